This is an optimization exercise on Yosys and OpenROAD, whose aim is small area and a short achievable clock period, not a production implementation.
Function was checked by simulation only, so behaviour that the tests miss may differ from the original.
Runs are listed by start time; runs that overlapped did not see each other's results, and the first one shown may already differ from the original design.
The series may have gaps, and a smaller design here may also do less where the tests do not look.

`design/flow/design.v`:
```
module jx_dl_arb (
    input  wire        clk,
    input  wire        rst,
    input  wire [37:0] devtime,       
    input  wire [14:0] cfg_horizon,   
    input  wire        enq_valid,
    input  wire [4:0]  enq_slot,
    input  wire        enq_tagged,
    input  wire [15:0] enq_dl,
    input  wire [3:0]  enq_weight,
    input  wire [15:0] enq_floor,
    input  wire [31:0] elig,
    input  wire        grant_en,
    output reg         grant_valid,
    output reg  [4:0]  grant_slot,
    output reg         grant_tagged,
    output reg  [15:0] grant_dl,
    output reg  [15:0] grant_late_by,
    output reg         enq_late,
    output reg         enq_clamped,
    output wire [31:0] occupied
);
    localparam NS = 32;
    reg [31:0] key    [0:NS-1];
    reg        is_tag [0:NS-1];
    reg [NS-1:0] valid;
    reg [4:0]  last;
    assign occupied = valid;
    wire [31:0] now = devtime[37:6];
    wire [15:0] r16   = enq_dl - now[15:0];
    wire signed [16:0] r_s = {r16[15], r16};
    wire [31:0] k_raw = now + {{16{r16[15]}}, r16};
    wire clamp = (enq_floor != 16'd0) && (r_s < $signed({1'b0, enq_floor}));
    wire [31:0] k_floor = now + {16'd0, enq_floor};
    wire [31:0] k_tagged = clamp ? k_floor : k_raw;
    wire late_arr = !clamp &&
                    (r16[15] || ((r16 == 16'd0) && (devtime[5:0] != 6'd0)));
    wire [14:0] hor_eff = (cfg_horizon == 15'd0) ? 15'd1 : cfg_horizon;
    wire [3:0]  w_eff   = (enq_weight  == 4'd0)  ? 4'd1  : enq_weight;
    wire [17:0] h_f     = {hor_eff, 3'b000} / {14'd0, w_eff};
    wire [17:0] off_u   = (h_f > {2'b00, enq_floor}) ? h_f : {2'b00, enq_floor};
    wire [31:0] k_untagged = now + {14'd0, off_u};
    wire [31:0] k_new = enq_tagged ? k_tagged : k_untagged;
    reg        found;
    reg [4:0]  best;
    reg [31:0] best_key;
    reg        best_untag;
    reg [4:0]  best_pos;
    reg [4:0]  pos;
    integer    c;
    always @(*) begin
        found      = 1'b0;
        best       = 5'd0;
        best_key   = 32'd0;
        best_untag = 1'b0;
        best_pos   = 5'd0;
        for (c = 0; c < NS; c = c + 1) begin
            pos = c[4:0] - last - 5'd1;
            if (valid[c] && elig[c]) begin
                if (!found ||
                    ({key[c], !is_tag[c], pos} < {best_key, best_untag, best_pos})) begin
                    found      = 1'b1;
                    best       = c[4:0];
                    best_key   = key[c];
                    best_untag = !is_tag[c];
                    best_pos   = pos;
                end
            end
        end
    end
    wire do_grant = grant_en && found;
    wire [37:0] k_ns     = {best_key, 6'd0};
    wire        is_late  = !best_untag && (devtime > k_ns);
    wire [38:0] late_ns  = {1'b0, devtime} - {1'b0, k_ns} + 39'd63;
    wire [32:0] late_u   = late_ns[38:6];
    wire [15:0] late_by  = !is_late ? 16'd0 :
                           (late_u > 33'd65535) ? 16'hFFFF : late_u[15:0];
    integer s;
    always @(posedge clk) begin
        if (rst) begin
            valid         <= {NS{1'b0}};
            last          <= 5'd31;
            grant_valid   <= 1'b0;
            grant_slot    <= 5'd0;
            grant_tagged  <= 1'b0;
            grant_dl      <= 16'd0;
            grant_late_by <= 16'd0;
            enq_late      <= 1'b0;
            enq_clamped   <= 1'b0;
        end else begin
            if (do_grant) begin
                valid[best]   <= 1'b0;
                last          <= best;
                grant_valid   <= 1'b1;
                grant_slot    <= best;
                grant_tagged  <= !best_untag;
                grant_dl      <= best_key[15:0];
                grant_late_by <= late_by;
            end else begin
                grant_valid   <= 1'b0;
                grant_slot    <= 5'd0;
                grant_tagged  <= 1'b0;
                grant_dl      <= 16'd0;
                grant_late_by <= 16'd0;
            end
            if (enq_valid) begin
                valid[enq_slot] <= 1'b1;
                enq_late        <= enq_tagged && late_arr;
                enq_clamped     <= enq_tagged && clamp;
            end else begin
                enq_late        <= 1'b0;
                enq_clamped     <= 1'b0;
            end
        end
    end
    always @(posedge clk) begin
        for (s = 0; s < NS; s = s + 1) begin
            if (enq_valid && enq_slot == s[4:0]) begin
                key[s]    <= k_new;
                is_tag[s] <= enq_tagged;
            end
        end
    end
endmodule
```
`design/flow/constraint.sdc`:
```
create_clock -name core_clock -period 125.0 [get_ports {clk}]
set_input_delay 25.0000 -clock core_clock [delete_from_list [all_inputs] [get_ports {clk}]]
set_output_delay 25.0000 -clock core_clock [all_outputs]
set_load 0.01 [all_outputs]
```
`design/flow/config.mk`:
```
export PLATFORM = sky130hd
export DESIGN_NAME = jx_dl_arb
export DESIGN_NICKNAME = jx_dl_arb
export VERILOG_FILES = /design/flow/design.v
export SDC_FILE = /design/flow/constraint.sdc
export NUM_CORES = 4
export LEC_CHECK = 0
export CAP_MARGIN = 20
export CORE_MARGIN = 2
export CORE_UTILIZATION = 40
export SLEW_MARGIN = 20
```
`design/flow/run.sh`:
```
#!/bin/bash
# synth_recipe.tcl (not shown) runs the flow's synth.tcl, then flattens the netlist and writes it again
# the make line also repeats each setting of config.mk as NAME=value (left out here)
make -C /OpenROAD-flow-scripts/flow DESIGN_CONFIG=/design/flow/config.mk WORK_HOME=/design/flow/orfs CLKGATE_MAP_FILE= SYNTH_SCRIPT=/design/flow/synth_recipe.tcl finish
```
==> results_dict.tcl, run 1 <==
set metrics [dict create \
    startpoint "elig[0]" \
    yosys.area_share.simple_pct 13.55 \
    cts_tree "done" \
    crit_buf_inv 68 \
    coreArea_mm2 0.2202 \
    routed_wl_mm 347.2 \
    clock-sinks 1134 \
    drc 0 \
    tightest_slew_ns 1.434 \
    endpoint "grant_late_by[13]" \
    whs_endpoint "valid[19]" \
    fin_skew_ns 0.04853 \
    cp.depth 532 \
    crit_family "compound AO/OA/AOI/OAI gates" \
    crit_path_start_kind "primary input" \
    vias_per_cell 5.795 \
    synth_xor_area_share_pct 1.378 \
    path_common_cell "a21oi_1" \
    synth_area_mm2 0.08879 \
    start_util_pct 40.33 \
    routabilityCongestion 1.044 \
    synth_compound_area_share_pct 16.46 \
    pin_count 204 \
    clk_latency_ns 0.83 \
    finalCriticalPeriod_ns 119.51 \
    synthArstFlopShare_pct 0 \
    arrival_ns 120.17 \
    setup_violations 0 \
    grt_antenna_before_repair 38 \
    die_area_mm2 0.2257 \
    path_clk_slew_ns 0.06 \
    rr_worst_depth 536 \
    root_buffer "clkbuf_16" \
    yosys_warnings 3 \
    min_path_cells 2 \
    max_cap_violations 0 \
    synth_comb_area_leader "adder cells" \
    postCtsHoldBufs 0 \
    synthFlopType "edfxtp_1" \
    r2r_end "grant_late_by[13]" \
    grt_pass1_vias 77090 \
    post-route-period-util_pct 95.60 \
    portBuffers 203 \
    max_freq_mhz 8.368 \
    chipWidth_um 475.1 \
    nets 12120 \
    cts_inserted_buffers 143 \
    hpwl_mm 256.2 \
    synth_adder_area_share_pct 19.55 \
    yosys-top-cells-area "edfxtp_1, ha_1, a21oi_1" \
    slew_headroom_pct 4.415 \
    synthMuxAreaShare_pct 6.359 \
    cts_max_level 4 \
    cp_max_fo 48 \
    synth_edf_count 1056 \
    multi_input_area_mm2 0.05285 \
    postRouteAntennaNets 0 \
    endpoint_kind "register" \
    grt.overflow.total 0 \
    ff2ff_setup_slack_ns 28.10 \
    drive_above_1_share_pct 19.53 \
    via_count 79410 \
    seq_area_frac_synth_pct 37.47 \
    grt_usage_pct 29.63 \
    grt_pass1_wl_mm 497.3 \
    max_stage_delay_ns 0.61 \
    avgRoutedWirePerCell_um 25.34 \
    criticalPathCategory "primary input to register" \
    cp_slowest_cell "or4_4" \
    hold_viol 0 \
    clock_path_buffers 3 \
    nFillCells 20030 \
    worstPathRequired_ns 125.67 \
    synth_seq_cells 1134 \
    yosysTopAreaCell "edfxtp_1" \
    fin_util_pct 50.06 \
    dieHeight_um 475.1 \
    syn2layout_area_growth_pct 24.13 \
    timing.rr.start "last[2]" \
    syn-instance-count 9218 \
    finalMaxSlewViolations 0 \
    outcome "finished clean" \
    drtPass1Iterations 6 \
    synth_top_area_share_pct 35.72 \
    holdCritStartpoint "valid[19]" \
    hold_path_class "register to register" \
    drtIter0Drc 7793 \
    syn_avg_cell_area_um2 9.632 \
    seqCellArea_mm2 0.03327 \
    synth.distinct_cells 133 \
    grt_max_degree 49 \
    rows 172 \
]
-- cell families (layout without fill, tap and decap cells) --
logic type      count (synthesis)  after routing
compound gates               2363           2376
xor+xnor                      138            138
fa+ha+maj                    1376           1376
buf+inv                      1223           2720
flops                        1134           1134
mux                           532            532
other cells                     0             15
simple gates                 2452           2455
-- synth_stat cells, drive strengths merged, types with 17 or more instances --
| cell | n |
|---|---|
| nand3 | 118 |
| o311ai | 19 |
| a21oi | 785 |
| and2 | 48 |
| or2 | 28 |
| nand2 | 720 |
| a21boi | 21 |
| nor2b | 172 |
| and4 | 37 |
| o31ai | 41 |
| a21o | 264 |
| o21ai | 689 |
| o211ai | 49 |
| o21a | 114 |
| xnor2 | 103 |
| or3 | 31 |
| nor3 | 128 |
| dfxtp | 78 |
| fa | 19 |
| or4 | 26 |
| buf | 77 |
| a211oi | 55 |
| nor4 | 43 |
| a31oi | 59 |
| nand4 | 262 |
| a311oi | 17 |
| xor2 | 35 |
| nand2b | 134 |
| edfxtp | 1056 |
| and3 | 46 |
| inv | 954 |
| clkbuf | 189 |
| mux2i | 298 |
| nor2 | 605 |
| ha | 1355 |
| mux2 | 234 |
| o21bai | 43 |
-- flip-flops by register name, indices dropped and copies added (netlist names) --
register	cells
enq_clamped	1
enq_late	1
grant_dl	16
grant_late_by	16
grant_slot	5
grant_tagged	1
grant_valid	1
is_tag	32
key	1024
last	5
valid	32
-- layout by cell type, fill, tap and decap left out, drive strengths merged, types with 201 or more instances in the layout --
cell type      synthesis  final
mux2i                298    298
nand2                720    720
clkdlybuf4s50          0    201
mux2                 234    234
o21ai                689    693
inv                  954    960
a21o                 264    264
ha                  1355   1355
a21oi                785    785
nand4                262    262
buf                   77   1292
edfxtp              1056   1056
nor2                 605    605
-- metrics by stage --
stage	setup slack [ns]	instances	instance area (um2)	hold WS (ns)	setup TNS, ns
2_1_floorplan	0.09831	9218	88920	0.5051	0
3_3_place_gp	-0.6061	13290	103100	0.6073	-9.011
3_5_place_dp	-2.769	13290	103100	0.6142	-43.49
4_1_cts	0.01607	13570	107800	0.6224	0
5_1_grt	-0.6410	13690	110200	0.6483	-9.487
6_report	5.494	13700	110200	0.6171	0
-- layer usage --
metal  global-route usage [%]  routed length, um  vias up
met1                    37.41             140600    38190
met5                        0                 38        -
met3                    4.357              25240      910
met2                    48.61             159700     3528
li1                         -                  -    36780
met4                    16.42              21720        6
-- repair_timing --
action | CTS | global route
pin swaps | 5 | 77
setup endpoints to repair | 16 | 75
gates resized for setup | 22 | 362
cloned | 5 | 15
setup buffers | 7 | 100
-- area by class of cell --
| class | count | share of cell area [%] |
|---|---|---|
| Sequential cell | 1134 | 30.19 |
| Clock buffer | 196 | 3.594 |
| Inverter | 957 | 3.259 |
| Multi-Input combinational cell | 6877 | 47.96 |
| Tap cell | 2958 | 3.358 |
| Antenna cell | 15 | 0.03406 |
| Clock inverter | 70 | 0.4780 |
| Timing Repair Buffer | 1497 | 11.13 |
Power of run 1 is not shown: the default activity estimate is doubtful for this run.
==> run 2: changes to the inputs <==
==> design/flow/design.v (replaced) <==
module dl_lt_rip #(parameter W = 34) (
    input  wire [W-1:0] a,
    input  wire [W-1:0] b,
    output wire         lt
);
    reg r;
    integer i;
    always @(*) begin
        r = 1'b0;
        for (i = 0; i < W; i = i + 1)
            r = (!a[i] && b[i]) || (!(a[i] && !b[i]) && r);
    end
    assign lt = r;
endmodule
module dl_lt_pre #(parameter W = 34) (
    input  wire [W-1:0] a,
    input  wire [W-1:0] b,
    output wire         lt
);
    reg [63:0] l, g;
    integer i, d;
    always @(*) begin
        l = 64'd0;
        g = 64'd0;
        for (i = 0; i < W; i = i + 1) begin
            l[i] = !a[i] && b[i];
            g[i] = a[i] && !b[i];
        end
        for (d = 1; d < 64; d = d * 2)
            for (i = 0; i + d < 64; i = i + 2 * d) begin
                l[i] = l[i + d] || (!g[i + d] && l[i]);
                g[i] = g[i + d] || (!l[i + d] && g[i]);
            end
    end
    assign lt = l[0];
endmodule
module dl_add_pre #(parameter W = 32) (
    input  wire [W-1:0] a,
    input  wire [W-1:0] b,
    input  wire         ci,
    output wire [W-1:0] s,
    output wire         co
);
    reg [W:0] g, p, c;
    reg [W-1:0] x;
    integer i, d;
    always @(*) begin
        g = {a & b, ci};
        p = {a ^ b, 1'b0};
        x = a ^ b;
        for (d = 1; d <= W; d = d * 2)
            for (i = W; i >= 0; i = i - 1)
                if ((i / d) % 2 == 1) begin
                    g[i] = g[i] || (p[i] && g[(i / d) * d - 1]);
                    p[i] = p[i] && p[(i / d) * d - 1];
                end
        c = g;
    end
    assign s  = x ^ c[W-1:0];
    assign co = c[W];
endmodule
module dl_node #(parameter W = 34, parameter IW = 1, parameter FAST = 1) (
    input  wire          vl,
    input  wire [W-1:0]  kl,
    input  wire [IW-1:0] il,
    input  wire          vr,
    input  wire [W-1:0]  kr,
    input  wire [IW-1:0] ir,
    output wire          vo,
    output wire [W-1:0]  ko,
    output wire [IW:0]   io
);
    wire lt;
    generate
        if (FAST) begin : g_f
            dl_lt_pre #(.W(W)) u_lt (.a(kr), .b(kl), .lt(lt));
        end else begin : g_s
            dl_lt_rip #(.W(W)) u_lt (.a(kr), .b(kl), .lt(lt));
        end
    endgenerate
    wire sr = !vl || (vr && lt);
    assign vo = vl || vr;
    assign ko = sr ? kr : kl;
    assign io = sr ? {1'b1, ir} : {1'b0, il};
endmodule
module dl_keygen (
    input  wire [31:0] now,
    input  wire        tg,
    input  wire [16:0] fa,       
    input  wire [14:0] hor,
    input  wire [3:0]  wgt,
    output wire [31:0] k
);
    wire [14:0] hor_eff = (hor == 15'd0) ? 15'd1 : hor;
    wire [3:0]  w_eff   = (wgt == 4'd0)  ? 4'd1  : wgt;
    reg  [17:0] h_f;
    reg  [4:0]  dv_r;
    integer     i;
    always @(*) begin
        dv_r = 5'd0;
        for (i = 17; i >= 0; i = i - 1) begin
            dv_r = {dv_r[3:0], (i >= 3) ? hor_eff[(i >= 3) ? i - 3 : 0] : 1'b0};
            h_f[i] = (dv_r >= {1'b0, w_eff});
            if (h_f[i]) dv_r = dv_r - {1'b0, w_eff};
        end
    end
    wire [17:0] off_u = (h_f > {2'b00, fa[15:0]}) ? h_f : {2'b00, fa[15:0]};
    wire [18:0] off   = tg ? {{2{fa[16]}}, fa} : {1'b0, off_u};
    dl_add_pre #(.W(32)) u_add (.a(now), .b({{13{off[18]}}, off}), .ci(1'b0), .s(k), .co());
endmodule
module dl_late (
    input  wire [32:0] now_up,    
    input  wire [31:0] k,
    input  wire        untag,
    output wire [15:0] late_by
);
    wire [32:0] d;
    wire        nb;
    dl_add_pre #(.W(33)) u_sub (.a(now_up), .b({1'b1, ~k}), .ci(1'b1), .s(d), .co(nb));
    wire is_late = !untag && nb && (d != 33'd0);
    assign late_by = !is_late ? 16'd0 :
                     (d[32:16] != 17'd0) ? 16'hFFFF : d[15:0];
endmodule
module jx_dl_arb (
    input  wire        clk,
    input  wire        rst,
    input  wire [37:0] devtime,       
    input  wire [14:0] cfg_horizon,   
    input  wire        enq_valid,
    input  wire [4:0]  enq_slot,
    input  wire        enq_tagged,
    input  wire [15:0] enq_dl,
    input  wire [3:0]  enq_weight,
    input  wire [15:0] enq_floor,
    input  wire [31:0] elig,
    input  wire        grant_en,
    output reg         grant_valid,
    output reg  [4:0]  grant_slot,
    output reg         grant_tagged,
    output reg  [15:0] grant_dl,
    output reg  [15:0] grant_late_by,
    output reg         enq_late,
    output reg         enq_clamped,
    output wire [31:0] occupied
);
    localparam NS = 32;
    localparam KW = 34;              
    reg [31:0]   key    [0:NS-1];
    reg [NS-1:0] is_tag;
    reg [NS-1:0] valid;
    reg [4:0]    last;
    assign occupied = valid;
    wire [31:0] now = devtime[37:6];
    wire [15:0] r16 = enq_dl - now[15:0];
    wire clamp = (enq_floor != 16'd0) && (r16[15] || (r16 < enq_floor));
    wire late_arr = !clamp &&
                    (r16[15] || ((r16 == 16'd0) && (devtime[5:0] != 6'd0)));
    reg         pv;
    reg  [4:0]  ps;
    reg         pt;
    reg  [31:0] pnow;
    reg  [16:0] pfa;
    reg  [14:0] phor;
    reg  [3:0]  pwgt;
    always @(posedge clk) begin
        pv   <= enq_valid && !rst;
        ps   <= enq_slot;
        pt   <= enq_tagged;
        pnow <= now;
        pfa  <= !enq_tagged ? {1'b0, enq_floor} :
                clamp       ? {1'b0, enq_floor} : {r16[15], r16};
        phor <= cfg_horizon;
        pwgt <= enq_weight;
    end
    wire [31:0] pkey;
    dl_keygen u_kg (.now(pnow), .tg(pt), .fa(pfa), .hor(phor), .wgt(pwgt), .k(pkey));
    wire [NS-1:0] pmask = pv ? (32'd1 << ps) : 32'd0;
    wire [KW-1:0] k0 [0:31];
    wire [31:0]   v0 = valid & elig & ~pmask;
    genvar g;
    generate
        for (g = 0; g < 32; g = g + 1) begin : g_leaf
            assign k0[g] = {key[g], !is_tag[g], (g[4:0] <= last)};
        end
    endgenerate
    wire [KW-1:0] k1 [0:15];
    wire [15:0]   v1;
    wire [0:0]    i1 [0:15];
    generate
        for (g = 0; g < 16; g = g + 1) begin : g_l1
            wire [1:0] io1;
            dl_node #(.W(KW), .IW(1), .FAST(0)) u_n (
                .vl(v0[2*g]), .kl(k0[2*g]), .il(1'b0),
                .vr(v0[2*g+1]), .kr(k0[2*g+1]), .ir(1'b0),
                .vo(v1[g]), .ko(k1[g]), .io(io1));
            assign i1[g] = io1[1];
        end
    endgenerate
    wire [KW-1:0] k2 [0:7];
    wire [7:0]    v2;
    wire [1:0]    i2 [0:7];
    generate
        for (g = 0; g < 8; g = g + 1) begin : g_l2
            dl_node #(.W(KW), .IW(1)) u_n (
                .vl(v1[2*g]), .kl(k1[2*g]), .il(i1[2*g]),
                .vr(v1[2*g+1]), .kr(k1[2*g+1]), .ir(i1[2*g+1]),
                .vo(v2[g]), .ko(k2[g]), .io(i2[g]));
        end
    endgenerate
    wire [KW-1:0] k3 [0:3];
    wire [3:0]    v3;
    wire [2:0]    i3 [0:3];
    generate
        for (g = 0; g < 4; g = g + 1) begin : g_l3
            dl_node #(.W(KW), .IW(2)) u_n (
                .vl(v2[2*g]), .kl(k2[2*g]), .il(i2[2*g]),
                .vr(v2[2*g+1]), .kr(k2[2*g+1]), .ir(i2[2*g+1]),
                .vo(v3[g]), .ko(k3[g]), .io(i3[g]));
        end
    endgenerate
    wire [KW-1:0] k4 [0:1];
    wire [1:0]    v4;
    wire [3:0]    i4 [0:1];
    generate
        for (g = 0; g < 2; g = g + 1) begin : g_l4
            dl_node #(.W(KW), .IW(3)) u_n (
                .vl(v3[2*g]), .kl(k3[2*g]), .il(i3[2*g]),
                .vr(v3[2*g+1]), .kr(k3[2*g+1]), .ir(i3[2*g+1]),
                .vo(v4[g]), .ko(k4[g]), .io(i4[g]));
        end
    endgenerate
    wire          pc   = pv && elig[ps];
    wire [KW+4:0] kp_f = {pkey, !pt, (ps <= last), ps};
    wire [KW+4:0] kl_f = {k4[0], 1'b0, i4[0]};
    wire [KW+4:0] kr_f = {k4[1], 1'b1, i4[1]};
    wire r_lt_l, p_lt_l, p_lt_r;
    dl_lt_pre #(.W(KW))   u_rl (.a(k4[1]), .b(k4[0]), .lt(r_lt_l));
    dl_lt_pre #(.W(KW+5)) u_pl (.a(kp_f),  .b(kl_f),  .lt(p_lt_l));
    dl_lt_pre #(.W(KW+5)) u_pr (.a(kp_f),  .b(kr_f),  .lt(p_lt_r));
    wire r_beats_l = v4[1] && (!v4[0] || r_lt_l);
    wire p_beats_l = !v4[0] || p_lt_l;
    wire p_beats_r = !v4[1] || p_lt_r;
    wire sel_p     = pc && p_beats_l && p_beats_r;
    wire sel_r     = !sel_p && r_beats_l;
    wire found     = v4[0] || v4[1] || pc;
    wire [KW+4:0] best_f = sel_p ? kp_f : sel_r ? kr_f : kl_f;
    wire [4:0]    best       = best_f[4:0];
    wire [31:0]   best_key   = best_f[KW+4:7];
    wire          best_untag = best_f[6];
    wire do_grant = grant_en && found;
    wire [32:0] now_up = {1'b0, now} + {32'd0, (devtime[5:0] != 6'd0)};
    wire [15:0] late_by;
    dl_late u_late (.now_up(now_up), .k(best_key), .untag(best_untag), .late_by(late_by));
    integer s;
    always @(posedge clk) begin
        if (rst) begin
            valid         <= {NS{1'b0}};
            last          <= 5'd31;
            grant_valid   <= 1'b0;
            grant_slot    <= 5'd0;
            grant_tagged  <= 1'b0;
            grant_dl      <= 16'd0;
            grant_late_by <= 16'd0;
            enq_late      <= 1'b0;
            enq_clamped   <= 1'b0;
        end else begin
            if (do_grant) begin
                valid[best]   <= 1'b0;
                last          <= best;
                grant_valid   <= 1'b1;
                grant_slot    <= best;
                grant_tagged  <= !best_untag;
                grant_dl      <= best_key[15:0];
                grant_late_by <= late_by;
            end else begin
                grant_valid   <= 1'b0;
                grant_slot    <= 5'd0;
                grant_tagged  <= 1'b0;
                grant_dl      <= 16'd0;
                grant_late_by <= 16'd0;
            end
            if (enq_valid) begin
                valid[enq_slot] <= 1'b1;
                enq_late        <= enq_tagged && late_arr;
                enq_clamped     <= enq_tagged && clamp;
            end else begin
                enq_late        <= 1'b0;
                enq_clamped     <= 1'b0;
            end
        end
    end
    always @(posedge clk) begin
        for (s = 0; s < NS; s = s + 1) begin
            if (pv && ps == s[4:0]) begin
                key[s]    <= pkey;
                is_tag[s] <= pt;
            end
        end
    end
endmodule
--- a/design/flow/config.mk
+++ b/design/flow/config.mk
@@ -5,6 +5,7 @@
 export SDC_FILE = /design/flow/constraint.sdc
 export NUM_CORES = 4
 export LEC_CHECK = 0
+export ABC_AREA = 1
 export CAP_MARGIN = 20
 export CORE_MARGIN = 2
 export CORE_UTILIZATION = 40
==> run 2 against run 1 <==
Via count increased by 1.3%. Core utilization shrank 4.7 points. Global-route usage shrank 1.0 points. Critical endpoint unchanged. Highest routed layer unchanged.
==> results_dict.tcl, run 2 <==
set metrics [dict create \
    outcome "finished clean" \
    ff2ff_setup_slack_ns 77.80 \
    cts_inserted_buffers 147 \
    r2r_end "grant_late_by[13]" \
    min_path_cells 2 \
    finalCriticalPeriod_ns 47.20 \
    endpoint_kind "register" \
    grt_pass1_wl_mm 463.1 \
    regMostFlops "key" \
    setup-tns-final_ns 0 \
    whs_endpoint "valid[15]" \
    synth_edf_count 1056 \
    hold_path_class "register to register" \
    coreArea_mm2 0.2098 \
    drive_above_1_share_pct 4.827 \
    portBuffers 203 \
    hpwl_mm 235.7 \
    crit_path_start_kind "register" \
    dieHeight_um 463.7 \
    postCtsSetupBuffers 0 \
    slew_headroom_pct 18.68 \
    routed_wl_mm 316.5 \
    drc 0 \
    synthArstFlopShare_pct 0 \
    pin_count 204 \
    setup_violations 0 \
    rr_worst_depth 244 \
    avgRoutedWirePerCell_um 20.57 \
    max_stage_delay_ns 0.62 \
    cp_slowest_cell "a21oi_1" \
    grt_pass1_vias 73560 \
    nets 12800 \
    finalMaxSlewViolations 0 \
    grt_max_degree 74 \
    max_freq_mhz 21.19 \
    largest_reg_flops 1024 \
    yosysTopAreaCell "edfxtp_1" \
    cts_max_level 4 \
    dp_cells 15100 \
    syn-instance-count 12240 \
    cp_max_fo 46 \
    path_clk_slew_ns 0.06 \
    max_cap_violations 0 \
    synth.distinct_cells 66 \
    drtPass1Iterations 6 \
    arrival_ns 47.91 \
    layout_commonest_cell "nand2_1" \
    clock-sinks 1209 \
    clock_path_buffers 3 \
    synthTopCellsByCount "nand2_1, inv_1, edfxtp_1, nand3_1, nor2_1" \
    yosys-top-cells-area "edfxtp_1, nand2_1, inv_1" \
    start_util_pct 40.30 \
    fin_util_pct 45.32 \
    tightest_slew_ns 1.214 \
    root_buffer "clkbuf_16" \
    drtIter0Drc 8050 \
    syn2layout_area_growth_pct 12.47 \
    synth_area_mm2 0.08454 \
    yosys_warnings 9 \
    clk_latency_ns 0.85 \
    hold_viol 0 \
    grt_usage_pct 28.59 \
    routabilityCongestion 0.9882 \
    criticalPathCategory "register to register" \
    rsz0062_at_grt "false" \
    whs_ns 0.5100 \
    synth_seq_cells 1209 \
    path_common_cell "a21oi_1" \
    rows 168 \
    final_cells 15390 \
    die_area_mm2 0.2150 \
    vias_per_cell 5.227 \
    grt.overflow.total 0 \
    chipWidth_um 463.7 \
    synthFlopType "edfxtp_1" \
    final_cell_mix "nand2_1, inv_1, edfxtp_1" \
    via_count 80440 \
    cts_tree "done" \
    grt_antenna_before_repair 19 \
    timing.rr.start "pwgt[1]" \
    syn_avg_cell_area_um2 6.910 \
    postCtsHoldBufs 0 \
    yosys.cell_count.top_type "nand2_1" \
    worstPathRequired_ns 125.71 \
    postRouteAntennaNets 0 \
    holdCritStartpoint "valid[15]" \
    seq_area_frac_synth_pct 41.13 \
    synth_top_area_share_pct 37.51 \
    fin_skew_ns 0.04487 \
    cts_resized 0 \
    post-route-period-util_pct 37.76 \
]
==> run 2: per-layer routing <==
metal / up-vias / GRT usage (%) / wire, um
met5: - / 0 / 18
met4: 2 / 15.31 / 19220
met3: 606 / 3.114 / 21190
met2: 2928 / 46.96 / 144800
met1: 37470 / 36.95 / 131300
li1: 39430 / - / -
==> run 2: through the flow <==
stage | worst slack (ns) | cell area (um2)
after floorplan | 86.59 | 84540
after global routing | 72.80 | 95070
after global placement | 79.19 | 90010
after detailed placement | 78.33 | 90110
after CTS | 78.14 | 94990
final | 77.80 | 95080
==> run 2: how the worst max path moves through the flow <==
stage / endpoint / cells after the start / start / slack (ns)
2_1_floorplan: grant_late_by[13] / 243 / pwgt[1] / 86.59
3_3_place_gp: grant_late_by[13] / 243 / pwgt[1] / 79.19
3_5_place_dp: grant_late_by[13] / 246 / pwgt[1] / 78.33
4_1_cts: grant_late_by[13] / 244 / pwgt[1] / 78.14
5_1_grt: grant_late_by[13] / 247 / pwgt[1] / 72.80
6_report: grant_late_by[13] / 244 / pwgt[1] / 77.80
==> run 2: logic make-up (layout without fill, tap and decap cells) <==
logic type | Yosys count | after routing | share of synthesized area, %
buf+inv | 2390 | 2729 | 11.48
fa+ha+maj | 215 | 215 | 3.404
compound gates | 1746 | 1746 | 11.44
other cells | 0 | 9 | 0
flops | 1209 | 1209 | 41.13
xor+xnor | 112 | 112 | 1.160
simple gates | 6563 | 6563 | 31.39
==> run 2: critical path: cells and delay by family (launching register included) <==
kind / cells / cell delay (ns)
AOI/OAI and AO/OA: 134 / 26.58
xor gates and xnor gates: 1 / 0.14
adders and majority gates: 22 / 7.10
buffers and inverters: 25 / 4.46
DFF: 1 / 0.31
and+or+nand+nor: 62 / 8.41
==> run 2: area by class of cell <==
cell class                 instances  area, um2
sequential                      1209      34770
multi-input combinational       8636      40800
tap                             2805       3510
clock inverter                    79      892.1
fill                           21230     114700
inverter                        2121       7969
timing repair buffer             334       3117
clock buffer                     195       3994
antenna                            9      22.52
Power of run 2 is left out: the tool's default activity adds up to more than one toggle a clock period on the data nets, which glitch-free logic cannot reach.
==> run 3: changes to the inputs <==
--- a/design/flow/config.mk
+++ b/design/flow/config.mk
@@ -10,3 +10,5 @@
 export CORE_MARGIN = 2
 export CORE_UTILIZATION = 40
 export SLEW_MARGIN = 20
+export SYNTH_HIERARCHICAL = 1
+export SYNTH_MINIMUM_KEEP_SIZE = 0
==> run 3 against run 2 <==
First-iteration DRC count is 3.0% lower. Synthesized cell count increased by 9.4%. Count of clock-buffer cells in the layout is 15 lower. Non-clock buffer count down 22. Wire length is 0.77% lower. Sequential share of layout area fell by 2.1 points. Sequential cell count unchanged. Largest cell class unchanged.
==> results_dict.tcl, run 3 <==
set metrics [dict create \
    final_cell_mix "nand2_1, inv_1, nand3_1" \
    routabilityCongestion 0.9790 \
    nets 13810 \
    cts_inserted_buffers 144 \
    finalCriticalPeriod_ns 39.37 \
    path_common_cell "nand2_1" \
    root_buffer "clkbuf_16" \
    slew_headroom_pct 34.67 \
    drc 0 \
    finalMaxSlewViolations 0 \
    setup-tns-final_ns 0 \
    setup_violations 0 \
    postCtsSetupBuffers 0 \
    grt_usage_pct 26.31 \
    nFillCells 23350 \
    clk_latency_ns 0.86 \
    drive_above_1_share_pct 8.307 \
    path_clk_slew_ns 0.06 \
    fin_area_mm2 0.1009 \
    coreArea_mm2 0.2279 \
    outcome "finished clean" \
    syn-instance-count 13380 \
    criticalPathCategory "primary input to register" \
    rsz0062_at_grt "false" \
    drtIter0Drc 7807 \
    dieHeight_um 483.3 \
    chipWidth_um 483.3 \
    pin_count 204 \
    cp_max_fo 73 \
    max_stage_delay_ns 0.60 \
    vias_per_cell 5.031 \
    endpoint_kind "register" \
    crit_family "simple AND/OR/NAND/NOR gates" \
    crit_buf_inv 14 \
    post-route-period-util_pct 31.50 \
    clock_path_buffers 3 \
    crit_path_start_kind "primary input" \
    avgRoutedWirePerCell_um 18.93 \
    die_area_mm2 0.2336 \
    portBuffers 203 \
    seqCellArea_mm2 0.03477 \
    grt_pass1_vias 76660 \
    syn_avg_cell_area_um2 6.867 \
    arrival_ns 40.08 \
    postRouteAntennaNets 0 \
    start_util_pct 40.32 \
    max_cap_violations 0 \
    via_count 83480 \
    worstPathRequired_ns 125.71 \
    largest_reg_flops 1024 \
    cp_slowest_cell "nand2_4" \
    grt.overflow.total 0 \
    rows 175 \
    hold_path_class "register to register" \
    cts_resized 0 \
    clock-sinks 1209 \
    place_area_mm2 0.09591 \
    hold_viol 0 \
    grt_pass1_wl_mm 470.0 \
    grt_max_degree 74 \
    layout_commonest_cell "nand2_1" \
    yosys_warnings 15 \
    multi_input_area_mm2 0.04512 \
    tightest_slew_ns 0.9800 \
    syn2layout_area_growth_pct 9.800 \
    max_freq_mhz 25.40 \
    fin_skew_ns 0.07257 \
    grt_antenna_before_repair 28 \
    drtPass1Iterations 6 \
    regMostFlops "key" \
    cts_tree "done" \
    synth_area_mm2 0.09190 \
    cts_max_level 4 \
    routed_wl_mm 314.1 \
    hpwl_mm 221.0 \
    postCtsHoldBufs 0 \
]
## run 3: cell count changes in the layout (fill, tap and decap cells not counted), moves of 84 or more
cell     before   now
nand2_1    4916  5176
nand2_2      50   329
inv_2        52   145
nand3_1     717  1289
nor2_1      569   653
o21ai_1     343    24
## run 3: metrics by stage
step	utilization, %	hold WS [ns]	setup WS [ns]	cells
2_1_floorplan	-	0.4946	90.61	13390
3_3_place_gp	42.07	0.4767	85.03	16310
3_5_place_dp	42.08	0.4783	85.10	16310
4_1_cts	44.16	0.4871	85.93	16580
5_1_grt	44.26	0.5085	82.08	16590
6_report	44.27	0.4893	85.63	16590
## run 3: worst reg2reg max path: cells and delay by family, from the launching register on
family / cells / cell delay, ns
adders and majority gates: 24 / 7.52
DFF: 1 / 0.30
muxes: 1 / 0.36
AOI/OAI and AO/OA: 59 / 11.59
xor gates and xnor gates: 1 / 0.13
buffers and inverters: 30 / 4.39
and+or+nand+nor: 100 / 14.05
## run 3: layout make-up
| cell class | count | area share (%) |
|---|---|---|
| diodes | 5 | 0.01240 |
| well taps | 3009 | 3.731 |
| clock buffers | 180 | 3.838 |
| multi-input cells | 9445 | 44.71 |
| inverters | 2348 | 9.389 |
| clock inverters | 85 | 0.8531 |
| flip-flops and latches | 1209 | 34.46 |
| repair buffers | 312 | 3.001 |
## run 3: per-layer routing
metal  track usage [%]  up-vias  wire length, um
met2             42.14     2674           139200
met5                 0        -               12
met4             14.01        2            18960
met3             3.535      578            22480
li1                  -    42170                -
met1             34.51    38060           133400
## run 3: path summary, 6_finish.rpt
path	from	to	slack (ns)	cells after the start
worst max register to register	pwgt[1]	grant_late_by[11]	86.48	215
worst min register to register	valid[7]	valid[7]	0.49	2
worst min-delay path	valid[7]	valid[7]	0.49	2
worst max-delay path	elig[29]	grant_late_by[11]	85.63	93
Power of run 3 is left out for the same reason.
==> run 4: changes to the inputs <==
--- a/design/flow/design.v
+++ b/design/flow/design.v
@@ -83,13 +83,34 @@
     assign ko = sr ? kr : kl;
     assign io = sr ? {1'b1, ir} : {1'b0, il};
 endmodule
-module dl_keygen (
-    input  wire [31:0] now,
-    input  wire        tg,
-    input  wire [16:0] fa,       
-    input  wire [14:0] hor,
-    input  wire [3:0]  wgt,
-    output wire [31:0] k
+module dl_div_head #(parameter DS = 6) (
+    input  wire [14:0]   hor,
+    input  wire [3:0]    wgt,
+    output reg  [DS-1:0] q,
+    output reg  [3:0]    rem
+);
+    wire [3:0] w_eff = (wgt == 4'd0) ? 4'd1 : wgt;
+    reg  [4:0] r;
+    integer    i;
+    always @(*) begin
+        r = 5'd0;
+        for (i = 0; i < DS; i = i + 1) begin
+            r = {r[3:0], hor[14 - i]};
+            q[DS-1-i] = (r >= {1'b0, w_eff});
+            if (q[DS-1-i]) r = r - {1'b0, w_eff};
+        end
+        rem = r[3:0];
+    end
+endmodule
+module dl_keygen #(parameter DS = 6) (
+    input  wire [31:0]   now,
+    input  wire          tg,
+    input  wire [16:0]   fa,       
+    input  wire [14:0]   hor,
+    input  wire [3:0]    wgt,
+    input  wire [DS-1:0] q_hd,     
+    input  wire [3:0]    r_hd,     
+    output wire [31:0]   k
 );
     wire [14:0] hor_eff = (hor == 15'd0) ? 15'd1 : hor;
     wire [3:0]  w_eff   = (wgt == 4'd0)  ? 4'd1  : wgt;
@@ -97,8 +118,10 @@
     reg  [4:0]  dv_r;
     integer     i;
     always @(*) begin
-        dv_r = 5'd0;
-        for (i = 17; i >= 0; i = i - 1) begin
+        h_f  = 18'd0;
+        h_f[17:18-DS] = q_hd;
+        dv_r = {1'b0, r_hd};
+        for (i = 17 - DS; i >= 0; i = i - 1) begin
             dv_r = {dv_r[3:0], (i >= 3) ? hor_eff[(i >= 3) ? i - 3 : 0] : 1'b0};
             h_f[i] = (dv_r >= {1'b0, w_eff});
             if (h_f[i]) dv_r = dv_r - {1'b0, w_eff};
@@ -162,6 +185,11 @@
     reg  [16:0] pfa;
     reg  [14:0] phor;
     reg  [3:0]  pwgt;
+    reg  [5:0]  pq;
+    reg  [3:0]  prem;
+    wire [5:0]  q_hd;
+    wire [3:0]  r_hd;
+    dl_div_head #(.DS(6)) u_dh (.hor(cfg_horizon), .wgt(enq_weight), .q(q_hd), .rem(r_hd));
     always @(posedge clk) begin
         pv   <= enq_valid && !rst;
         ps   <= enq_slot;
@@ -171,9 +199,12 @@
                 clamp       ? {1'b0, enq_floor} : {r16[15], r16};
         phor <= cfg_horizon;
         pwgt <= enq_weight;
+        pq   <= q_hd;
+        prem <= r_hd;
     end
     wire [31:0] pkey;
-    dl_keygen u_kg (.now(pnow), .tg(pt), .fa(pfa), .hor(phor), .wgt(pwgt), .k(pkey));
+    dl_keygen #(.DS(6)) u_kg (.now(pnow), .tg(pt), .fa(pfa), .hor(phor), .wgt(pwgt),
+                             .q_hd(pq), .r_hd(prem), .k(pkey));
     wire [NS-1:0] pmask = pv ? (32'd1 << ps) : 32'd0;
     wire [KW-1:0] k0 [0:31];
     wire [31:0]   v0 = valid & elig & ~pmask;
--- a/design/flow/config.mk
+++ b/design/flow/config.mk
@@ -8,7 +8,7 @@
 export ABC_AREA = 1
 export CAP_MARGIN = 20
 export CORE_MARGIN = 2
-export CORE_UTILIZATION = 40
+export CORE_UTILIZATION = 60
 export SLEW_MARGIN = 20
 export SYNTH_HIERARCHICAL = 1
 export SYNTH_MINIMUM_KEEP_SIZE = 0
==> run 4 against run 3 <==
Sequential share of layout area increased by 0.67 points. Register-to-register slack improved by 7.8 ns. Sequential cell count increased by 10. Worst hold slack improved by 0.063 ns. Wire length increased by 2.1%. Global-route usage increased by 14 points. Count of clock-buffer cells in the layout decreased by 7. Setup slack got worse by 0.39 ns. Non-clock buffer count decreased by 23. Critical endpoint is now grant_late_by[12]. Highest routed layer unchanged.
==> results_dict.tcl, run 4 <==
set metrics [dict create \
    syn_avg_cell_area_um2 6.871 \
    yosys_warnings 16 \
    largest_reg_flops 1024 \
    via_count 88560 \
    portBuffers 203 \
    post-route-period-util_pct 31.81 \
    regMostFlops "key" \
    clock_path_buffers 3 \
    arrival_ns 40.40 \
    setup-tns-final_ns 0 \
    postCtsSetupBuffers 0 \
    finalCriticalPeriod_ns 39.76 \
    multi_input_area_mm2 0.04519 \
    drtIter0Drc 11100 \
    drive_above_1_share_pct 8.086 \
    grt.overflow.total 0 \
    dieHeight_um 395.9 \
    min_path_cells 2 \
    max_cap_violations 0 \
    nets 13800 \
    rr_worst_depth 168 \
    seqCellArea_mm2 0.03497 \
    drtPass1Iterations 9 \
    crit_path_start_kind "primary input" \
    syn-instance-count 13410 \
    tightest_slew_ns 1.229 \
    clk_latency_ns 0.81 \
    postCtsHoldBufs 0 \
    chipWidth_um 395.9 \
    coreArea_mm2 0.1523 \
    crit_buf_inv 14 \
    syn2layout_area_growth_pct 8.019 \
    grt_antenna_before_repair 24 \
    grt_pass1_wl_mm 476.1 \
    grt_usage_pct 40.08 \
    highest-signal-layer "met5" \
    start_util_pct 60.53 \
    endpoint_kind "register" \
    m1WireLength_mm 123.3 \
    rsz0062_at_grt "false" \
    synth_area_mm2 0.09217 \
    hold_path_class "register to register" \
    drc 0 \
    layout_commonest_cell "nand2_1" \
    fin_skew_ns 0.03265 \
    outcome "finished clean" \
    slew_headroom_pct 17.34 \
    dr_wl_met3_mm 37.88 \
    max_freq_mhz 25.15 \
    rows 143 \
    worstPathRequired_ns 125.64 \
    cts_max_level 4 \
    pin_count 204 \
    final_cell_mix "nand2_1, inv_1, nand3_1" \
    cp_max_fo 40 \
    routabilityCongestion 1.059 \
    path_clk_slew_ns 0.06 \
    cts_resized 0 \
    cp_slowest_cell "o21ai_4" \
    vias_per_cell 5.677 \
    finalMaxSlewViolations 0 \
    hpwl_mm 229.9 \
    root_buffer "clkbuf_16" \
    grt_pass1_vias 81050 \
    criticalPathCategory "primary input to register" \
    path_common_cell "nand2_1" \
    grt_max_degree 74 \
    routed_wl_mm 320.8 \
    postRouteAntennaNets 0 \
    cts_tree "done" \
    max_stage_delay_ns 0.88 \
    cp.depth 96 \
    cts_inserted_buffers 135 \
    crit_family "simple AND/OR/NAND/NOR gates" \
    avgRoutedWirePerCell_um 20.56 \
    dr_wl_met2_mm 139.2 \
    clock-sinks 1219 \
    hold_viol 0 \
    die_area_mm2 0.1568 \
    nFillCells 13270 \
    setup_violations 0 \
]
-- run 4: worst paths after layout --
path              from                 to  slack, ns
max            elig[6]  grant_late_by[12]      85.24
min          valid[13]          valid[13]       0.55
max reg2reg    pwgt[1]  grant_late_by[12]      94.29
min reg2reg  valid[13]          valid[13]       0.55
-- run 4: cell type report --
cell class | instances | share of cell area [%]
timing repair buffer | 289 | 2.863
tap | 2030 | 2.551
sequential | 1219 | 35.13
inverter | 2336 | 9.476
clock buffer | 173 | 3.707
antenna | 5 | 0.01257
clock inverter | 74 | 0.8684
multi-input combinational | 9475 | 45.39
-- run 4: worst register-to-register path: cells and delay by family (launching register included) --
family	cells	cell delay [ns]
fa+ha+maj	18	5.88
xor+xnor	1	0.54
simple gates	87	11.53
mux	1	0.31
compound gates	36	7.62
flops	1	0.91
buf+inv	25	3.76
-- run 4: stage by stage --
step           hold slack, ns  utilization [%]  setup WS, ns  instance area (um2)  instances
4_1_cts                0.5352            65.28         85.64                99390      15590
3_5_place_dp           0.5166            62.28         84.90                94830      15340
6_report               0.5522            65.39         85.24                99560      15600
3_3_place_gp           0.5221            62.22         85.17                94730      15340
5_1_grt                0.5514            65.38         83.92                99550      15600
2_1_floorplan          0.4945                -         90.67                92180      13420
-- run 4: layer usage --
layer	up-vias	global-route usage (%)
li1	42200	-
met1	40590	52.78
met2	4826	61.78
met3	937	8.343
met4	12	22.04
met5	-	0
Power of run 4 is left out for the same reason.
==> run 5: changes to the inputs <==
--- a/design/flow/design.v
+++ b/design/flow/design.v
@@ -280,8 +280,11 @@
     wire          best_untag = best_f[6];
     wire do_grant = grant_en && found;
     wire [32:0] now_up = {1'b0, now} + {32'd0, (devtime[5:0] != 6'd0)};
-    wire [15:0] late_by;
-    dl_late u_late (.now_up(now_up), .k(best_key), .untag(best_untag), .late_by(late_by));
+    wire [15:0] late_l, late_r, late_p;
+    dl_late u_late_l (.now_up(now_up), .k(kl_f[KW+4:7]), .untag(kl_f[6]), .late_by(late_l));
+    dl_late u_late_r (.now_up(now_up), .k(kr_f[KW+4:7]), .untag(kr_f[6]), .late_by(late_r));
+    dl_late u_late_p (.now_up(now_up), .k(kp_f[KW+4:7]), .untag(kp_f[6]), .late_by(late_p));
+    wire [15:0] late_by = sel_p ? late_p : sel_r ? late_r : late_l;
     integer s;
     always @(posedge clk) begin
         if (rst) begin
--- a/design/flow/config.mk
+++ b/design/flow/config.mk
@@ -8,7 +8,7 @@
 export ABC_AREA = 1
 export CAP_MARGIN = 20
 export CORE_MARGIN = 2
-export CORE_UTILIZATION = 60
+export CORE_UTILIZATION = 40
 export SLEW_MARGIN = 20
 export SYNTH_HIERARCHICAL = 1
 export SYNTH_MINIMUM_KEEP_SIZE = 0
==> run 5 against run 4 <==
Still clean on timing, DRC and antenna. Wire length rose by 5.1%. Sequential share of layout area fell by 2.0 points. Synthesized area rose by 4.6%. Global-route usage fell by 13 points. Cell area rose by 6.0%. Register-to-register slack improved by 2.8 ns. Clock skew rose by 0.016 ns. Core utilization fell by 21 points. Count of clock-buffer cells in the layout rose by 9. Highest routed layer unchanged.
==> results_dict.tcl, run 5 <==
set metrics [dict create \
    ff2ff_setup_slack_ns 97.13 \
    syn-instance-count 14180 \
    dr_wl_met2_mm 145.1 \
    routed_wl_mm 337.2 \
    m1WireLength_mm 146.5 \
    nets 14670 \
    drtPass1Iterations 6 \
    finalMaxSlewViolations 0 \
    drive_above_1_share_pct 8.176 \
    largest_reg_flops 1024 \
    holdCritStartpoint "valid[25]" \
    criticalPathCategory "primary input to register" \
    coreArea_mm2 0.2401 \
    syn2layout_area_growth_pct 9.447 \
    clock_path_buffers 3 \
    grt_pass1_wl_mm 497.6 \
    cp_slowest_cell "nor2_4" \
    die_area_mm2 0.2451 \
    grt_antenna_before_repair 27 \
    final_cell_mix "nand2_1, inv_1, nand3_1" \
    yosys_warnings 16 \
    dp_cells 17280 \
    r2r_end "valid[3]" \
    chipWidth_um 495.1 \
    drtIter0Drc 8842 \
    post-route-period-util_pct 29.84 \
    root_buffer "clkbuf_16" \
    cts_inserted_buffers 146 \
    fin_util_pct 43.97 \
    pin_count 204 \
    grt.overflow.total 0 \
    grt_usage_pct 26.97 \
    synth_area_mm2 0.09645 \
    syn_avg_cell_area_um2 6.801 \
    max_freq_mhz 26.81 \
    regMostFlops "key" \
    fin_skew_ns 0.04867 \
    postCtsSetupBuffers 0 \
    routabilityCongestion 1.002 \
    tightest_slew_ns 1.267 \
    endpoint_kind "register" \
    final_cells 17560 \
    postRouteAntennaNets 0 \
    clock-sinks 1219 \
    setup-tns-final_ns 0 \
    vias_per_cell 5.068 \
    postCtsHoldBufs 0 \
    rr_worst_depth 155 \
    cp_max_fo 38 \
    path_clk_slew_ns 0.06 \
    arrival_ns 38.00 \
    slew_headroom_pct 14.97 \
    setup_violations 0 \
    portBuffers 203 \
    max_cap_violations 0 \
    timing.rr.start "pwgt[2]" \
    layout_commonest_cell "nand2_1" \
    highest-signal-layer "met5" \
    worstPathRequired_ns 125.70 \
    finalCriticalPeriod_ns 37.30 \
    via_count 89020 \
    hold_viol 0 \
    max_stage_delay_ns 0.87 \
    clk_latency_ns 0.84 \
    hpwl_mm 245.7 \
    outcome "finished clean" \
    avgRoutedWirePerCell_um 19.20 \
    cts_tree "done" \
    place_area_mm2 0.1006 \
    crit_path_start_kind "primary input" \
    path_common_cell "nand2_1" \
    hold_path_class "register to register" \
    fin_area_mm2 0.1056 \
    cts_resized 0 \
    grt_max_degree 72 \
    drc 0 \
    grt_pass1_vias 79840 \
    rows 180 \
    start_util_pct 40.18 \
    rsz0062_at_grt "false" \
    dr_wl_met3_mm 29.89 \
    cts_max_level 4 \
    whs_endpoint "valid[25]" \
    dieHeight_um 495.1 \
    min_path_cells 2 \
]
## run 5: changes by cell type in the layout (fill, tap and decap cells not counted), sizes merged, moves of 12 or more
| cell | before | now |
|---|---|---|
| nor2 | 768 | 844 |
| fa | 28 | 40 |
| a311oi | 0 | 18 |
| o21ai | 556 | 524 |
| buf | 87 | 105 |
| inv | 2277 | 2433 |
| xor2 | 66 | 88 |
| a21oi | 396 | 452 |
| nand2 | 5571 | 5886 |
| clkinv | 67 | 87 |
| nand3 | 1301 | 1333 |
| ha | 189 | 253 |
## run 5: through the flow
step | setup WS, ns | hold slack [ns]
3_5_place_dp | 87.26 | 0.4941
6_report | 87.70 | 0.5033
3_3_place_gp | 87.27 | 0.4913
2_1_floorplan | 92.62 | 0.4946
5_1_grt | 86.40 | 0.5263
4_1_cts | 88.11 | 0.5027
## run 5: final cells by class
type                       instances  area, um2
clock buffer                     182       3839
fill                           24900     134500
multi-input combinational      10080      48840
antenna                            8      20.02
clock inverter                    87      865.8
inverter                        2495      10030
sequential                      1219      34970
tap                             3185       3985
timing repair buffer             307       3005
## run 5: metal layers
layer | global-route usage (%) | vias up
met5 | 0 | -
met4 | 11.05 | 14
met3 | 5.049 | 518
met2 | 41.64 | 3101
met1 | 37.01 | 40790
li1 | - | 44600
## run 5: how the worst max path moves through the flow
stage | slack [ns] | depth (start not counted) | from | endpoint
2_1_floorplan | 92.62 | 78 | elig[31] | grant_late_by[0]
3_3_place_gp | 87.27 | 79 | elig[14] | valid[2]
3_5_place_dp | 87.26 | 77 | elig[14] | valid[3]
4_1_cts | 88.11 | 75 | elig[14] | valid[3]
5_1_grt | 86.40 | 82 | elig[14] | valid[3]
6_report | 87.70 | 78 | elig[14] | valid[3]
## run 5: critical path, delay by kind of cell
family	cells	cell delay, ns
simple gates	58	8.60
compound gates	11	2.28
buf+inv	8	1.69
fa+ha+maj	1	0.34
Power of run 5 is left out for the same reason.
==> run 6: changes to the inputs <==
--- a/design/flow/config.mk
+++ b/design/flow/config.mk
@@ -9,6 +9,8 @@
 export CAP_MARGIN = 20
 export CORE_MARGIN = 2
 export CORE_UTILIZATION = 40
+export CTS_CLUSTER_DIAMETER = 150
+export CTS_CLUSTER_SIZE = 16
 export SLEW_MARGIN = 20
 export SYNTH_HIERARCHICAL = 1
 export SYNTH_MINIMUM_KEEP_SIZE = 0
==> run 6 against run 5 <==
Setup slack got worse by 0.11 ns. Still clean. Fmax fell by 0.30%. Worst hold slack barely moved. Register-to-register slack improved by 0.03 ns. Final cell count fell by 0.85%. First-iteration DRC count fell by 3.1%. Core utilization fell by 0.95 points. Wire length fell by 0.47%. Cell area fell by 2.2%. Clock skew rose by 0.020 ns.
==> results_dict.tcl, run 6 <==
set metrics [dict create \
    syn2layout_area_growth_pct 7.072 \
    arrival_ns 38.04 \
    crit_path_start_kind "primary input" \
    drtIter0Drc 8572 \
    rsz0062_at_grt "false" \
    syn_avg_cell_area_um2 6.801 \
    postCtsHoldBufs 0 \
    cp_max_fo 38 \
    hold_viol 0 \
    final_cell_mix "nand2_1, inv_1, nand3_1" \
    nFillCells 25090 \
    max_cap_violations 0 \
    crit_family "simple AND/OR/NAND/NOR gates" \
    drtPass1Iterations 6 \
    clock-sinks 1219 \
    chipWidth_um 495.1 \
    root_buffer "clkbuf_16" \
    setup_violations 0 \
    max_stage_delay_ns 0.88 \
    cts_max_level 3 \
    criticalPathCategory "primary input to register" \
    grt_pass1_vias 78880 \
    drive_above_1_share_pct 7.454 \
    pin_count 204 \
    coreArea_mm2 0.2401 \
    grt_usage_pct 26.79 \
    outcome "finished clean" \
    path_common_cell "nand2_1" \
    hold_path_class "register to register" \
    finalCriticalPeriod_ns 37.41 \
    max_freq_mhz 26.73 \
    grt_max_degree 72 \
    cts_resized 0 \
    largest_reg_flops 1024 \
    rr_worst_depth 155 \
    syn-instance-count 14180 \
    die_area_mm2 0.2451 \
    via_count 88400 \
    hpwl_mm 245.7 \
    endpoint_kind "register" \
    worstPathRequired_ns 125.63 \
    regMostFlops "key" \
    postRouteAntennaNets 0 \
    start_util_pct 40.18 \
    synth_area_mm2 0.09645 \
    finalMaxSlewViolations 0 \
    yosys_warnings 16 \
    avgRoutedWirePerCell_um 19.27 \
    routed_wl_mm 335.6 \
    rows 180 \
    post-route-period-util_pct 29.93 \
    path_clk_slew_ns 0.08 \
    crit_buf_inv 6 \
    grt.overflow.total 0 \
    drc 0 \
    cp.depth 79 \
    grt_antenna_before_repair 28 \
    nets 14610 \
    vias_per_cell 5.076 \
    cp_slowest_cell "nor2_4" \
    layout_commonest_cell "nand2_1" \
    place_ws_ns 87.26 \
    tightest_slew_ns 1.173 \
    portBuffers 203 \
    dieHeight_um 495.1 \
    fin_ws_ns 87.59 \
    fin_skew_ns 0.06832 \
    clk_latency_ns 0.80 \
    postCtsSetupBuffers 0 \
    clock_path_buffers 3 \
    cts_tree "done" \
    grt_pass1_wl_mm 494.6 \
    min_path_cells 2 \
    setup-tns-final_ns 0 \
    routabilityCongestion 1.002 \
    slew_headroom_pct 21.80 \
    cts_inserted_buffers 86 \
]
-- run 6: changes by cell type in the layout (fill, tap and decap cells not counted), moves of 3 or more --
cell	change
inv_6	-3
inv_16	-4
clkinv_16	-3
clkinv_2	-28
bufinv_16	-8
clkinvlp_4	-6
clkbuf_16	-60
clkbuf_8	-4
clkbuf_1	-7
clkinv_1	-27
-- run 6: stage by stage --
step / utilization [%] / cell area [um2] / instances / hold slack, ns
6_report: 43.02 / 103300 / 17420 / 0.5033
5_1_grt: 43.01 / 103300 / 17410 / 0.5298
4_1_cts: 42.90 / 103000 / 17390 / 0.5061
3_5_place_dp: 41.89 / 100600 / 17280 / 0.4941
3_3_place_gp: 41.88 / 100500 / 17270 / 0.4913
2_1_floorplan: - / 96470 / 14190 / 0.4946
-- run 6: cell type report --
type / instances / area [um2] / area share [%]
diodes: 9 / 22.52 / 0.02181
multi-input cells: 10080 / 48850 / 47.30
inverters: 2495 / 10030 / 9.713
well taps: 3185 / 3985 / 3.859
clock buffers: 111 / 2256 / 2.184
clock inverters: 8 / 150.1 / 0.1454
repair buffers: 307 / 3005 / 2.910
flip-flops and latches: 1219 / 34970 / 33.87
-- run 6: worst paths after layout --
path,startpoint,end,slack [ns]
setup / recovery,elig[14],valid[3],87.59
hold / removal,valid[25],valid[25],0.50
setup reg to reg,pwgt[2],valid[3],97.16
hold reg to reg,valid[25],valid[25],0.50
-- run 6: worst register-to-register path, delay by kind of cell (launching register included) --
kind | cells | cell delay [ns]
xor+xnor | 1 | 0.74
fa+ha+maj | 17 | 5.20
flops | 1 | 0.40
mux | 1 | 0.34
compound gates | 34 | 6.83
buf+inv | 21 | 3.00
simple gates | 81 | 11.20
-- run 6: layer usage --
| metal | GRT usage (%) | wire (um) |
|---|---|---|
| met4 | 10.27 | 14710 |
| met2 | 41.64 | 144900 |
| met1 | 37.02 | 146400 |
| met3 | 4.681 | 29530 |
| met5 | 0 | 97 |
Power of run 6 is left out for the same reason.
==> run 7: changes to the inputs <==
--- a/design/flow/design.v
+++ b/design/flow/design.v
@@ -129,7 +129,7 @@
     end
     wire [17:0] off_u = (h_f > {2'b00, fa[15:0]}) ? h_f : {2'b00, fa[15:0]};
     wire [18:0] off   = tg ? {{2{fa[16]}}, fa} : {1'b0, off_u};
-    dl_add_pre #(.W(32)) u_add (.a(now), .b({{13{off[18]}}, off}), .ci(1'b0), .s(k), .co());
+    assign k = now + {{13{off[18]}}, off};
 endmodule
 module dl_late (
     input  wire [32:0] now_up,    
@@ -208,7 +208,7 @@
     wire [NS-1:0] pmask = pv ? (32'd1 << ps) : 32'd0;
     wire [KW-1:0] k0 [0:31];
     wire [31:0]   v0 = valid & elig & ~pmask;
-    genvar g;
+    genvar g, lv, bt;
     generate
         for (g = 0; g < 32; g = g + 1) begin : g_leaf
             assign k0[g] = {key[g], !is_tag[g], (g[4:0] <= last)};
@@ -219,12 +219,16 @@
     wire [0:0]    i1 [0:15];
     generate
         for (g = 0; g < 16; g = g + 1) begin : g_l1
-            wire [1:0] io1;
-            dl_node #(.W(KW), .IW(1), .FAST(0)) u_n (
-                .vl(v0[2*g]), .kl(k0[2*g]), .il(1'b0),
-                .vr(v0[2*g+1]), .kr(k0[2*g+1]), .ir(1'b0),
-                .vo(v1[g]), .ko(k1[g]), .io(io1));
-            assign i1[g] = io1[1];
+            wire [KW:0] rc;
+            assign rc[0] = 1'b0;
+            for (bt = 0; bt < KW; bt = bt + 1) begin : g_rc
+                assign rc[bt+1] = (k0[2*g+1][bt] == k0[2*g][bt]) ? rc[bt] : k0[2*g][bt];
+            end
+            wire lt = rc[KW];
+            wire sr = !v0[2*g] || (v0[2*g+1] && lt);
+            assign v1[g] = v0[2*g] | v0[2*g+1];
+            assign k1[g] = sr ? k0[2*g+1] : k0[2*g];
+            assign i1[g] = sr;
         end
     endgenerate
     wire [KW-1:0] k2 [0:7];
@@ -232,10 +236,24 @@
     wire [1:0]    i2 [0:7];
     generate
         for (g = 0; g < 8; g = g + 1) begin : g_l2
-            dl_node #(.W(KW), .IW(1)) u_n (
-                .vl(v1[2*g]), .kl(k1[2*g]), .il(i1[2*g]),
-                .vr(v1[2*g+1]), .kr(k1[2*g+1]), .ir(i1[2*g+1]),
-                .vo(v2[g]), .ko(k2[g]), .io(i2[g]));
+            wire lt;
+            wire [63:0] cl [0:6];
+            wire [63:0] cg [0:6];
+            assign cl[0] = {{(64-KW){1'b0}}, ~(k1[2*g+1]) & (k1[2*g])};
+            assign cg[0] = {{(64-KW){1'b0}}, (k1[2*g+1]) & ~(k1[2*g])};
+            for (lv = 0; lv < 6; lv = lv + 1) begin : g_lv
+                for (bt = 0; bt < (32 >> lv); bt = bt + 1) begin : g_bt
+                    assign cl[lv+1][bt] = cl[lv][2*bt+1] | (~cg[lv][2*bt+1] & cl[lv][2*bt]);
+                    assign cg[lv+1][bt] = cg[lv][2*bt+1] | (~cl[lv][2*bt+1] & cg[lv][2*bt]);
+                end
+                assign cl[lv+1][63:(32 >> lv)] = {(64 - (32 >> lv)){1'b0}};
+                assign cg[lv+1][63:(32 >> lv)] = {(64 - (32 >> lv)){1'b0}};
+            end
+            assign lt = cl[6][0];
+            wire sr = !v1[2*g] || (v1[2*g+1] && lt);
+            assign v2[g] = v1[2*g] | v1[2*g+1];
+            assign k2[g] = sr ? k1[2*g+1] : k1[2*g];
+            assign i2[g] = sr ? {1'b1, i1[2*g+1]} : {1'b0, i1[2*g]};
         end
     endgenerate
     wire [KW-1:0] k3 [0:3];
@@ -243,10 +261,24 @@
     wire [2:0]    i3 [0:3];
     generate
         for (g = 0; g < 4; g = g + 1) begin : g_l3
-            dl_node #(.W(KW), .IW(2)) u_n (
-                .vl(v2[2*g]), .kl(k2[2*g]), .il(i2[2*g]),
-                .vr(v2[2*g+1]), .kr(k2[2*g+1]), .ir(i2[2*g+1]),
-                .vo(v3[g]), .ko(k3[g]), .io(i3[g]));
+            wire lt;
+            wire [63:0] cl [0:6];
+            wire [63:0] cg [0:6];
+            assign cl[0] = {{(64-KW){1'b0}}, ~(k2[2*g+1]) & (k2[2*g])};
+            assign cg[0] = {{(64-KW){1'b0}}, (k2[2*g+1]) & ~(k2[2*g])};
+            for (lv = 0; lv < 6; lv = lv + 1) begin : g_lv
+                for (bt = 0; bt < (32 >> lv); bt = bt + 1) begin : g_bt
+                    assign cl[lv+1][bt] = cl[lv][2*bt+1] | (~cg[lv][2*bt+1] & cl[lv][2*bt]);
+                    assign cg[lv+1][bt] = cg[lv][2*bt+1] | (~cl[lv][2*bt+1] & cg[lv][2*bt]);
+                end
+                assign cl[lv+1][63:(32 >> lv)] = {(64 - (32 >> lv)){1'b0}};
+                assign cg[lv+1][63:(32 >> lv)] = {(64 - (32 >> lv)){1'b0}};
+            end
+            assign lt = cl[6][0];
+            wire sr = !v2[2*g] || (v2[2*g+1] && lt);
+            assign v3[g] = v2[2*g] | v2[2*g+1];
+            assign k3[g] = sr ? k2[2*g+1] : k2[2*g];
+            assign i3[g] = sr ? {1'b1, i2[2*g+1]} : {1'b0, i2[2*g]};
         end
     endgenerate
     wire [KW-1:0] k4 [0:1];
@@ -254,10 +286,24 @@
     wire [3:0]    i4 [0:1];
     generate
         for (g = 0; g < 2; g = g + 1) begin : g_l4
-            dl_node #(.W(KW), .IW(3)) u_n (
-                .vl(v3[2*g]), .kl(k3[2*g]), .il(i3[2*g]),
-                .vr(v3[2*g+1]), .kr(k3[2*g+1]), .ir(i3[2*g+1]),
-                .vo(v4[g]), .ko(k4[g]), .io(i4[g]));
+            wire lt;
+            wire [63:0] cl [0:6];
+            wire [63:0] cg [0:6];
+            assign cl[0] = {{(64-KW){1'b0}}, ~(k3[2*g+1]) & (k3[2*g])};
+            assign cg[0] = {{(64-KW){1'b0}}, (k3[2*g+1]) & ~(k3[2*g])};
+            for (lv = 0; lv < 6; lv = lv + 1) begin : g_lv
+                for (bt = 0; bt < (32 >> lv); bt = bt + 1) begin : g_bt
+                    assign cl[lv+1][bt] = cl[lv][2*bt+1] | (~cg[lv][2*bt+1] & cl[lv][2*bt]);
+                    assign cg[lv+1][bt] = cg[lv][2*bt+1] | (~cl[lv][2*bt+1] & cg[lv][2*bt]);
+                end
+                assign cl[lv+1][63:(32 >> lv)] = {(64 - (32 >> lv)){1'b0}};
+                assign cg[lv+1][63:(32 >> lv)] = {(64 - (32 >> lv)){1'b0}};
+            end
+            assign lt = cl[6][0];
+            wire sr = !v3[2*g] || (v3[2*g+1] && lt);
+            assign v4[g] = v3[2*g] | v3[2*g+1];
+            assign k4[g] = sr ? k3[2*g+1] : k3[2*g];
+            assign i4[g] = sr ? {1'b1, i3[2*g+1]} : {1'b0, i3[2*g]};
         end
     endgenerate
     wire          pc   = pv && elig[ps];
@@ -265,9 +311,53 @@
     wire [KW+4:0] kl_f = {k4[0], 1'b0, i4[0]};
     wire [KW+4:0] kr_f = {k4[1], 1'b1, i4[1]};
     wire r_lt_l, p_lt_l, p_lt_r;
-    dl_lt_pre #(.W(KW))   u_rl (.a(k4[1]), .b(k4[0]), .lt(r_lt_l));
-    dl_lt_pre #(.W(KW+5)) u_pl (.a(kp_f),  .b(kl_f),  .lt(p_lt_l));
-    dl_lt_pre #(.W(KW+5)) u_pr (.a(kp_f),  .b(kr_f),  .lt(p_lt_r));
+    generate
+        begin : g_rl
+            wire [63:0] cl [0:6];
+            wire [63:0] cg [0:6];
+            assign cl[0] = {{(64-KW){1'b0}}, ~(k4[1]) & (k4[0])};
+            assign cg[0] = {{(64-KW){1'b0}}, (k4[1]) & ~(k4[0])};
+            for (lv = 0; lv < 6; lv = lv + 1) begin : g_lv
+                for (bt = 0; bt < (32 >> lv); bt = bt + 1) begin : g_bt
+                    assign cl[lv+1][bt] = cl[lv][2*bt+1] | (~cg[lv][2*bt+1] & cl[lv][2*bt]);
+                    assign cg[lv+1][bt] = cg[lv][2*bt+1] | (~cl[lv][2*bt+1] & cg[lv][2*bt]);
+                end
+                assign cl[lv+1][63:(32 >> lv)] = {(64 - (32 >> lv)){1'b0}};
+                assign cg[lv+1][63:(32 >> lv)] = {(64 - (32 >> lv)){1'b0}};
+            end
+            assign r_lt_l = cl[6][0];
+        end
+        begin : g_pl
+            wire [63:0] cl [0:6];
+            wire [63:0] cg [0:6];
+            assign cl[0] = {{(64-KW+5){1'b0}}, ~(kp_f) & (kl_f)};
+            assign cg[0] = {{(64-KW+5){1'b0}}, (kp_f) & ~(kl_f)};
+            for (lv = 0; lv < 6; lv = lv + 1) begin : g_lv
+                for (bt = 0; bt < (32 >> lv); bt = bt + 1) begin : g_bt
+                    assign cl[lv+1][bt] = cl[lv][2*bt+1] | (~cg[lv][2*bt+1] & cl[lv][2*bt]);
+                    assign cg[lv+1][bt] = cg[lv][2*bt+1] | (~cl[lv][2*bt+1] & cg[lv][2*bt]);
+                end
+                assign cl[lv+1][63:(32 >> lv)] = {(64 - (32 >> lv)){1'b0}};
+                assign cg[lv+1][63:(32 >> lv)] = {(64 - (32 >> lv)){1'b0}};
+            end
+            assign p_lt_l = cl[6][0];
+        end
+        begin : g_pr
+            wire [63:0] cl [0:6];
+            wire [63:0] cg [0:6];
+            assign cl[0] = {{(64-KW+5){1'b0}}, ~(kp_f) & (kr_f)};
+            assign cg[0] = {{(64-KW+5){1'b0}}, (kp_f) & ~(kr_f)};
+            for (lv = 0; lv < 6; lv = lv + 1) begin : g_lv
+                for (bt = 0; bt < (32 >> lv); bt = bt + 1) begin : g_bt
+                    assign cl[lv+1][bt] = cl[lv][2*bt+1] | (~cg[lv][2*bt+1] & cl[lv][2*bt]);
+                    assign cg[lv+1][bt] = cg[lv][2*bt+1] | (~cl[lv][2*bt+1] & cg[lv][2*bt]);
+                end
+                assign cl[lv+1][63:(32 >> lv)] = {(64 - (32 >> lv)){1'b0}};
+                assign cg[lv+1][63:(32 >> lv)] = {(64 - (32 >> lv)){1'b0}};
+            end
+            assign p_lt_r = cl[6][0];
+        end
+    endgenerate
     wire r_beats_l = v4[1] && (!v4[0] || r_lt_l);
     wire p_beats_l = !v4[0] || p_lt_l;
     wire p_beats_r = !v4[1] || p_lt_r;
@@ -283,7 +373,10 @@
     wire [15:0] late_l, late_r, late_p;
     dl_late u_late_l (.now_up(now_up), .k(kl_f[KW+4:7]), .untag(kl_f[6]), .late_by(late_l));
     dl_late u_late_r (.now_up(now_up), .k(kr_f[KW+4:7]), .untag(kr_f[6]), .late_by(late_r));
-    dl_late u_late_p (.now_up(now_up), .k(kp_f[KW+4:7]), .untag(kp_f[6]), .late_by(late_p));
+    wire [33:0] ld_p      = {1'b0, now_up} - {2'b00, pkey};
+    wire        is_late_p = pt && !ld_p[33] && (ld_p[32:0] != 33'd0);
+    assign late_p = !is_late_p ? 16'd0 :
+                    (ld_p[32:16] != 17'd0) ? 16'hFFFF : ld_p[15:0];
     wire [15:0] late_by = sel_p ? late_p : sel_r ? late_r : late_l;
     integer s;
     always @(posedge clk) begin
==> run 7 against run 6 <==
Still clean. Wire length decreased by 2.0%. Setup slack worse by 1.5 ns. Critical path type unchanged. Count of clock-buffer cells in the layout up 33. Highest routed layer unchanged. Via count shrank 4.1%. First-iteration DRC count shrank 1.5%. Non-clock buffer count grew 3. Synthesized area is 5.5% lower. Register-to-register slack worse by 2.0 ns. Worst hold slack improved by 0.0058 ns. Sequential share of layout area increased by 1.4 points. Largest cell class unchanged. Final cell count decreased by 4.9%.
==> results_dict.tcl, run 7 <==
set metrics [dict create \
    drtPass1Iterations 7 \
    via_count 84740 \
    setup_violations 0 \
    cp_max_fo 66 \
    pin_count 204 \
    whs_ns 0.5091 \
    synthTopCellsByCount "nand2_1, inv_1, edfxtp_1, nand3_1" \
    grt_pass1_vias 76480 \
    chipWidth_um 481.2 \
    dp_cells 16380 \
    routed_wl_mm 329.0 \
    syn-instance-count 13350 \
    crit_path_start_kind "primary input" \
    synthFlopType "edfxtp_1" \
    path_common_cell "nand2_1" \
    synth_seq_cells 1219 \
    whs_endpoint "valid[10]" \
    synth_top_area_share_pct 34.81 \
    clock-sinks 1219 \
    max_cap_violations 0 \
    routabilityCongestion 1.015 \
    drc 0 \
    hpwl_mm 243.2 \
    yosys.cell_count.top_type "nand2_1" \
    synth_area_mm2 0.09110 \
    yosysTopAreaCell "edfxtp_1" \
    holdCritStartpoint "valid[10]" \
    cp_slowest_cell "o21ai_1" \
    endpoint_kind "register" \
    rows 175 \
    cts_inserted_buffers 87 \
    layout_commonest_cell "nand2_1" \
    criticalPathCategory "primary input to register" \
    cts_tree "done" \
    grt_usage_pct 27.83 \
    syn2layout_area_growth_pct 8.959 \
    outcome "finished clean" \
    crit_buf_inv 8 \
    grt_pass1_wl_mm 482.6 \
    final_cell_mix "nand2_1, inv_1, edfxtp_1" \
    hold_viol 0 \
    drtIter0Drc 8440 \
    vias_per_cell 5.119 \
    max_freq_mhz 25.70 \
    dieHeight_um 481.2 \
    synthArstFlopShare_pct 0 \
    finalCriticalPeriod_ns 38.91 \
    path_clk_slew_ns 0.09 \
    postCtsSetupBuffers 0 \
    clock_path_buffers 3 \
    seq_area_frac_synth_pct 38.39 \
    crit_family "simple AND/OR/NAND/NOR gates" \
    hold_path_class "register to register" \
    start_util_pct 40.16 \
    coreArea_mm2 0.2268 \
    clk_latency_ns 0.79 \
    largest_reg_flops 1024 \
    grt.overflow.total 0 \
    die_area_mm2 0.2316 \
    yosys_warnings 11 \
    cts_max_level 3 \
    root_buffer "clkbuf_16" \
    rsz0062_at_grt "false" \
    syn_avg_cell_area_um2 6.825 \
    max_stage_delay_ns 1.08 \
    cts_resized 0 \
    synth.distinct_cells 73 \
    setup-tns-final_ns 0 \
    post-route-period-util_pct 31.13 \
    r2r_end "grant_late_by[0]" \
    postRouteAntennaNets 0 \
    synth_edf_count 1056 \
    postCtsHoldBufs 0 \
    final_cells 16550 \
    rr_worst_depth 160 \
    fin_util_pct 43.76 \
    arrival_ns 39.56 \
    drive_above_1_share_pct 4.414 \
    avgRoutedWirePerCell_um 19.87 \
    worstPathRequired_ns 125.65 \
    tightest_slew_ns 1.142 \
    nets 13880 \
    fin_skew_ns 0.04848 \
    yosys-top-cells-area "edfxtp_1, nand2_1, inv_1" \
    timing.rr.start "pwgt[1]" \
    finalMaxSlewViolations 0 \
    slew_headroom_pct 23.52 \
    min_path_cells 2 \
    grt_antenna_before_repair 28 \
    grt_max_degree 82 \
    portBuffers 203 \
    ff2ff_setup_slack_ns 95.19 \
    regMostFlops "key" \
]
run 7: how the worst max path moves through the flow:
stage	startpoint	end	slack, ns	cells past startpoint
detailed placement	elig[7]	grant_late_by[9]	85.60	69
CTS	elig[7]	grant_late_by[9]	86.44	69
finish	elig[31]	valid[6]	86.09	74
floorplan	elig[31]	grant_late_by[13]	92.27	71
global route	elig[7]	grant_late_by[4]	84.97	72
global placement	elig[7]	grant_late_by[1]	85.60	69
run 7: modules after synthesis, one instance, submodules excluded, a selection:
module	cells	times used	area, um2	flip-flops and latches
dl_late	99	2	414.1	0
jx_dl_arb	11610	1	80710	1219
run 7: worst min-delay path, stage by stage, from the launching register on:
cell,delay [ns]
dfxtp_1,0.35
nand2_1,0.07
a21oi_1,0.05
run 7: routing by layer:
layer	global-route usage, %	share of wire [%]
met5	0	0.0094
met2	45.36	45
met3	3.588	7.0
met4	15.21	6.2
met1	35.77	41
run 7: through the flow:
step / setup slack (ns) / cell area (um2)
3_3_place_gp: 85.60 / 96600
5_1_grt: 84.97 / 99250
3_5_place_dp: 85.60 / 96600
2_1_floorplan: 92.27 / 91110
6_report: 86.09 / 99260
4_1_cts: 86.44 / 99150
run 7: final cells by class:
type | instances | area [um2]
Antenna cell | 19 | 47.55
Clock buffer | 144 | 2435
Clock inverter | 8 | 115.1
Fill cell | 23560 | 127600
Inverter | 2580 | 9697
Multi-Input combinational cell | 9265 | 45360
Sequential cell | 1219 | 34970
Tap cell | 3009 | 3765
Timing Repair Buffer | 310 | 2863
run 7: cell families after synthesis:
family          synth area share (%)
compound gates                 12.53
xor+xnor                       1.500
fa+ha+maj                      4.175
buf+inv                        12.65
flops                          38.39
other cells                 0.008244
simple gates                   30.74
Power of run 7 is left out for the same reason.
==> run 8: changes to the inputs <==
--- a/design/flow/design.v
+++ b/design/flow/design.v
@@ -129,7 +129,7 @@
     end
     wire [17:0] off_u = (h_f > {2'b00, fa[15:0]}) ? h_f : {2'b00, fa[15:0]};
     wire [18:0] off   = tg ? {{2{fa[16]}}, fa} : {1'b0, off_u};
-    assign k = now + {{13{off[18]}}, off};
+    dl_add_pre #(.W(32)) u_add (.a(now), .b({{13{off[18]}}, off}), .ci(1'b0), .s(k), .co());
 endmodule
 module dl_late (
     input  wire [32:0] now_up,    
@@ -208,7 +208,7 @@
     wire [NS-1:0] pmask = pv ? (32'd1 << ps) : 32'd0;
     wire [KW-1:0] k0 [0:31];
     wire [31:0]   v0 = valid & elig & ~pmask;
-    genvar g, lv, bt;
+    genvar g;
     generate
         for (g = 0; g < 32; g = g + 1) begin : g_leaf
             assign k0[g] = {key[g], !is_tag[g], (g[4:0] <= last)};
@@ -217,6 +217,7 @@
     wire [KW-1:0] k1 [0:15];
     wire [15:0]   v1;
     wire [0:0]    i1 [0:15];
+    genvar bt;
     generate
         for (g = 0; g < 16; g = g + 1) begin : g_l1
             wire [KW:0] rc;
@@ -236,24 +237,10 @@
     wire [1:0]    i2 [0:7];
     generate
         for (g = 0; g < 8; g = g + 1) begin : g_l2
-            wire lt;
-            wire [63:0] cl [0:6];
-            wire [63:0] cg [0:6];
-            assign cl[0] = {{(64-KW){1'b0}}, ~(k1[2*g+1]) & (k1[2*g])};
-            assign cg[0] = {{(64-KW){1'b0}}, (k1[2*g+1]) & ~(k1[2*g])};
-            for (lv = 0; lv < 6; lv = lv + 1) begin : g_lv
-                for (bt = 0; bt < (32 >> lv); bt = bt + 1) begin : g_bt
-                    assign cl[lv+1][bt] = cl[lv][2*bt+1] | (~cg[lv][2*bt+1] & cl[lv][2*bt]);
-                    assign cg[lv+1][bt] = cg[lv][2*bt+1] | (~cl[lv][2*bt+1] & cg[lv][2*bt]);
-                end
-                assign cl[lv+1][63:(32 >> lv)] = {(64 - (32 >> lv)){1'b0}};
-                assign cg[lv+1][63:(32 >> lv)] = {(64 - (32 >> lv)){1'b0}};
-            end
-            assign lt = cl[6][0];
-            wire sr = !v1[2*g] || (v1[2*g+1] && lt);
-            assign v2[g] = v1[2*g] | v1[2*g+1];
-            assign k2[g] = sr ? k1[2*g+1] : k1[2*g];
-            assign i2[g] = sr ? {1'b1, i1[2*g+1]} : {1'b0, i1[2*g]};
+            dl_node #(.W(KW), .IW(1)) u_n (
+                .vl(v1[2*g]), .kl(k1[2*g]), .il(i1[2*g]),
+                .vr(v1[2*g+1]), .kr(k1[2*g+1]), .ir(i1[2*g+1]),
+                .vo(v2[g]), .ko(k2[g]), .io(i2[g]));
         end
     endgenerate
     wire [KW-1:0] k3 [0:3];
@@ -261,24 +248,10 @@
     wire [2:0]    i3 [0:3];
     generate
         for (g = 0; g < 4; g = g + 1) begin : g_l3
-            wire lt;
-            wire [63:0] cl [0:6];
-            wire [63:0] cg [0:6];
-            assign cl[0] = {{(64-KW){1'b0}}, ~(k2[2*g+1]) & (k2[2*g])};
-            assign cg[0] = {{(64-KW){1'b0}}, (k2[2*g+1]) & ~(k2[2*g])};
-            for (lv = 0; lv < 6; lv = lv + 1) begin : g_lv
-                for (bt = 0; bt < (32 >> lv); bt = bt + 1) begin : g_bt
-                    assign cl[lv+1][bt] = cl[lv][2*bt+1] | (~cg[lv][2*bt+1] & cl[lv][2*bt]);
-                    assign cg[lv+1][bt] = cg[lv][2*bt+1] | (~cl[lv][2*bt+1] & cg[lv][2*bt]);
-                end
-                assign cl[lv+1][63:(32 >> lv)] = {(64 - (32 >> lv)){1'b0}};
-                assign cg[lv+1][63:(32 >> lv)] = {(64 - (32 >> lv)){1'b0}};
-            end
-            assign lt = cl[6][0];
-            wire sr = !v2[2*g] || (v2[2*g+1] && lt);
-            assign v3[g] = v2[2*g] | v2[2*g+1];
-            assign k3[g] = sr ? k2[2*g+1] : k2[2*g];
-            assign i3[g] = sr ? {1'b1, i2[2*g+1]} : {1'b0, i2[2*g]};
+            dl_node #(.W(KW), .IW(2)) u_n (
+                .vl(v2[2*g]), .kl(k2[2*g]), .il(i2[2*g]),
+                .vr(v2[2*g+1]), .kr(k2[2*g+1]), .ir(i2[2*g+1]),
+                .vo(v3[g]), .ko(k3[g]), .io(i3[g]));
         end
     endgenerate
     wire [KW-1:0] k4 [0:1];
@@ -286,24 +259,10 @@
     wire [3:0]    i4 [0:1];
     generate
         for (g = 0; g < 2; g = g + 1) begin : g_l4
-            wire lt;
-            wire [63:0] cl [0:6];
-            wire [63:0] cg [0:6];
-            assign cl[0] = {{(64-KW){1'b0}}, ~(k3[2*g+1]) & (k3[2*g])};
-            assign cg[0] = {{(64-KW){1'b0}}, (k3[2*g+1]) & ~(k3[2*g])};
-            for (lv = 0; lv < 6; lv = lv + 1) begin : g_lv
-                for (bt = 0; bt < (32 >> lv); bt = bt + 1) begin : g_bt
-                    assign cl[lv+1][bt] = cl[lv][2*bt+1] | (~cg[lv][2*bt+1] & cl[lv][2*bt]);
-                    assign cg[lv+1][bt] = cg[lv][2*bt+1] | (~cl[lv][2*bt+1] & cg[lv][2*bt]);
-                end
-                assign cl[lv+1][63:(32 >> lv)] = {(64 - (32 >> lv)){1'b0}};
-                assign cg[lv+1][63:(32 >> lv)] = {(64 - (32 >> lv)){1'b0}};
-            end
-            assign lt = cl[6][0];
-            wire sr = !v3[2*g] || (v3[2*g+1] && lt);
-            assign v4[g] = v3[2*g] | v3[2*g+1];
-            assign k4[g] = sr ? k3[2*g+1] : k3[2*g];
-            assign i4[g] = sr ? {1'b1, i3[2*g+1]} : {1'b0, i3[2*g]};
+            dl_node #(.W(KW), .IW(3)) u_n (
+                .vl(v3[2*g]), .kl(k3[2*g]), .il(i3[2*g]),
+                .vr(v3[2*g+1]), .kr(k3[2*g+1]), .ir(i3[2*g+1]),
+                .vo(v4[g]), .ko(k4[g]), .io(i4[g]));
         end
     endgenerate
     wire          pc   = pv && elig[ps];
@@ -311,53 +270,9 @@
     wire [KW+4:0] kl_f = {k4[0], 1'b0, i4[0]};
     wire [KW+4:0] kr_f = {k4[1], 1'b1, i4[1]};
     wire r_lt_l, p_lt_l, p_lt_r;
-    generate
-        begin : g_rl
-            wire [63:0] cl [0:6];
-            wire [63:0] cg [0:6];
-            assign cl[0] = {{(64-KW){1'b0}}, ~(k4[1]) & (k4[0])};
-            assign cg[0] = {{(64-KW){1'b0}}, (k4[1]) & ~(k4[0])};
-            for (lv = 0; lv < 6; lv = lv + 1) begin : g_lv
-                for (bt = 0; bt < (32 >> lv); bt = bt + 1) begin : g_bt
-                    assign cl[lv+1][bt] = cl[lv][2*bt+1] | (~cg[lv][2*bt+1] & cl[lv][2*bt]);
-                    assign cg[lv+1][bt] = cg[lv][2*bt+1] | (~cl[lv][2*bt+1] & cg[lv][2*bt]);
-                end
-                assign cl[lv+1][63:(32 >> lv)] = {(64 - (32 >> lv)){1'b0}};
-                assign cg[lv+1][63:(32 >> lv)] = {(64 - (32 >> lv)){1'b0}};
-            end
-            assign r_lt_l = cl[6][0];
-        end
-        begin : g_pl
-            wire [63:0] cl [0:6];
-            wire [63:0] cg [0:6];
-            assign cl[0] = {{(64-KW+5){1'b0}}, ~(kp_f) & (kl_f)};
-            assign cg[0] = {{(64-KW+5){1'b0}}, (kp_f) & ~(kl_f)};
-            for (lv = 0; lv < 6; lv = lv + 1) begin : g_lv
-                for (bt = 0; bt < (32 >> lv); bt = bt + 1) begin : g_bt
-                    assign cl[lv+1][bt] = cl[lv][2*bt+1] | (~cg[lv][2*bt+1] & cl[lv][2*bt]);
-                    assign cg[lv+1][bt] = cg[lv][2*bt+1] | (~cl[lv][2*bt+1] & cg[lv][2*bt]);
-                end
-                assign cl[lv+1][63:(32 >> lv)] = {(64 - (32 >> lv)){1'b0}};
-                assign cg[lv+1][63:(32 >> lv)] = {(64 - (32 >> lv)){1'b0}};
-            end
-            assign p_lt_l = cl[6][0];
-        end
-        begin : g_pr
-            wire [63:0] cl [0:6];
-            wire [63:0] cg [0:6];
-            assign cl[0] = {{(64-KW+5){1'b0}}, ~(kp_f) & (kr_f)};
-            assign cg[0] = {{(64-KW+5){1'b0}}, (kp_f) & ~(kr_f)};
-            for (lv = 0; lv < 6; lv = lv + 1) begin : g_lv
-                for (bt = 0; bt < (32 >> lv); bt = bt + 1) begin : g_bt
-                    assign cl[lv+1][bt] = cl[lv][2*bt+1] | (~cg[lv][2*bt+1] & cl[lv][2*bt]);
-                    assign cg[lv+1][bt] = cg[lv][2*bt+1] | (~cl[lv][2*bt+1] & cg[lv][2*bt]);
-                end
-                assign cl[lv+1][63:(32 >> lv)] = {(64 - (32 >> lv)){1'b0}};
-                assign cg[lv+1][63:(32 >> lv)] = {(64 - (32 >> lv)){1'b0}};
-            end
-            assign p_lt_r = cl[6][0];
-        end
-    endgenerate
+    dl_lt_pre #(.W(KW))   u_rl (.a(k4[1]), .b(k4[0]), .lt(r_lt_l));
+    dl_lt_pre #(.W(KW+5)) u_pl (.a(kp_f),  .b(kl_f),  .lt(p_lt_l));
+    dl_lt_pre #(.W(KW+5)) u_pr (.a(kp_f),  .b(kr_f),  .lt(p_lt_r));
     wire r_beats_l = v4[1] && (!v4[0] || r_lt_l);
     wire p_beats_l = !v4[0] || p_lt_l;
     wire p_beats_r = !v4[1] || p_lt_r;
@@ -373,10 +288,7 @@
     wire [15:0] late_l, late_r, late_p;
     dl_late u_late_l (.now_up(now_up), .k(kl_f[KW+4:7]), .untag(kl_f[6]), .late_by(late_l));
     dl_late u_late_r (.now_up(now_up), .k(kr_f[KW+4:7]), .untag(kr_f[6]), .late_by(late_r));
-    wire [33:0] ld_p      = {1'b0, now_up} - {2'b00, pkey};
-    wire        is_late_p = pt && !ld_p[33] && (ld_p[32:0] != 33'd0);
-    assign late_p = !is_late_p ? 16'd0 :
-                    (ld_p[32:16] != 17'd0) ? 16'hFFFF : ld_p[15:0];
+    dl_late u_late_p (.now_up(now_up), .k(kp_f[KW+4:7]), .untag(kp_f[6]), .late_by(late_p));
     wire [15:0] late_by = sel_p ? late_p : sel_r ? late_r : late_l;
     integer s;
     always @(posedge clk) begin
==> run 8 against run 7 <==
Die area grew 3.2%. Final cell count up 2.4%. First-iteration DRC count is 2.1% lower. Via count rose by 2.0%. Critical path depth rose by 10. Synthesized cell count rose by 2.5%.
==> results_dict.tcl, run 8 <==
set metrics [dict create \
    tightest_slew_ns 1.192 \
    post-route-period-util_pct 30.53 \
    worstPathRequired_ns 125.63 \
    grt_pass1_wl_mm 480.2 \
    cp_slowest_cell "buf_4" \
    avgRoutedWirePerCell_um 19.03 \
    syn_avg_cell_area_um2 6.875 \
    fin_skew_ns 0.06535 \
    rows 178 \
    arrival_ns 38.79 \
    hold_path_class "register to register" \
    yosys_warnings 15 \
    rr_worst_depth 153 \
    postCtsHoldBufs 0 \
    cp_max_fo 74 \
    synth_area_mm2 0.09406 \
    outcome "finished clean" \
    final_cell_mix "nand2_1, inv_1, nand3_1" \
    grt_usage_pct 26.42 \
    postRouteAntennaNets 0 \
    endpoint_kind "register" \
    criticalPathCategory "primary input to register" \
    hpwl_mm 239.5 \
    max_stage_delay_ns 0.64 \
    syn2layout_area_growth_pct 8.041 \
    drtPass1Iterations 6 \
    seqCellArea_mm2 0.03497 \
    holdCritStartpoint "valid[14]" \
    drtIter0Drc 8260 \
    nets 14160 \
    grt.overflow.total 0 \
    path_common_cell "nand2_1" \
    nFillCells 24200 \
    portBuffers 203 \
    clock-sinks 1219 \
    clock_path_buffers 3 \
    whs_endpoint "valid[14]" \
    hold_viol 0 \
    postCtsSetupBuffers 0 \
    clk_latency_ns 0.80 \
    routabilityCongestion 0.9947 \
    timing.rr.start "pwgt[1]" \
    grt_max_degree 75 \
    dieHeight_um 488.9 \
    cts_inserted_buffers 87 \
    chipWidth_um 488.9 \
    setup_violations 0 \
    pin_count 204 \
    setup-tns-final_ns 0 \
    max_cap_violations 0 \
    grt_antenna_before_repair 14 \
    max_freq_mhz 26.21 \
    multi_input_area_mm2 0.04731 \
    cts_tree "done" \
    via_count 86460 \
    cts_max_level 3 \
    cts_resized 0 \
    die_area_mm2 0.2390 \
    rsz0062_at_grt "false" \
    ff2ff_setup_slack_ns 96.56 \
    drive_above_1_share_pct 5.850 \
    coreArea_mm2 0.2345 \
    layout_commonest_cell "nand2_1" \
    r2r_end "valid[3]" \
    start_util_pct 40.11 \
    largest_reg_flops 1024 \
    routed_wl_mm 322.6 \
    min_path_cells 2 \
    slew_headroom_pct 20.51 \
    crit_path_start_kind "primary input" \
    syn-instance-count 13680 \
    finalMaxSlewViolations 0 \
    finalCriticalPeriod_ns 38.16 \
    vias_per_cell 5.100 \
    path_clk_slew_ns 0.08 \
    drc 0 \
    regMostFlops "key" \
    grt_pass1_vias 77580 \
    root_buffer "clkbuf_16" \
]
[run 8: layer usage]
metal / global-route usage, % / up-vias / part of all wire, %
met5: 0 / - / 0.0050
met4: 10.96 / 2 / 4.5
met3: 3.018 / 456 / 7.8
met2: 42.00 / 3002 / 44
met1: 36.42 / 39600 / 43
li1: - / 43400 / -
[run 8: layout make-up]
| class | instances | area share, % |
|---|---|---|
| Clock inverter | 11 | 0.1835 |
| Sequential cell | 1219 | 34.42 |
| Antenna cell | 8 | 0.01970 |
| Timing Repair Buffer | 323 | 2.940 |
| Inverter | 2613 | 9.662 |
| Clock buffer | 134 | 2.347 |
| Tap cell | 3150 | 3.878 |
| Multi-Input combinational cell | 9495 | 46.55 |
[run 8: critical path, delay by kind of cell]
| kind | cells | cell delay (ns) |
|---|---|---|
| simple gates | 55 | 7.76 |
| buf+inv | 13 | 2.80 |
| compound gates | 14 | 2.68 |
| xor+xnor | 1 | 0.24 |
| fa+ha+maj | 1 | 0.19 |
[run 8: through the flow]
stage	cell area (um2)	setup WS (ns)	instances	utilization [%]	hold slack, ns
after floorplan	94070	92.05	13680	-	0.4898
final	101600	86.84	16950	43.33	0.5201
after CTS	101600	87.10	16940	43.31	0.5117
after global placement	98940	86.37	16800	42.19	0.4869
after global routing	101600	85.51	16950	43.33	0.5419
after detailed placement	98990	86.28	16800	42.21	0.5033
[run 8: worst max-delay path by stage]
stage | start | endpoint | slack [ns] | cells after the start
floorplan | elig[14] | valid[11] | 92.05 | 81
global placement | elig[1] | valid[2] | 86.37 | 85
detailed placement | elig[1] | valid[4] | 86.28 | 85
CTS | elig[1] | valid[4] | 87.10 | 85
global route | elig[1] | valid[2] | 85.51 | 84
finish | elig[1] | valid[3] | 86.84 | 84
Power of run 8 is left out for the same reason.

what the ideal ports hide:
No port has a modelled driver above. Below, the same layouts with a new extraction and two added sets of constraints. Step 1, drivers: a clkbuf_16 drives clk and a buf_2 each remaining input, both assumed. Step 2, shift: input delay + t, output delay - t, t = (earliest + latest rising clock arrival at the registers) / 2. This alone moves slack from input paths to output paths. Three values: ideal ports, drivers, drivers and shift; two values: the first two.
run	t (ns)	setup slack, ns	latest minus earliest clock arrival (ns)	worst register clock-pin slew, ns	pins driven straight from the clock port
run 1	0.905	5.494 / 5.562 / 4.657	0.054 / 0.054	0.06 / 0.06	1
run 2	0.911	77.797 / 77.797 / 77.797	0.045 / 0.045	0.07 / 0.07	1
run 3	0.910	85.628 / 85.694 / 84.784	0.076 / 0.076	0.07 / 0.07	1
run 4	0.883	85.238 / 85.297 / 84.414	0.033 / 0.033	0.08 / 0.08	1
run 5	0.897	87.702 / 87.757 / 86.859	0.049 / 0.049	0.07 / 0.07	1
run 6	0.849	87.591 / 87.643 / 86.794	0.069 / 0.068	0.09 / 0.09	1
run 7	0.859	86.088 / 86.143 / 85.284	0.048 / 0.049	0.09 / 0.09	1
run 8	0.865	86.843 / 86.915 / 86.050	0.066 / 0.066	0.09 / 0.09	1
After both steps setup and hold are still met in every run listed. The setup slack of run 3, which loses most, moves by +0.066 ns with the drivers and by -0.844 ns with both steps.
